This is an optimization exercise on Yosys and OpenROAD, whose aim is small area, a short achievable clock period and few clock cycles per item, not a production implementation. The RTL was checked by simulation tests, not by an equivalence proof against the original design. Order is by start time. A run may have started before the one above it ended, and the first run may already hold edits. Some runs may be left out. An edit can pass the tests and still lose a function that they never use. Power and IR drop assume default switching activity.

==> design.v <==
module clu_law (
    input  wire        clk,
    input  wire        rst,           
    input  wire        start,
    output wire        ready,
    output reg         done,
    input  wire [23:0] err_value,
    input  wire        err_ovr,
    input  wire [1:0]  win,           
    input  wire [1:0]  nsec,
    input  wire        ffg,
    input  wire        startm,
    input  wire [1:0]  cmd,           
    input  wire [15:0] manduty,
    input  wire [15:0] dmin,
    input  wire [15:0] dmax,
    input  wire [31:0] g_in,          
    input  wire [31:0] kp,
    input  wire [31:0] ki,
    input  wire [31:0] kd,
    input  wire [31:0] imax,
    input  wire [31:0] imin,
    input  wire [31:0] ffk,
    input  wire [31:0] s0b0, input wire [31:0] s0b1, input wire [31:0] s0b2,
    input  wire [31:0] s0a1, input wire [31:0] s0a2,
    input  wire [31:0] s1b0, input wire [31:0] s1b1, input wire [31:0] s1b2,
    input  wire [31:0] s1a1, input wire [31:0] s1a2,
    input  wire [31:0] s2b0, input wire [31:0] s2b1, input wire [31:0] s2b2,
    input  wire [31:0] s2a1, input wire [31:0] s2a2,
    output reg  [31:0] x_out,
    output reg  [31:0] p_out,
    output reg  [31:0] i_out,
    output reg  [31:0] d_out,
    output reg  [31:0] ff_out,
    output reg  [31:0] pre_out,
    output reg  [15:0] duty_out,
    output reg         sat_hi,
    output reg         sat_lo,
    output reg         awhold,
    output reg         nsat,
    output reg         preset_sat,
    output reg  [1:0]  mode           
);
    localparam [1:0] M_WAIT = 2'd1, M_AUTO = 2'd2, M_MAN = 2'd3;
    localparam [1:0] C_AUTO = 2'd1, C_MAN = 2'd2, C_PRESET = 2'd3;
    localparam [3:0] ST_IDLE  = 4'd0,
                     ST_XDIV  = 4'd1,
                     ST_XFIN  = 4'd2,
                     ST_SEC   = 4'd3,
                     ST_SECRS = 4'd4,
                     ST_P     = 4'd5,
                     ST_D     = 4'd6,
                     ST_I     = 4'd7,
                     ST_IDIV  = 4'd8,
                     ST_IFIN  = 4'd9,
                     ST_FF    = 4'd10,
                     ST_PRE   = 4'd11,
                     ST_DUTY  = 4'd12,
                     ST_DONE  = 4'd13;
    localparam signed [31:0] Q_ONE  = 32'sh4000_0000;
    localparam signed [31:0] Q_HALF = 32'sh2000_0000;
    function [32:0] round_sat;
        input signed [71:0] a;
        reg [71:0] mag;
        reg [71:0] r;
        begin
            mag = a[71] ? (~a + 72'd1) : a;
            r = (mag + (72'd1 << 29)) >> 30;
            if (!a[71]) begin
                if (r > 72'h7FFF_FFFF) round_sat = {1'b1, 32'h7FFF_FFFF};
                else                   round_sat = {1'b0, r[31:0]};
            end else begin
                if (r > 72'h8000_0000) round_sat = {1'b1, 32'h8000_0000};
                else                   round_sat = {1'b0, (~r[31:0]) + 32'd1};
            end
        end
    endfunction
    function [32:0] sat36;
        input signed [35:0] a;
        begin
            if (a > 36'sh0_7FFF_FFFF)       sat36 = {1'b1, 32'h7FFF_FFFF};
            else if (a < -36'sh0_8000_0000) sat36 = {1'b1, 32'h8000_0000};
            else                            sat36 = {1'b0, a[31:0]};
        end
    endfunction
    reg [3:0]  st;
    reg [1:0]  sec;           
    reg [2:0]  tap;           
    reg signed [31:0] vk1 [0:2];
    reg signed [31:0] vk2 [0:2];
    reg signed [31:0] yk1 [0:2];
    reg signed [31:0] yk2 [0:2];
    reg signed [31:0] s_prev;
    reg signed [31:0] integ;
    reg               sat_hi_prev, sat_lo_prev;
    reg signed [31:0] v;      
    reg signed [71:0] acc;
    reg        transfer;      
    reg        manual;        
    reg        preset;        
    reg [33:0] div_rem;
    reg [31:0] div_lo;
    reg [31:0] div_q;
    reg [5:0]  div_cnt;
    assign ready = (st == ST_IDLE);
    wire        v_neg   = err_value[23];
    wire [24:0] v_mag   = v_neg ? (25'd0 - {1'b1, err_value}) : {1'b0, err_value};
    wire [16:0] wincode = 17'd4000 << win;
    wire        x_clamp = err_ovr || (v_mag >= {8'd0, wincode});
    wire signed [31:0] x_val = x_clamp ? (v_neg ? -Q_ONE : Q_ONE)
                                       : (v_neg ? -$signed(div_q) : $signed(div_q));
    wire signed [31:0] g_clamped = ($signed(g_in) < Q_HALF) ? Q_HALF : $signed(g_in);
    wire signed [31:0] g_eff     = ffg ? g_clamped : Q_ONE;
    wire [15:0] m_duty = (manduty < dmin) ? dmin : (manduty > dmax) ? dmax : manduty;
    reg signed [31:0] cb0, cb1, cb2, ca1, ca2;
    always @(*) begin
        case (sec)
            2'd0:    begin cb0 = s0b0; cb1 = s0b1; cb2 = s0b2; ca1 = s0a1; ca2 = s0a2; end
            2'd1:    begin cb0 = s1b0; cb1 = s1b1; cb2 = s1b2; ca1 = s1a1; ca2 = s1a2; end
            default: begin cb0 = s2b0; cb1 = s2b1; cb2 = s2b2; ca1 = s2a1; ca2 = s2a2; end
        endcase
    end
    reg signed [33:0] mul_a;
    reg signed [31:0] mul_b;
    wire signed [65:0] prod = mul_a * mul_b;
    wire signed [33:0] s_diff = preset ? 34'sd0 : ({{2{v[31]}}, v} - {{2{s_prev[31]}}, s_prev});
    wire signed [33:0] pid_sum = {{2{p_out[31]}}, p_out} + {{2{integ[31]}}, integ} + {{2{d_out[31]}}, d_out};
    always @(*) begin
        mul_a = 34'sd0;
        mul_b = 32'sd0;
        case (st)
            ST_SEC: begin
                case (tap)
                    3'd0:    begin mul_a = v;          mul_b = cb0; end
                    3'd1:    begin mul_a = vk1[sec];   mul_b = cb1; end
                    3'd2:    begin mul_a = vk2[sec];   mul_b = cb2; end
                    3'd3:    begin mul_a = yk1[sec];   mul_b = ca1; end
                    default: begin mul_a = yk2[sec];   mul_b = ca2; end
                endcase
            end
            ST_P:   begin mul_a = v;       mul_b = kp;    end
            ST_D:   begin mul_a = s_diff;  mul_b = kd;    end
            ST_I:   begin mul_a = v;       mul_b = ki;    end
            ST_FF:  begin mul_a = g_eff;   mul_b = ffk;   end
            ST_PRE: begin mul_a = pid_sum; mul_b = g_eff; end
            default: ;
        endcase
    end
    wire signed [71:0] prod_ext = {{6{prod[65]}}, prod};
    wire [32:0] acc_rs = round_sat(acc);
    wire ki_s_pos = (ki != 32'd0) && (v != 32'sd0) && (ki[31] == v[31]);
    wire ki_s_neg = (ki != 32'd0) && (v != 32'sd0) && (ki[31] != v[31]);
    wire signed [71:0] i_sum = ({{40{integ[31]}}, integ} <<< 30) + prod_ext;
    wire [32:0] i_rs = round_sat(i_sum);
    wire signed [31:0] i_new_raw = i_rs[31:0];
    wire signed [31:0] i_new = (i_new_raw < $signed(imin)) ? $signed(imin) :
                               (i_new_raw > $signed(imax)) ? $signed(imax) : i_new_raw;
    wire signed [35:0] i_pre_sum = $signed({4'd0, div_q}) - {{4{p_out[31]}}, p_out}
                                 - {{4{d_out[31]}}, d_out} - {{4{ffk[31]}}, ffk};
    wire [32:0] i_pre_sat = sat36(i_pre_sum);
    wire signed [31:0] i_pre_raw = i_pre_sat[31:0];
    wire signed [31:0] i_pre = (i_pre_raw < $signed(imin)) ? $signed(imin) :
                               (i_pre_raw > $signed(imax)) ? $signed(imax) : i_pre_raw;
    wire [31:0] pre_mag  = pre_out[31] ? (32'd0 - pre_out) : pre_out;
    wire [18:0] dr_mag   = (pre_mag + 32'd8192) >> 14;
    wire signed [19:0] duty_r = pre_out[31] ? -$signed({1'b0, dr_mag}) : $signed({1'b0, dr_mag});
    wire r_hi = duty_r > $signed({4'd0, dmax});
    wire r_lo = duty_r < $signed({4'd0, dmin});
    wire [33:0] div_try  = {div_rem[32:0], div_lo[31]};
    wire [32:0] div_den_x = {15'd0, wincode, 1'b0};           
    wire [32:0] div_den_g = {g_eff, 1'b0};                    
    wire [32:0] div_den   = (st == ST_XDIV) ? div_den_x : div_den_g;
    wire        div_ge    = div_try >= {1'b0, div_den};
    wire [63:0] x_dividend = ({39'd0, v_mag} << 31) + {47'd0, wincode};
    wire [63:0] g_dividend = ({48'd0, m_duty} << 45) + {32'd0, g_eff};
    integer k;
    always @(posedge clk) begin
        if (rst) begin
            st          <= ST_IDLE;
            done        <= 1'b0;
            sec         <= 2'd0;
            tap         <= 3'd0;
            for (k = 0; k < 3; k = k + 1) begin
                vk1[k] <= 32'sd0; vk2[k] <= 32'sd0;
                yk1[k] <= 32'sd0; yk2[k] <= 32'sd0;
            end
            s_prev      <= 32'sd0;
            integ       <= 32'sd0;
            sat_hi_prev <= 1'b0;
            sat_lo_prev <= 1'b0;
            v           <= 32'sd0;
            acc         <= 72'sd0;
            transfer    <= 1'b0;
            manual      <= 1'b0;
            preset      <= 1'b0;
            div_rem     <= 34'd0;
            div_lo      <= 32'd0;
            div_q       <= 32'd0;
            div_cnt     <= 6'd0;
            x_out       <= 32'd0;
            p_out       <= 32'd0;
            i_out       <= 32'd0;
            d_out       <= 32'd0;
            ff_out      <= 32'd0;
            pre_out     <= 32'd0;
            duty_out    <= 16'd0;
            sat_hi      <= 1'b0;
            sat_lo      <= 1'b0;
            awhold      <= 1'b0;
            nsat        <= 1'b0;
            preset_sat  <= 1'b0;
            mode        <= M_WAIT;
        end else begin
            done <= 1'b0;
            case (st)
                ST_IDLE: begin
                    if (start) begin
                        if (mode == M_WAIT) begin
                            transfer <= !startm;
                            manual   <= startm;
                            preset   <= 1'b0;
                        end else begin
                            transfer <= (mode == M_MAN) && (cmd == C_AUTO);
                            manual   <= ((mode == M_MAN) && (cmd != C_AUTO)) ||
                                        ((mode == M_AUTO) && (cmd == C_MAN));
                            preset   <= (cmd == C_PRESET);
                            if (cmd == C_PRESET) begin
                                for (k = 0; k < 3; k = k + 1) begin
                                    vk1[k] <= 32'sd0; vk2[k] <= 32'sd0;
                                    yk1[k] <= 32'sd0; yk2[k] <= 32'sd0;
                                end
                            end
                        end
                        for (k = 0; k < 3; k = k + 1) begin
                            if (k >= nsec) begin
                                vk1[k] <= 32'sd0; vk2[k] <= 32'sd0;
                                yk1[k] <= 32'sd0; yk2[k] <= 32'sd0;
                            end
                        end
                        nsat       <= 1'b0;
                        preset_sat <= 1'b0;
                        awhold     <= 1'b0;
                        if (x_clamp) begin
                            st <= ST_XFIN;
                        end else begin
                            div_rem <= {2'b00, x_dividend[63:32]};
                            div_lo  <= x_dividend[31:0];
                            div_cnt <= 6'd0;
                            st      <= ST_XDIV;
                        end
                    end
                end
                ST_XDIV, ST_IDIV: begin
                    if (div_ge) begin
                        div_rem <= div_try - {1'b0, div_den};
                        div_q   <= {div_q[30:0], 1'b1};
                    end else begin
                        div_rem <= div_try;
                        div_q   <= {div_q[30:0], 1'b0};
                    end
                    div_lo  <= {div_lo[30:0], 1'b0};
                    div_cnt <= div_cnt + 6'd1;
                    if (div_cnt == 6'd31)
                        st <= (st == ST_XDIV) ? ST_XFIN : ST_IFIN;
                end
                ST_XFIN: begin
                    v     <= x_val;
                    x_out <= x_val;
                    sec <= 2'd0;
                    tap <= 3'd0;
                    acc <= 72'sd0;
                    st  <= (nsec == 2'd0) ? ST_P : ST_SEC;
                end
                ST_SEC: begin
                    if (tap >= 3'd3) acc <= acc - prod_ext;
                    else             acc <= acc + prod_ext;
                    if (tap == 3'd4) st <= ST_SECRS;
                    tap <= tap + 3'd1;
                end
                ST_SECRS: begin
                    vk2[sec] <= vk1[sec];
                    vk1[sec] <= v;
                    yk2[sec] <= yk1[sec];
                    yk1[sec] <= acc_rs[31:0];
                    v        <= acc_rs[31:0];
                    if (acc_rs[32]) nsat <= 1'b1;
                    acc <= 72'sd0;
                    tap <= 3'd0;
                    if ({1'b0, sec} + 3'd1 >= {1'b0, nsec}) begin
                        st <= ST_P;
                    end else begin
                        sec <= sec + 2'd1;
                        st  <= ST_SEC;
                    end
                end
                ST_P: begin
                    acc <= prod_ext;
                    st  <= ST_D;
                end
                ST_D: begin
                    p_out <= acc_rs[31:0];
                    if (acc_rs[32]) nsat <= 1'b1;
                    acc <= prod_ext;
                    st  <= ST_I;
                end
                ST_I: begin
                    d_out  <= acc_rs[31:0];
                    if (acc_rs[32]) nsat <= 1'b1;
                    s_prev <= v;
                    if (transfer) begin
                        div_rem <= {2'b00, g_dividend[63:32]};
                        div_lo  <= g_dividend[31:0];
                        div_cnt <= 6'd0;
                        st      <= ST_IDIV;
                    end else begin
                        if (!manual) begin
                            if ((sat_hi_prev && ki_s_pos) || (sat_lo_prev && ki_s_neg)) begin
                                awhold <= 1'b1;
                            end else begin
                                integ <= i_new;
                                if (i_rs[32]) nsat <= 1'b1;
                            end
                        end
                        st <= ST_FF;
                    end
                end
                ST_IFIN: begin
                    integ <= i_pre;
                    if (i_pre_sat[32]) nsat <= 1'b1;
                    if (i_pre != i_pre_raw) preset_sat <= 1'b1;
                    st <= ST_FF;
                end
                ST_FF: begin
                    acc <= prod_ext;
                    st  <= ST_PRE;
                end
                ST_PRE: begin
                    ff_out <= acc_rs[31:0];
                    if (acc_rs[32]) nsat <= 1'b1;
                    acc <= prod_ext + ({{40{acc_rs[31]}}, acc_rs[31:0]} <<< 30);
                    st  <= ST_DUTY;
                end
                ST_DUTY: begin
                    pre_out <= acc_rs[31:0];
                    if (acc_rs[32]) nsat <= 1'b1;
                    st <= ST_DONE;
                end
                ST_DONE: begin
                    i_out <= integ;
                    if (manual) begin
                        duty_out <= m_duty;
                        sat_hi   <= manduty > dmax;
                        sat_lo   <= manduty < dmin;
                        sat_hi_prev <= manduty > dmax;
                        sat_lo_prev <= manduty < dmin;
                        mode     <= M_MAN;
                    end else begin
                        duty_out <= r_hi ? dmax : r_lo ? dmin : duty_r[15:0];
                        sat_hi   <= r_hi;
                        sat_lo   <= r_lo;
                        sat_hi_prev <= r_hi;
                        sat_lo_prev <= r_lo;
                        mode     <= M_AUTO;
                    end
                    done <= 1'b1;
                    st   <= ST_IDLE;
                end
                default: st <= ST_IDLE;
            endcase
        end
    end
endmodule
==> run.sh <==
#!/bin/bash
# synth_recipe.tcl (not shown) runs the flow's synth.tcl, then flattens the netlist and writes it again
# the make line also repeats each setting of config.mk as NAME=value (left out here)
make -C /OpenROAD-flow-scripts/flow DESIGN_CONFIG=/design/flow/config.mk WORK_HOME=/design/flow/orfs CLKGATE_MAP_FILE= SYNTH_SCRIPT=/design/flow/synth_recipe.tcl finish
==> config.mk <==
export PLATFORM = sky130hd
export DESIGN_NAME = clu_law
export DESIGN_NICKNAME = clu_law
export VERILOG_FILES = /design/flow/design.v
export SDC_FILE = /design/flow/constraint.sdc
export NUM_CORES = 4
export LEC_CHECK = 0
export CAP_MARGIN = 20
export CORE_MARGIN = 2
export CORE_UTILIZATION = 30
export PLACE_DENSITY = 0.5
export SLEW_MARGIN = 20
==> constraint.sdc <==
create_clock -name core_clock -period 25.0 [get_ports {clk}]
set_input_delay 5.0000 -clock core_clock [delete_from_list [all_inputs] [get_ports {clk}]]
set_output_delay 5.0000 -clock core_clock [all_outputs]
set_load 0.01 [all_outputs]
==> impl_metrics.yaml, run 1 <==
run_status:
  outcome: "finished clean"
drt:
  post_drt_wl_per_cell_microns: 29.5
  firstDrtPassIters: 10
  first_iter_violations: 13408
  vias_per_cell: 5.52
  drc_errors: 0
  vias: 115939
  ant_nets: 0
  wl_mm: 619
setup_path:
  worstSetupPathType: "input pin to register"
  cp-end-kind: "register"
  path_depth: 80
  critPathRequiredTime_ps: 25640
  cpLargestDelayFamily: "compound AO/OA/AOI/OAI gates"
  slowest_delay_ps: 680
  cpMostUsedCell: "buf_4"
  crit_slowest_cell: "a2111oi_0"
  worstPathArrival_ps: 24500
  cp_max_fo: 13
  reg2reg_depth: 90
  critPathLaunchType: "input pin"
  crit_buf_inv: 16
timing:
  max_freq_mhz: 41.9
  hold_violations: 0
  worst_slack_ps: 1140
  fin_crit_sh_pct: 95.5
  slew_violations: 0
  worstMarginPinSlew_ps: 1230
  layout_min_cycle_time_ps: 23860
  max-slew-margin-rel_pct: 17.7
  rsz0062_at_grt: "false"
  tns_ps: 0
  setup_viol: 0
  clock_skew_ps: 104
logic_synthesis:
  synth_edf_count: 512
  synth.ff_latch_count: 1013
  synth_top_flop_cell: "edfxtp_1"
  synthArstFlopShare_pct: 0
  synthMuxAreaShare_pct: 3.19
  synth_simple_gate_area_share_pct: 17.5
  yosys_warnings: 1
  synth.cell_area_sq_um: 120000
  synthAdderAreaFrac_pct: 28.1
  syn_inst: 13979
  synth_area_leaders: "fa_1, edfxtp_1, dfxtp_1"
  synth.most_common_cell: "inv_1"
  synth_top_area_share_pct: 20.8
  synth-xor-area-share_pct: 4.56
  synth_compound_area_share_pct: 17.4
  synth_comb_area_leader: "adder cells"
  yosysTopAreaCell: "fa_1"
  synth_nets: 16704
  synth_common_cells: "inv_1, nand2_1, nor2_1, fa_1, a21oi_1"
  syn_area_per_cell_sq_um: 8.57
  ys_seq_area_share_pct: 21.2
  ys_types: 111
cts:
  cts-root-buf: "clkbuf_16"
  path_clk_slew_ps: 60
  clk_latency_ps: 860
  cts-buffers-inserted: 134
  htree_num_levels: 4
  cts_tree: "built"
  clock-sinks: 1013
  cts_buffer_depth: 4
power_and_ir_drop:
  peakVddDrop_mv: 0.0844
  powerDensity_nw_per_um2: 72.4
  p_leak_uw: 0.0643
  p_total_uw: 10800
layout:
  finalNonFillerCells: 20993
  final_nets: 18323
  fin_util_pct: 37.6
  area_delta_synth_final_pct: 25.0
  drive_gt1_share_pct: 12.4
global_route:
  grt_pass1_vias: 113274
  grt_pass1_wl_mm: 870
  overflow: 0
  antenna_found_initial: 91
  grt_max_degree: 144
  grt_usage_pct: 29.8
die:
  boundaryPins: 1005
  die_w_microns: 636
  dieArea_sq_um: 404000
  row_count: 232
  initial_core_util_pct: 30.1
  die_h_microns: 636
  core_area_sq_um: 399000
placed_design:
  dp_slack_ps: 117
  place_inst: 20722
  place.gp.congestion: 0.996
  dpl.hpwl_mm: 500
  numPortBuffers: 1004
min_path:
  hold_class: "register to register"
  holdPathStages: 2
job:
  maxCapViolCount: 0
through the flow:
step	hold slack, ps	instance area [sq um]
2_1_floorplan	432	120000
3_3_place_gp	443	145000
3_5_place_dp	446	145000
4_1_cts	455	150000
5_1_grt	469	150000
6_report	457	150000
kinds of logic after synthesis:
kind of cell | after synthesis
buffers and inverters | 2564
AND/OR/NAND/NOR | 4528
XOR/XNOR | 623
adder cells (fa/ha/maj) | 1939
multiplexers | 220
flip-flops | 1013
AO/OA/AOI/OAI | 3092
report_power, final:
part           switching, uW  internal (uW)  leakage [uW]
Combinational           4090           2590        0.0528
Sequential               165           1950       0.00925
Clock                    848           1190       0.00218
state kept, by name (all words and copies together) (netlist names), 4 cells and up, named ones only:
name / cells
p_out: 32
st: 4
vk1: 128
yk1: 128
ff_out: 32
v: 32
vk2: 128
integ: 32
x_out: 32
div_q: 32
div_rem: 33
d_out: 32
pre_out: 32
s_prev: 32
acc: 72
div_lo: 32
yk2: 128
duty_out: 16
i_out: 32
div_cnt: 6
repair_timing:
action / in CTS / in global routing
setup buffers: 0 / 5
gates resized for setup: 0 / 12
hold buffers: 0 / 0
endpoints found under the setup margin: 0 / 32
metal layers:
metal / vias up / global-route usage, % / share of wire, %
met5: - / 0 / 0.044
met4: 40 / 13.7 / 5.4
met3: 1015 / 6.66 / 9.7
met2: 5697 / 45.5 / 43
met1: 57843 / 40.2 / 42
li1: 51344 / - / -
final timing paths:
path / from / endpoint / slack (ps)
worst min register to register: s_prev[5] / s_prev[5] / 460
worst min-delay path: s_prev[5] / s_prev[5] / 460
worst max-delay path: g_in[31] / integ[22] / 1140
worst max register to register: integ[3] / integ[22] / 1600
worst reg2reg max path, delay by kind of cell (launching register included):
family,cells,cell delay (ps)
AOI/OAI and AO/OA,43,9800
adders and majority gates,13,5970
and+or+nand+nor,18,3470
buffers and inverters,12,1830
xor gates and xnor gates,4,1190
DFF,1,950
area by class of cell:
class / count / area (sq um)
fillers: 40767 / 249000
flip-flops and latches: 1013 / 25400
well taps: 5265 / 6590
inverters: 1748 / 6560
clock buffers: 173 / 3730
diodes: 31 / 77.6
repair buffers: 2299 / 20800
multi-input cells: 10402 / 85800
clock inverters: 62 / 758
layout by cell type, fill, tap and decap left out, types with 188 or more instances in the layout:
master              n
and3_1            323
edfxtp_1          512
nand3_1           195
a21o_1            188
a211oi_1          290
buf_4            1212
nor3_1            198
clkdlybuf4s50_1  1002
xnor2_1           400
fa_1             1246
xor2_1            214
dfxtp_1           496
inv_1            1741
nand2_1          1441
a21oi_1           759
o21ai_0           513
ha_1              684
nor2_1           1431
a22oi_1           229
Testbench counts, summed over its fixed seeds: cycles 455,529, items 9,600.
==> run 2: too many edits to list; what changed since run 1 <==
design.v: 372 -> 2237 lines; modules unchanged: 0
  clu_law: edited, 372 -> 450 lines
  clu_mac: new, 1787 lines, shown in part
==> module clu_law as of run 2 <==
module clu_law (
    input  wire        clk,
    input  wire        rst,           
    input  wire        start,
    output wire        ready,
    output reg         done,
    input  wire [23:0] err_value,
    input  wire        err_ovr,
    input  wire [1:0]  win,           
    input  wire [1:0]  nsec,
    input  wire        ffg,
    input  wire        startm,
    input  wire [1:0]  cmd,           
    input  wire [15:0] manduty,
    input  wire [15:0] dmin,
    input  wire [15:0] dmax,
    input  wire [31:0] g_in,          
    input  wire [31:0] kp,
    input  wire [31:0] ki,
    input  wire [31:0] kd,
    input  wire [31:0] imax,
    input  wire [31:0] imin,
    input  wire [31:0] ffk,
    input  wire [31:0] s0b0, input wire [31:0] s0b1, input wire [31:0] s0b2,
    input  wire [31:0] s0a1, input wire [31:0] s0a2,
    input  wire [31:0] s1b0, input wire [31:0] s1b1, input wire [31:0] s1b2,
    input  wire [31:0] s1a1, input wire [31:0] s1a2,
    input  wire [31:0] s2b0, input wire [31:0] s2b1, input wire [31:0] s2b2,
    input  wire [31:0] s2a1, input wire [31:0] s2a2,
    output reg  [31:0] x_out,
    output reg  [31:0] p_out,
    output wire [31:0] i_out,
    output reg  [31:0] d_out,
    output reg  [31:0] ff_out,
    output reg  [31:0] pre_out,
    output reg  [15:0] duty_out,
    output reg         sat_hi,
    output reg         sat_lo,
    output reg         awhold,
    output reg         nsat,
    output reg         preset_sat,
    output reg  [1:0]  mode           
);
    localparam [1:0] M_WAIT = 2'd1, M_AUTO = 2'd2, M_MAN = 2'd3;
    localparam [1:0] C_AUTO = 2'd1, C_MAN = 2'd2, C_PRESET = 2'd3;
    localparam [3:0] ST_IDLE = 4'd0,  ST_DIV0 = 4'd1,  ST_DIV  = 4'd2,  ST_SEC  = 4'd3,
                     ST_FF   = 4'd4,  ST_XW   = 4'd5,  ST_I    = 4'd6,  ST_P    = 4'd7,
                     ST_D    = 4'd8,  ST_X5   = 4'd9,  ST_ITR2 = 4'd10, ST_TW1  = 4'd11,
                     ST_TW2  = 4'd12, ST_PRE  = 4'd13, ST_W1   = 4'd14, ST_W2   = 4'd15;
    localparam [3:0] A_ZERO = 4'd0,  A_V01 = 4'd1,  A_V02 = 4'd2,  A_Y01 = 4'd3,
                     A_Y02  = 4'd4,  A_Y11 = 4'd5,  A_Y12 = 4'd6,  A_Y21 = 4'd7,
                     A_Y22  = 4'd8,  A_X   = 4'd9,  A_RND = 4'd10, A_SDIF = 4'd11,
                     A_FFK  = 4'd12, A_PSUM = 4'd13, A_MD = 4'd14, A_REM = 4'd15;
    localparam [4:0] B_S0B2 = 5'd0,  B_S0B1 = 5'd1,  B_S0A1 = 5'd2,  B_S0A2 = 5'd3,  B_S0B0 = 5'd4,
                     B_S1B2 = 5'd5,  B_S1B1 = 5'd6,  B_S1A1 = 5'd7,  B_S1A2 = 5'd8,  B_S1B0 = 5'd9,
                     B_S2B2 = 5'd10, B_S2B1 = 5'd11, B_S2A1 = 5'd12, B_S2A2 = 5'd13, B_S2B0 = 5'd14,
                     B_KP   = 5'd15, B_KI   = 5'd16, B_KD   = 5'd17, B_G    = 5'd18, B_ONE  = 5'd19;
    localparam [1:0] K_ZERO = 2'd0, K_INT = 2'd1, K_FF = 2'd2;
    localparam [3:0] R_NOP = 4'd0, R_SEC0 = 4'd1, R_SEC1 = 4'd2, R_SEC2 = 4'd3, R_FF = 4'd4,
                     R_IA  = 4'd5, R_P    = 4'd6, R_D    = 4'd7, R_ITR  = 4'd8, R_PRE = 4'd9;
    localparam signed [31:0] Q_ONE  = 32'sh4000_0000;
    localparam signed [31:0] Q_HALF = 32'sh2000_0000;
    reg [3:0]  st;
    reg [1:0]  sec;
    reg [2:0]  tap;
    reg [4:0]  cnt;           
    reg        first;         
    reg        transfer, manual, preset;
    reg [1:0]  nsec_r;
    reg [31:0] v01, v02, y01, y02, y11, y12, y21, y22;
    reg        f11, f12, f21, f22;
    reg [31:0] s_prev;
    reg [31:0] integ;
    assign i_out = integ;
    assign ready = (st == ST_IDLE);
    reg [33:0] opA;
    reg [31:0] opB;
    reg        m_ld, m_neg;
    reg [1:0]  m_ksel;
    reg [3:0]  m_rtag;
    reg [3:0]  r_tag;
    reg        r_hold;
    reg [65:0] acc;
    reg [23:0] xr_v;
    reg        xr_ovr;
    reg [1:0]  xr_win;
    reg [33:0] xz;
    wire [16:0] wincode = 17'd4000 << xr_win;
    wire        xneg    = xr_v[23];
    wire [23:0] xnegv   = 24'd0 - xr_v;
    wire        xclamp  = xr_ovr || (!xneg && (xr_v >= {7'd0, wincode})) ||
                          (xneg && (xnegv >= {7'd0, wincode}));
    wire [14:0] xt      = xneg ? xnegv[14:0] : xr_v[14:0];
    wire [51:0] xprod   = {37'd0, xt} * 52'd140737488355;
    wire [33:0] xz_n    = xprod[51:18];
    wire [33:0] xround  = xz + ({33'd0, 1'b1} << xr_win);
    wire [29:0] xmag    = xround >> ({1'b0, xr_win} + 3'd1);
    wire [31:0] x_n     = xclamp ? (xneg ? -Q_ONE : Q_ONE)
                                 : (xneg ? (32'd0 - {2'b00, xmag}) : {2'b00, xmag});
    always @(posedge clk) begin
        xr_v   <= err_value;
        xr_ovr <= err_ovr;
        xr_win <= win;
        xz     <= xz_n;
        x_out  <= x_n;
    end
    wire [35:0] acc_hi = acc[65:30];
    wire        acc_inc = acc[29] & (~acc[65] | (|acc[28:0]));
    wire [35:0] r36 = acc_hi + {35'd0, acc_inc};
    wire        ovp = ~r36[35] & (|r36[34:31]);
    wire        ovn = r36[35] & ~(&r36[34:31]);
    wire        rsat = ovp | ovn;
    wire [31:0] rnd = ovp ? 32'h7FFF_FFFF : ovn ? 32'h8000_0000 : r36[31:0];
    wire        i_lo = $signed(rnd) < $signed(imin);
    wire        i_hi = $signed(rnd) > $signed(imax);
    wire [31:0] iclamp = i_lo ? imin : i_hi ? imax : rnd;
    wire        d_inc = rnd[13] & (~rnd[31] | (|rnd[12:0]));
    wire [18:0] duty_r = {rnd[31], rnd[31:14]} + {18'd0, d_inc};
    wire        r_hi = $signed(duty_r) > $signed({3'd0, dmax});
    wire        r_lo = $signed(duty_r) < $signed({3'd0, dmin});
    wire [15:0] m_duty = (manduty < dmin) ? dmin : (manduty > dmax) ? dmax : manduty;
    wire        g_low = g_in[31] | ~(g_in[30] | g_in[29]);
    wire [31:0] g_eff = ffg ? (g_low ? Q_HALF : g_in) : Q_ONE;
    wire [31:0] s_reg = (nsec_r == 2'd0) ? x_out : (nsec_r == 2'd1) ? y01 :
                        (nsec_r == 2'd2) ? y11 : y21;
    wire [33:0] sdiff = preset ? 34'd0 : ({{2{s_reg[31]}}, s_reg} - {{2{s_prev[31]}}, s_prev});
    wire [31:0] psum_d = (st == ST_PRE && transfer) ? d_out : rnd;
    wire [31:0] psum_z = (st == ST_ITR2) ? 32'd0 : integ;
    wire [33:0] psum = {{2{p_out[31]}}, p_out} + {{2{psum_d[31]}}, psum_d} + {{2{psum_z[31]}}, psum_z};
    wire        div_bit = opB[5'd31 - cnt];
    wire [32:0] div_try = {opA[31:0], div_bit};
    wire [32:0] div_den = {opB, 1'b0};
    wire        div_ge  = div_try >= div_den;
    wire [32:0] div_sub = div_try - div_den;
    wire [31:0] div_rem = div_ge ? div_sub[31:0] : div_try[31:0];
    reg [3:0]  asel;
    reg [4:0]  bsel;
    reg        o_ld, o_neg;
    reg [1:0]  o_ksel;
    reg [3:0]  o_rtag;
    always @(*) begin
        asel   = A_ZERO;
        bsel   = B_G;
        o_ld   = 1'b1;
        o_neg  = 1'b0;
        o_ksel = K_ZERO;
        o_rtag = R_NOP;
        case (st)
            ST_IDLE: begin asel = A_V02; bsel = B_S0B2; end
            ST_DIV0: begin asel = A_MD;  bsel = B_G; end
            ST_DIV:  begin asel = A_REM; bsel = B_G; end
            ST_SEC: begin
                o_ld = 1'b0;
                case (tap)
                    3'd0: begin
                        o_ld = 1'b1;
                        case (sec)
                            2'd0:    begin asel = A_V02; bsel = B_S0B2; end
                            2'd1:    begin asel = f12 ? A_Y02 : A_ZERO; bsel = B_S1B2; end
                            default: begin asel = f22 ? A_Y12 : A_ZERO; bsel = B_S2B2; end
                        endcase
                    end
                    3'd1: begin
                        case (sec)
                            2'd0:    begin asel = A_V01; bsel = B_S0B1; end
                            2'd1:    begin asel = f11 ? A_Y01 : A_ZERO; bsel = B_S1B1; end
                            default: begin asel = f21 ? A_Y11 : A_ZERO; bsel = B_S2B1; end
                        endcase
                    end
                    3'd2: begin
                        o_neg = 1'b1;
                        o_ld  = (sec == 2'd0) && preset;
                        case (sec)
                            2'd0:    begin asel = A_Y01; bsel = B_S0A1; end
                            2'd1:    begin asel = A_Y11; bsel = B_S1A1; end
                            default: begin asel = A_Y21; bsel = B_S2A1; end
                        endcase
                    end
                    3'd3: begin
                        o_neg = 1'b1;
                        case (sec)
                            2'd0:    begin asel = A_Y02; bsel = B_S0A2; end
                            2'd1:    begin asel = A_Y12; bsel = B_S1A2; end
                            default: begin asel = A_Y22; bsel = B_S2A2; end
                        endcase
                    end
                    default: begin
                        case (sec)
                            2'd0:    begin asel = A_X;   bsel = B_S0B0; o_rtag = R_SEC0; end
                            2'd1:    begin asel = A_Y01; bsel = B_S1B0; o_rtag = R_SEC1; end
                            default: begin asel = A_Y11; bsel = B_S2B0; o_rtag = R_SEC2; end
                        endcase
                    end
                endcase
            end
            ST_FF:   begin asel = A_FFK; bsel = B_G; o_rtag = R_FF; end
            ST_I: begin
                asel   = (nsec_r == 2'd0) ? A_X : A_RND;
                bsel   = B_KI;
                o_ksel = K_INT;
                o_rtag = (manual || transfer) ? R_NOP : R_IA;
            end
            ST_P: begin
                case (nsec_r)
                    2'd0:    asel = A_X;
                    2'd1:    asel = A_Y01;
                    2'd2:    asel = A_Y11;
                    default: asel = A_Y21;
                endcase
                bsel = B_KP; o_rtag = R_P;
            end
            ST_D:    begin asel = A_SDIF; bsel = B_KD; o_rtag = R_D; end
            ST_X5:   begin asel = A_FFK;  bsel = B_ONE; o_neg = 1'b1; o_ksel = K_INT; end
            ST_ITR2: begin asel = A_PSUM; bsel = B_ONE; o_neg = 1'b1; o_ld = 1'b0; o_rtag = R_ITR; end
            ST_PRE:  begin asel = A_PSUM; bsel = B_G; o_ksel = K_FF; o_rtag = R_PRE; end
            default: ;
        endcase
    end
    reg [33:0] a_nx;
    always @(*) begin
        case (asel)
            A_V01:   a_nx = {{2{v01[31]}}, v01};
            A_V02:   a_nx = {{2{v02[31]}}, v02};
            A_Y01:   a_nx = {{2{y01[31]}}, y01};
            A_Y02:   a_nx = {{2{y02[31]}}, y02};
            A_Y11:   a_nx = {{2{y11[31]}}, y11};
            A_Y12:   a_nx = {{2{y12[31]}}, y12};
            A_Y21:   a_nx = {{2{y21[31]}}, y21};
            A_Y22:   a_nx = {{2{y22[31]}}, y22};
            A_X:     a_nx = {{2{x_out[31]}}, x_out};
            A_RND:   a_nx = {{2{rnd[31]}}, rnd};
            A_SDIF:  a_nx = sdiff;
            A_FFK:   a_nx = {{2{ffk[31]}}, ffk};
            A_PSUM:  a_nx = psum;
            A_MD:    a_nx = {5'd0, m_duty, 13'd0};
            A_REM:   a_nx = {2'b00, div_rem};
            default: a_nx = 34'd0;
        endcase
    end
    reg [31:0] b_nx;
    always @(*) begin
        case (bsel)
            B_S0B2:  b_nx = s0b2;
            B_S0B1:  b_nx = s0b1;
            B_S0A1:  b_nx = s0a1;
            B_S0A2:  b_nx = s0a2;
            B_S0B0:  b_nx = s0b0;
            B_S1B2:  b_nx = s1b2;
            B_S1B1:  b_nx = s1b1;
            B_S1A1:  b_nx = s1a1;
            B_S1A2:  b_nx = s1a2;
            B_S1B0:  b_nx = s1b0;
            B_S2B2:  b_nx = s2b2;
            B_S2B1:  b_nx = s2b1;
            B_S2A1:  b_nx = s2a1;
            B_S2A2:  b_nx = s2a2;
            B_S2B0:  b_nx = s2b0;
            B_KP:    b_nx = kp;
            B_KI:    b_nx = ki;
            B_KD:    b_nx = kd;
            B_ONE:   b_nx = Q_ONE;
            default: b_nx = g_eff;
        endcase
    end
    reg [65:0] kval;
    always @(*) begin
        case (m_ksel)
            K_INT:   kval = {{4{integ[31]}}, integ, 30'd0};
            K_FF:    kval = {{4{ff_out[31]}}, ff_out, 30'd0};
            default: kval = 66'd0;
        endcase
    end
    wire [65:0] mac_c = m_ld ? kval : acc;
    wire [65:0] mac_y;
    clu_mac u_mac (.a(opA), .b(opB), .c(mac_c), .neg(m_neg), .y(mac_y));
    wire a_nz = |opA;
    wire b_nz = |opB;
    wire kis_pos = a_nz && b_nz && (opA[33] == opB[31]);
    wire kis_neg = a_nz && b_nz && (opA[33] != opB[31]);
    always @(posedge clk) begin
        opA    <= a_nx;
        opB    <= b_nx;
        m_ld   <= o_ld;
        m_neg  <= o_neg;
        m_ksel <= o_ksel;
        acc    <= mac_y;
        r_hold <= (sat_hi && kis_pos) || (sat_lo && kis_neg);
    end
    always @(posedge clk) begin
        if (rst) begin
            st         <= ST_IDLE;
            done       <= 1'b0;
            first      <= 1'b0;
            m_rtag     <= R_NOP;
            r_tag      <= R_NOP;
            v01 <= 32'd0; v02 <= 32'd0;
            y01 <= 32'd0; y02 <= 32'd0;
            y11 <= 32'd0; y12 <= 32'd0;
            y21 <= 32'd0; y22 <= 32'd0;
            f11 <= 1'b0; f12 <= 1'b0; f21 <= 1'b0; f22 <= 1'b0;
            s_prev     <= 32'd0;
            integ      <= 32'd0;
            sat_hi     <= 1'b0;
            sat_lo     <= 1'b0;
            mode       <= M_WAIT;
        end else begin
            done   <= 1'b0;
            first  <= 1'b0;
            m_rtag <= o_rtag;
            r_tag  <= m_rtag;
            case (st)
                ST_IDLE: begin
                    if (start) begin
                        first  <= 1'b1;
                        nsec_r <= nsec;
                        if (mode == M_WAIT) begin
                            transfer <= !startm;
                            manual   <= startm;
                            preset   <= 1'b0;
                        end else begin
                            transfer <= (mode == M_MAN) && (cmd == C_AUTO);
                            manual   <= ((mode == M_MAN) && (cmd != C_AUTO)) ||
                                        ((mode == M_AUTO) && (cmd == C_MAN));
                            preset   <= (cmd == C_PRESET);
                        end
                        nsat       <= 1'b0;
                        preset_sat <= 1'b0;
                        awhold     <= 1'b0;
                        sec <= 2'd0;
                        tap <= 3'd1;
                        if ((mode == M_WAIT) ? !startm : ((mode == M_MAN) && (cmd == C_AUTO)))
                            st <= ST_DIV0;
                        else if (nsec == 2'd0)
                            st <= ST_FF;
                        else
                            st <= ST_SEC;
                    end
                end
                ST_DIV0: begin
                    cnt <= 5'd0;
                    st  <= ST_DIV;
                end
                ST_DIV: begin
                    integ <= {integ[30:0], div_ge};
                    cnt   <= cnt + 5'd1;
                    sec   <= 2'd0;
                    tap   <= 3'd0;
                    if (cnt == 5'd31)
                        st <= (nsec_r == 2'd0) ? ST_FF : ST_SEC;
                end
                ST_SEC: begin
                    if (tap == 3'd4) begin
                        tap <= 3'd0;
                        if ({1'b0, sec} + 3'd1 >= {1'b0, nsec_r})
                            st <= ST_FF;
                        else
                            sec <= sec + 2'd1;
                    end else begin
                        tap <= tap + 3'd1;
                    end
                end
                ST_FF:   st <= (nsec_r == 2'd0 && !transfer) ? ST_XW : ST_I;
                ST_XW:   st <= ST_I;
                ST_I:    st <= ST_P;
                ST_P:    st <= ST_D;
                ST_D: begin
                    s_prev <= s_reg;
                    st     <= ST_X5;
                end
                ST_X5:   st <= transfer ? ST_ITR2 : ST_PRE;
                ST_ITR2: st <= ST_TW1;
                ST_TW1:  st <= ST_TW2;
                ST_TW2:  st <= ST_PRE;
                ST_PRE:  st <= ST_W1;
                ST_W1:   st <= ST_W2;
                default: st <= ST_IDLE;      
            endcase
            if (first) begin
                if (preset || nsec_r == 2'd0) begin
                    v01 <= 32'd0; v02 <= 32'd0; y01 <= 32'd0; y02 <= 32'd0;
                end
                if (preset || nsec_r <= 2'd1) begin
                    y11 <= 32'd0; y12 <= 32'd0; f11 <= 1'b0; f12 <= 1'b0;
                end
                if (preset || nsec_r <= 2'd2) begin
                    y21 <= 32'd0; y22 <= 32'd0; f21 <= 1'b0; f22 <= 1'b0;
                end
            end
            case (r_tag)
                R_SEC0: begin
                    v02 <= v01; v01 <= x_out;
                    y02 <= y01; y01 <= rnd;
                    if (rsat) nsat <= 1'b1;
                end
                R_SEC1: begin
                    f12 <= f11; f11 <= 1'b1;
                    y12 <= y11; y11 <= rnd;
                    if (rsat) nsat <= 1'b1;
                end
                R_SEC2: begin
                    f22 <= f21; f21 <= 1'b1;
                    y22 <= y21; y21 <= rnd;
                    if (rsat) nsat <= 1'b1;
                end
                R_FF: begin
                    ff_out <= rnd;
                    if (rsat) nsat <= 1'b1;
                end
                R_IA: begin
                    if (r_hold) begin
                        awhold <= 1'b1;
                    end else begin
                        integ <= iclamp;
                        if (rsat) nsat <= 1'b1;
                    end
                end
                R_P: begin
                    p_out <= rnd;
                    if (rsat) nsat <= 1'b1;
                end
                R_D: begin
                    d_out <= rnd;
                    if (rsat) nsat <= 1'b1;
                end
                R_ITR: begin
                    integ <= iclamp;
                    if (rsat) nsat <= 1'b1;
                    if (i_lo || i_hi) preset_sat <= 1'b1;
                end
                R_PRE: begin
                    pre_out <= rnd;
                    if (rsat) nsat <= 1'b1;
                    if (manual) begin
                        duty_out <= m_duty;
                        sat_hi   <= manduty > dmax;
                        sat_lo   <= manduty < dmin;
                        mode     <= M_MAN;
                    end else begin
                        duty_out <= r_hi ? dmax : r_lo ? dmin : duty_r[15:0];
                        sat_hi   <= r_hi;
                        sat_lo   <= r_lo;
                        mode     <= M_AUTO;
                    end
                    done <= 1'b1;
                end
                default: ;
            endcase
        end
    end
endmodule
==> module clu_mac as of run 2, first 36 of 1787 lines <==
module clu_mac (
    input  wire [33:0] a,
    input  wire [31:0] b,
    input  wire [65:0] c,
    input  wire neg,
    output wire [65:0] y
);
    wire sg0 = b[0] ^ 1'b0;
    wire db0 = (b[1] & ~b[0] & ~1'b0) | (~b[1] & b[0] & 1'b0);
    wire ng0 = b[1] ^ neg;
    wire [34:0] pp0;
    assign pp0[0] = ((sg0 & a[0]) | (db0 & 1'b0)) ^ ng0;
    assign pp0[1] = ((sg0 & a[1]) | (db0 & a[0])) ^ ng0;
    assign pp0[2] = ((sg0 & a[2]) | (db0 & a[1])) ^ ng0;
    assign pp0[3] = ((sg0 & a[3]) | (db0 & a[2])) ^ ng0;
    assign pp0[4] = ((sg0 & a[4]) | (db0 & a[3])) ^ ng0;
    assign pp0[5] = ((sg0 & a[5]) | (db0 & a[4])) ^ ng0;
    assign pp0[6] = ((sg0 & a[6]) | (db0 & a[5])) ^ ng0;
    assign pp0[7] = ((sg0 & a[7]) | (db0 & a[6])) ^ ng0;
    assign pp0[8] = ((sg0 & a[8]) | (db0 & a[7])) ^ ng0;
    assign pp0[9] = ((sg0 & a[9]) | (db0 & a[8])) ^ ng0;
    assign pp0[10] = ((sg0 & a[10]) | (db0 & a[9])) ^ ng0;
    assign pp0[11] = ((sg0 & a[11]) | (db0 & a[10])) ^ ng0;
    assign pp0[12] = ((sg0 & a[12]) | (db0 & a[11])) ^ ng0;
    assign pp0[13] = ((sg0 & a[13]) | (db0 & a[12])) ^ ng0;
    assign pp0[14] = ((sg0 & a[14]) | (db0 & a[13])) ^ ng0;
    assign pp0[15] = ((sg0 & a[15]) | (db0 & a[14])) ^ ng0;
    assign pp0[16] = ((sg0 & a[16]) | (db0 & a[15])) ^ ng0;
    assign pp0[17] = ((sg0 & a[17]) | (db0 & a[16])) ^ ng0;
    assign pp0[18] = ((sg0 & a[18]) | (db0 & a[17])) ^ ng0;
    assign pp0[19] = ((sg0 & a[19]) | (db0 & a[18])) ^ ng0;
    assign pp0[20] = ((sg0 & a[20]) | (db0 & a[19])) ^ ng0;
    assign pp0[21] = ((sg0 & a[21]) | (db0 & a[20])) ^ ng0;
    assign pp0[22] = ((sg0 & a[22]) | (db0 & a[21])) ^ ng0;
    assign pp0[23] = ((sg0 & a[23]) | (db0 & a[22])) ^ ng0;
    assign pp0[24] = ((sg0 & a[24]) | (db0 & a[23])) ^ ng0;
==> impl_metrics.yaml, run 2 <==
layout:
  largest_register: "acc"
  drive_gt1_share_pct: 6.33
  multi_input_area_sq_um: 59600
  layout_commonest_cell: "inv_1"
  area_delta_synth_final_pct: 22.4
  largestRegisters: "acc x66, opA x34, xz x34"
  finalNonFillerCells: 13688
  final_nets: 12022
  fin_area_sq_um: 99600
  register_area_sq_um: 16300
  num-fill-cells: 27563
  largest_reg_flops: 66
  final_cell_mix: "inv_1, clkdlybuf4s50_1, a22oi_1"
logic_synthesis:
  synth_top_area_share_pct: 17.2
  synth_nets: 11353
  synth_top_flop_cell: "dfxtp_1"
  synth_common_cells: "inv_1, a22oi_1, fa_1, clkbuf_1, xor2_1"
  synth_edf_count: 162
  ys_types: 91
  synthArstFlopShare_pct: 0
  yosys_warnings: 1
  synth_compound_area_share_pct: 22.0
  ys_seq_area_share_pct: 20.1
  yosysTopAreaCell: "fa_1"
  syn_area_per_cell_sq_um: 8.75
  synth_area_leaders: "fa_1, dfxtp_1, ha_1"
  syn_inst: 9302
  synth_comb_area_leader: "adder cells"
  synth_simple_gate_area_share_pct: 10.6
  synth.most_common_cell: "inv_1"
  synthMuxAreaShare_pct: 3.97
  synth-xor-area-share_pct: 9.62
  synthAdderAreaFrac_pct: 25.9
  synth.cell_area_sq_um: 81400
  synth.ff_latch_count: 734
cts:
  ctsResizeCount: 0
  cts_setup_buffers: 0
  cts_buffer_depth: 3
  clock-sinks: 734
  path_clk_slew_ps: 60
  cts-root-buf: "clkbuf_16"
  cts_tree: "built"
  cts-buffers-inserted: 98
  clk_latency_ps: 820
  htree_num_levels: 3
  hold_buffers: 0
global_route:
  antenna_found_initial: 86
  grt_usage_pct: 31.8
  grt_max_degree: 88
  overflow: 0
  grt_pass1_wl_mm: 629
  grt_pass1_vias: 78531
min_path:
  min-delay-start: "y11[12]"
  holdPathStages: 2
  hold_end: "y12[12]"
  hold_class: "register to register"
run_status:
  outcome: "finished clean"
setup_path:
  r2r-start: "acc[65]"
  slowest_delay_ps: 660
  r2r_end: "duty_out[7]"
  crit_slowest_cell: "or4_1"
  reg2reg_depth: 31
  worstPathArrival_ps: 10430
  critPathLaunchType: "register"
  cp-end-kind: "register"
  critPathRequiredTime_ps: 25500
  cpMostUsedCell: "o21a_1"
  r2r_slack_ps: 15070
  worstSetupPathType: "register to register"
  cp_max_fo: 30
die:
  die_w_microns: 525
  row_count: 191
  boundaryPins: 1005
  initial_core_util_pct: 30.1
  core_area_sq_um: 270000
  dieArea_sq_um: 275000
  die_h_microns: 525
drt:
  vias: 79339
  firstDrtPassIters: 9
  drc_errors: 0
  vias_per_cell: 5.80
  wl_mm: 454
  ant_nets: 0
  first_iter_violations: 9802
  post_drt_wl_per_cell_microns: 33.2
timing:
  setup_viol: 0
  fin_crit_sh_pct: 39.7
  worstMarginPinSlew_ps: 1250
  slew_violations: 0
  rsz0062_at_grt: "false"
  hold_violations: 0
  worst_slack_ps: 15070
  max_freq_mhz: 101
  layout_min_cycle_time_ps: 9930
  max-slew-margin-rel_pct: 16.3
  clock_skew_ps: 65.3
  tns_ps: 0
job:
  maxCapViolCount: 0
placed_design:
  dp_slack_ps: 15280
  place.gp.congestion: 0.999
  numPortBuffers: 1004
  place_inst: 13441
  dpl_cell_area_sq_um: 96100
  dpl.hpwl_mm: 351
run 2: cells by family after synthesis:
family                   Yosys count
AO/OA/AOI/OAI                   2587
AND/OR/NAND/NOR                 1866
buffers and inverters           1689
adder cells (fa/ha/maj)         1264
XOR/XNOR                         894
flip-flops                       734
multiplexers                     268
run 2: critical path, delay by kind of cell, from the launching register on:
family	cells	cell delay, ps
fa+ha+maj	5	1480
xor+xnor	1	430
compound gates	16	3870
simple gates	6	2260
buf+inv	3	1050
flops	1	500
run 2: area by class of cell:
cell class / count / share of cell area (%)
antenna: 64 / 0.161
clock buffer: 128 / 2.75
clock inverter: 55 / 0.606
inverter: 1012 / 3.81
multi-input combinational: 6879 / 59.9
sequential: 734 / 16.4
tap: 3570 / 4.49
timing repair buffer: 1246 / 11.9
run 2: routing by layer:
layer	vias up	GRT usage [%]	share of wire (%)
li1	34138	-	-
met1	40232	42.1	42
met3	659	7.10	8.7
met4	24	12.7	4.6
met5	-	0	0.033
met2	4286	50.1	45
run 2: worst max-delay path by stage:
stage / startpoint / endpoint / slack (ps)
2_1_floorplan: rst / ff_out[0] / 15980
3_3_place_gp: acc[65] / duty_out[7] / 15040
3_5_place_dp: imin[10] / preset_sat / 15280
4_1_cts: acc[65] / duty_out[7] / 15270
5_1_grt: acc[65] / duty_out[6] / 14850
6_report: acc[65] / duty_out[7] / 15070
run 2: per-stage QoR:
stage | hold slack (ps) | utilization (%)
after floorplan | 414 | -
after global placement | 442 | 35.5
after detailed placement | 447 | 35.5
after CTS | 448 | 36.8
after global routing | 465 | 36.8
final | 452 | 36.8
Testbench counts for the RTL of run 2, summed over its fixed seeds: cycles 148,900, items 9,600.
Power of run 2 is not shown: default switching activity piles up to over one toggle a cycle in this logic, so the estimate is an artifact.
==> run 3, diff against run 2 <==
==> flow/run.sh (new file) <==
#!/bin/bash
# Standard layout; timing repair aims at a setup margin below the 25 ns
# clock so that the achieved period is short.
set -euo pipefail
bash standard.sh SETUP_SLACK_MARGIN=17 finish > standard.log 2>&1
==> standard.sh (new file) <==
#!/bin/bash
# synth_recipe.tcl (not shown) runs the flow's synth.tcl, then flattens the netlist and writes it again
# the make line also repeats each setting of config.mk as NAME=value (left out here)
make -C /OpenROAD-flow-scripts/flow DESIGN_CONFIG=/design/flow/config.mk WORK_HOME=/design/flow/orfs CLKGATE_MAP_FILE= SYNTH_SCRIPT=/design/flow/synth_recipe.tcl "${@:-finish}"
removed: run.sh
==> impl_metrics.yaml, run 3 <==
run_status:
  outcome: "finished clean"
setup_path:
  crit_chain: "clkdlybuf4s50_1 -> inv_1 -> ha_1 -> nand4_1 -> nor2_2 -> and3_1 -> o21ai_0 -> a21oi_2 -> o21ai_4 -> buf_6 -> mux2i_1 -> nor2_1 -> a21oi_2 -> o221ai_1 -> a211oi_2 -> nand2_1"
  cpLargestDelayFamily: "compound AO/OA/AOI/OAI gates"
  cp-end-kind: "register"
  r2r-start: "acc[65]"
  cp_max_fo: 14
  crit_slowest_cell: "clkdlybuf4s50_1"
  worstSetupPathType: "input pin to register"
  r2r_slack_ps: 17130
  cpMostUsedCell: "a21oi_2"
  worstPathArrival_ps: 8520
  critPathLaunchType: "input pin"
  reg2reg_depth: 33
  critPathRequiredTime_ps: 25630
  slowest_delay_ps: 590
  crit_buf_inv: 3
  r2r_end: "opA[26]"
die:
  row_count: 191
  initial_core_util_pct: 30.1
  dieArea_sq_um: 275000
  die_h_microns: 525
  boundaryPins: 1005
  core_area_sq_um: 270000
  die_w_microns: 525
drt:
  firstDrtPassIters: 7
  vias: 79501
  ant_nets: 0
  wl_mm: 448
  drc_errors: 0
  vias_per_cell: 5.77
  post_drt_wl_per_cell_microns: 32.5
  first_iter_violations: 9145
min_path:
  min-delay-start: "s_prev[12]"
  hold_end: "s_prev[12]"
  holdPathStages: 2
  hold_class: "register to register"
global_route:
  antenna_found_initial: 91
  grt_pass1_vias: 78145
  grt_pass1_wl_mm: 619
  grt_usage_pct: 31.2
  grt_max_degree: 87
  overflow: 0
logic_synthesis:
  synth_top_area_share_pct: 17.2
  syn_area_per_cell_sq_um: 8.75
  synth.cell_area_sq_um: 81400
  synth.most_common_cell: "inv_1"
  synth_edf_count: 162
  synth_top_flop_cell: "dfxtp_1"
  synth_area_leaders: "fa_1, dfxtp_1, ha_1"
  synth_common_cells: "inv_1, a22oi_1, fa_1, clkbuf_1, xor2_1"
  synthArstFlopShare_pct: 0
  synth_nets: 11353
  ys_seq_area_share_pct: 20.1
  yosys_warnings: 1
  yosysTopAreaCell: "fa_1"
  syn_inst: 9302
  synth.ff_latch_count: 734
  ys_types: 91
timing:
  clock_skew_ps: 52.8
  tns_ps: 0
  rsz0062_at_grt: "true"
  setup_viol: 0
  max_freq_mhz: 127
  fin_crit_sh_pct: 31.6
  max-slew-margin-rel_pct: 20.0
  worstMarginPinSlew_ps: 1200
  slew_violations: 0
  hold_violations: 0
  layout_min_cycle_time_ps: 7890
layout:
  largestRegisters: "acc x66, opA x34, xz x34"
  drive_gt1_share_pct: 8.72
  area_delta_synth_final_pct: 25.2
  largest_reg_flops: 66
  layout_commonest_cell: "clkdlybuf4s50_1"
  largest_register: "acc"
  final_nets: 12109
  final_cell_mix: "clkdlybuf4s50_1, inv_1, a22oi_1"
placed_design:
  numPortBuffers: 1004
  place.gp.congestion: 0.967
  dpl.hpwl_mm: 347
job:
  maxCapViolCount: 0
cts:
  clock-sinks: 734
  htree_num_levels: 3
  cts_buffer_depth: 3
  cts_tree: "built"
  path_clk_slew_ps: 60
  cts-root-buf: "clkbuf_16"
  cts-buffers-inserted: 97
  clk_latency_ps: 780
run 3: changes by cell type in the layout (fill, tap and decap cells not counted), moves of 9 or more:
cell      change
a21oi_2      +13
clkinv_2      +9
dfxtp_2      +14
buf_6        +39
o21ai_1      +12
nor4_1        -9
a21oi_1      -16
xor2_1        -9
clkinv_1      -9
o21ai_0      -17
dfxtp_1      -22
buf_4        +18
buf_12       +14
a211oi_1      -9
run 3: what timing repair did:
| item | 4_1_cts | 5_1_grt |
|---|---|---|
| pin swaps | 27 | 40 |
| cloned | 1 | 5 |
| endpoints found under the setup margin | 136 | 94 |
| gates resized for setup | 163 | 155 |
| hold buffers | 0 | 0 |
| setup buffers | 35 | 49 |
run 3: area by class of cell:
class | count | area, sq um
Fill cell | 27146 | 168000
Multi-Input combinational cell | 6881 | 60600
Sequential cell | 734 | 16400
Timing Repair Buffer | 1332 | 13000
Tap cell | 3570 | 4470
Inverter | 1012 | 3810
Clock buffer | 123 | 2740
Clock inverter | 58 | 754
Antenna cell | 60 | 150
run 3: worst max-delay path by stage:
stage	cells past startpoint	endpoint	startpoint
2_1_floorplan	17	integ[31]	imin[17]
3_3_place_gp	30	opA[26]	acc[65]
3_5_place_dp	30	opA[26]	acc[65]
4_1_cts	31	opA[26]	acc[65]
5_1_grt	33	opA[26]	acc[65]
6_report	16	opA[23]	dmax[13]
run 3: through the flow:
step / instances / setup slack (ps) / hold slack [ps] / instance area [sq um] / utilization, %
6_report: 13770 / 17110 / 454 / 102000 / 37.7
5_1_grt: 13745 / 16940 / 476 / 102000 / 37.7
4_1_cts: 13656 / 16870 / 455 / 101000 / 37.2
3_5_place_dp: 13439 / 15140 / 446 / 96100 / 35.6
3_3_place_gp: 13439 / 15260 / 442 / 96100 / 35.6
2_1_floorplan: 9302 / 17050 / 414 / 81400 / -
run 3: layer usage:
metal / vias to the layer above / share of wire [%] / track usage, %
met3: 679 / 8.6 / 6.71
met4: 26 / 4.7 / 12.6
met1: 40297 / 42 / 41.4
li1: 34306 / - / -
met5: - / 0.12 / 0.139
met2: 4193 / 45 / 49.1
run 3: cell families (layout without fill, tap and decap cells):
logic type | Yosys count | in the layout | synth area share (%)
XOR/XNOR | 894 | 894 | 9.62
buffers and inverters | 1689 | 2525 | 7.81
multiplexers | 268 | 268 | 3.97
AND/OR/NAND/NOR | 1866 | 1867 | 10.6
AO/OA/AOI/OAI | 2587 | 2588 | 22.0
other | 0 | 60 | 0
adder cells (fa/ha/maj) | 1264 | 1264 | 25.9
flip-flops | 734 | 734 | 20.1
run 3: tightest hold or removal path, delay by kind of cell (launching register included):
| family | cells | cell delay (ps) |
|---|---|---|
| flops | 1 | 310 |
| simple gates | 1 | 50 |
| compound gates | 1 | 50 |
Power of run 3 is left out for the same reason.
--- run 4: outline of the changes from run 3 ---
design.v: 2237 -> 2817 lines; modules unchanged: 0
  clu_law: edited, 450 -> 499 lines
  clu_mac: edited, 1787 -> 1922 lines, shown in part
  clu_xmul: new, 396 lines, not shown
==> module clu_law, changes in run 4 <==
@@ -43,10 +43,11 @@
 );
     localparam [1:0] M_WAIT = 2'd1, M_AUTO = 2'd2, M_MAN = 2'd3;
     localparam [1:0] C_AUTO = 2'd1, C_MAN = 2'd2, C_PRESET = 2'd3;
-    localparam [3:0] ST_IDLE = 4'd0,  ST_DIV0 = 4'd1,  ST_DIV  = 4'd2,  ST_SEC  = 4'd3,
-                     ST_FF   = 4'd4,  ST_XW   = 4'd5,  ST_I    = 4'd6,  ST_P    = 4'd7,
-                     ST_D    = 4'd8,  ST_X5   = 4'd9,  ST_ITR2 = 4'd10, ST_TW1  = 4'd11,
-                     ST_TW2  = 4'd12, ST_PRE  = 4'd13, ST_W1   = 4'd14, ST_W2   = 4'd15;
+    localparam [4:0] ST_IDLE = 5'd0,  ST_DIV0 = 5'd1,  ST_DIV  = 5'd2,  ST_SEC  = 5'd3,
+                     ST_FF   = 5'd4,  ST_XW   = 5'd5,  ST_I    = 5'd6,  ST_P    = 5'd7,
+                     ST_D    = 5'd8,  ST_X5   = 5'd9,  ST_ITR2 = 5'd10, ST_TW1  = 5'd11,
+                     ST_TW2  = 5'd12, ST_PRE  = 5'd13, ST_W1   = 5'd14, ST_W2   = 5'd15,
+                     ST_X6   = 5'd16, ST_DIVW = 5'd17, ST_TW3 = 5'd18;
     localparam [3:0] A_ZERO = 4'd0,  A_V01 = 4'd1,  A_V02 = 4'd2,  A_Y01 = 4'd3,
                      A_Y02  = 4'd4,  A_Y11 = 4'd5,  A_Y12 = 4'd6,  A_Y21 = 4'd7,
                      A_Y22  = 4'd8,  A_X   = 4'd9,  A_RND = 4'd10, A_SDIF = 4'd11,
@@ -60,7 +61,7 @@
                      R_IA  = 4'd5, R_P    = 4'd6, R_D    = 4'd7, R_ITR  = 4'd8, R_PRE = 4'd9;
     localparam signed [31:0] Q_ONE  = 32'sh4000_0000;
     localparam signed [31:0] Q_HALF = 32'sh2000_0000;
-    reg [3:0]  st;
+    reg [4:0]  st;
     reg [1:0]  sec;
     reg [2:0]  tap;
     reg [4:0]  cnt;           
@@ -72,7 +73,8 @@
     reg [31:0] s_prev;
     reg [31:0] integ;
     assign i_out = integ;
-    assign ready = (st == ST_IDLE);
+    reg    rdy;               
+    assign ready = rdy;
     reg [33:0] opA;
     reg [31:0] opB;
     reg        m_ld, m_neg;
@@ -80,19 +82,18 @@
     reg [3:0]  m_rtag;
     reg [3:0]  r_tag;
     reg        r_hold;
-    reg [65:0] acc;
+    reg [65:0] accS, accC;    
+    wire [65:0] acc = accS + accC;
     reg [23:0] xr_v;
     reg        xr_ovr;
     reg [1:0]  xr_win;
     reg [33:0] xz;
     wire [16:0] wincode = 17'd4000 << xr_win;
     wire        xneg    = xr_v[23];
-    wire [23:0] xnegv   = 24'd0 - xr_v;
-    wire        xclamp  = xr_ovr || (!xneg && (xr_v >= {7'd0, wincode})) ||
-                          (xneg && (xnegv >= {7'd0, wincode}));
-    wire [14:0] xt      = xneg ? xnegv[14:0] : xr_v[14:0];
-    wire [51:0] xprod   = {37'd0, xt} * 52'd140737488355;
-    wire [33:0] xz_n    = xprod[51:18];
+    wire        xclamp  = xr_ovr || ($signed(xr_v) >= $signed({8'd0, wincode})) ||
+                          ($signed(xr_v) <= -$signed({8'd0, wincode}));
+    wire [33:0] xz_n;
+    clu_xmul u_xmul (.t(xr_v[14:0] ^ {15{xneg}}), .s(xneg), .y(xz_n));
     wire [33:0] xround  = xz + ({33'd0, 1'b1} << xr_win);
     wire [29:0] xmag    = xround >> ({1'b0, xr_win} + 3'd1);
     wire [31:0] x_n     = xclamp ? (xneg ? -Q_ONE : Q_ONE)
@@ -106,25 +107,63 @@
     end
     wire [35:0] acc_hi = acc[65:30];
     wire        acc_inc = acc[29] & (~acc[65] | (|acc[28:0]));
-    wire [35:0] r36 = acc_hi + {35'd0, acc_inc};
-    wire        ovp = ~r36[35] & (|r36[34:31]);
-    wire        ovn = r36[35] & ~(&r36[34:31]);
+    wire [31:0] rcy;
+    genvar gi;
+    generate
+        for (gi = 0; gi < 32; gi = gi + 1) begin : g_rcy
+            if (gi == 0) begin : g0
+                assign rcy[gi] = acc_inc;
+            end else begin : gn
+                assign rcy[gi] = acc_inc & (&acc_hi[gi-1:0]);
+            end
+        end
+    endgenerate
+    wire [30:0] rlow = acc_hi[30:0] ^ rcy[30:0];
+    wire [4:0]  rtop = acc_hi[35:31] + {4'd0, rcy[31]};
+    wire        ovp = ~rtop[4] & (|rtop[3:0]);
+    wire        ovn = rtop[4] & ~(&rtop[3:0]);
     wire        rsat = ovp | ovn;
-    wire [31:0] rnd = ovp ? 32'h7FFF_FFFF : ovn ? 32'h8000_0000 : r36[31:0];
-    wire        i_lo = $signed(rnd) < $signed(imin);
-    wire        i_hi = $signed(rnd) > $signed(imax);
-    wire [31:0] iclamp = i_lo ? imin : i_hi ? imax : rnd;
-    wire        d_inc = rnd[13] & (~rnd[31] | (|rnd[12:0]));
-    wire [18:0] duty_r = {rnd[31], rnd[31:14]} + {18'd0, d_inc};
-    wire        r_hi = $signed(duty_r) > $signed({3'd0, dmax});
-    wire        r_lo = $signed(duty_r) < $signed({3'd0, dmin});
-    wire [15:0] m_duty = (manduty < dmin) ? dmin : (manduty > dmax) ? dmax : manduty;
+    wire [31:0] rnd = ovp ? 32'h7FFF_FFFF : ovn ? 32'h8000_0000 : {rtop[0], rlow};
+    reg  [31:0] imin_r, imax_r;
+    reg  [15:0] dmin_r, dmax_r, mand_r;
+    always @(posedge clk) begin
+        imin_r <= imin;
+        imax_r <= imax;
+        dmin_r <= dmin;
+        dmax_r <= dmax;
+        mand_r <= manduty;
+    end
+    reg  [31:0] rr;
+    reg         rr_sat;
+    reg  [1:0]  r2_op;        
+    wire        i_lo = $signed(rr) < $signed(imin_r);
+    wire        i_hi = $signed(rr) > $signed(imax_r);
+    wire [31:0] iclamp = i_lo ? imin_r : i_hi ? imax_r : rr;
+    wire [21:0] dh   = acc_hi[35:14];
+    wire [21:0] dh1  = dh + 22'd1;
+    wire        dc   = (acc_inc == acc[65]) ? acc_hi[13] :
+                       acc_inc ? (acc_hi[13] | (&acc_hi[12:0])) :
+                                 (acc_hi[13] & (|acc_hi[12:0]));
+    wire        dhi0 = $signed(dh)  > $signed({6'd0, dmax_r});
+    wire        dhi1 = $signed(dh1) > $signed({6'd0, dmax_r});
+    wire        dlo0 = $signed(dh)  < $signed({6'd0, dmin_r});
+    wire        dlo1 = $signed(dh1) < $signed({6'd0, dmin_r});
+    wire        r_hi = ovp | (!ovn & (dc ? dhi1 : dhi0));
+    wire        r_lo = ovn | (!ovp & (dc ? dlo1 : dlo0));
+    wire [15:0] duty_r = dc ? dh1[15:0] : dh[15:0];
+    reg  [15:0] m_duty;
+    reg         m_hi, m_lo;
+    always @(posedge clk) begin
+        m_duty <= (mand_r < dmin_r) ? dmin_r : (mand_r > dmax_r) ? dmax_r : mand_r;
+        m_hi   <= mand_r > dmax_r;
+        m_lo   <= mand_r < dmin_r;
+    end
     wire        g_low = g_in[31] | ~(g_in[30] | g_in[29]);
     wire [31:0] g_eff = ffg ? (g_low ? Q_HALF : g_in) : Q_ONE;
     wire [31:0] s_reg = (nsec_r == 2'd0) ? x_out : (nsec_r == 2'd1) ? y01 :
                         (nsec_r == 2'd2) ? y11 : y21;
     wire [33:0] sdiff = preset ? 34'd0 : ({{2{s_reg[31]}}, s_reg} - {{2{s_prev[31]}}, s_prev});
-    wire [31:0] psum_d = (st == ST_PRE && transfer) ? d_out : rnd;
+    wire [31:0] psum_d = d_out;
     wire [31:0] psum_z = (st == ST_ITR2) ? 32'd0 : integ;
     wire [33:0] psum = {{2{p_out[31]}}, p_out} + {{2{psum_d[31]}}, psum_d} + {{2{psum_z[31]}}, psum_z};
     wire        div_bit = opB[5'd31 - cnt];
@@ -210,7 +249,7 @@
                 bsel = B_KP; o_rtag = R_P;
             end
             ST_D:    begin asel = A_SDIF; bsel = B_KD; o_rtag = R_D; end
-            ST_X5:   begin asel = A_FFK;  bsel = B_ONE; o_neg = 1'b1; o_ksel = K_INT; end
+            ST_X6:   begin asel = A_FFK;  bsel = B_ONE; o_neg = 1'b1; o_ksel = K_INT; end
             ST_ITR2: begin asel = A_PSUM; bsel = B_ONE; o_neg = 1'b1; o_ld = 1'b0; o_rtag = R_ITR; end
             ST_PRE:  begin asel = A_PSUM; bsel = B_G; o_ksel = K_FF; o_rtag = R_PRE; end
             default: ;
@@ -270,9 +309,10 @@
             default: kval = 66'd0;
         endcase
     end
-    wire [65:0] mac_c = m_ld ? kval : acc;
-    wire [65:0] mac_y;
-    clu_mac u_mac (.a(opA), .b(opB), .c(mac_c), .neg(m_neg), .y(mac_y));
+    wire [65:0] mac_c = m_ld ? kval : accS;
+    wire [65:0] mac_d = m_ld ? 66'd0 : accC;
+    wire [65:0] mac_s, mac_k;
+    clu_mac u_mac (.a(opA), .b(opB), .c(mac_c), .d(mac_d), .neg(m_neg), .ys(mac_s), .yc(mac_k));
     wire a_nz = |opA;
     wire b_nz = |opB;
     wire kis_pos = a_nz && b_nz && (opA[33] == opB[31]);
@@ -283,16 +323,19 @@
         m_ld   <= o_ld;
         m_neg  <= o_neg;
         m_ksel <= o_ksel;
-        acc    <= mac_y;
+        accS   <= mac_s;
+        accC   <= mac_k;
         r_hold <= (sat_hi && kis_pos) || (sat_lo && kis_neg);
     end
     always @(posedge clk) begin
         if (rst) begin
             st         <= ST_IDLE;
+            rdy        <= 1'b1;
             done       <= 1'b0;
             first      <= 1'b0;
             m_rtag     <= R_NOP;
             r_tag      <= R_NOP;
+            r2_op      <= 2'd0;
             v01 <= 32'd0; v02 <= 32'd0;
             y01 <= 32'd0; y02 <= 32'd0;
             y11 <= 32'd0; y12 <= 32'd0;
@@ -311,6 +354,7 @@
             case (st)
                 ST_IDLE: begin
                     if (start) begin
+                        rdy    <= 1'b0;
                         first  <= 1'b1;
                         nsec_r <= nsec;
                         if (mode == M_WAIT) begin
@@ -329,13 +373,14 @@
                         sec <= 2'd0;
                         tap <= 3'd1;
                         if ((mode == M_WAIT) ? !startm : ((mode == M_MAN) && (cmd == C_AUTO)))
-                            st <= ST_DIV0;
+                            st <= ST_DIVW;
                         else if (nsec == 2'd0)
                             st <= ST_FF;
                         else
                             st <= ST_SEC;
                     end
                 end
+                ST_DIVW: st <= ST_DIV0;
                 ST_DIV0: begin
                     cnt <= 5'd0;
                     st  <= ST_DIV;
@@ -367,13 +412,18 @@
                     s_prev <= s_reg;
                     st     <= ST_X5;
                 end
-                ST_X5:   st <= transfer ? ST_ITR2 : ST_PRE;
+                ST_X5:   st <= ST_X6;
+                ST_X6:   st <= transfer ? ST_ITR2 : ST_PRE;
                 ST_ITR2: st <= ST_TW1;
                 ST_TW1:  st <= ST_TW2;
-                ST_TW2:  st <= ST_PRE;
+                ST_TW2:  st <= ST_TW3;
+                ST_TW3:  st <= ST_PRE;
                 ST_PRE:  st <= ST_W1;
                 ST_W1:   st <= ST_W2;
-                default: st <= ST_IDLE;      
+                default: begin               
+                    st  <= ST_IDLE;
+                    rdy <= 1'b1;
+                end
             endcase
             if (first) begin
                 if (preset || nsec_r == 2'd0) begin
@@ -386,6 +436,14 @@
                     y21 <= 32'd0; y22 <= 32'd0; f21 <= 1'b0; f22 <= 1'b0;
                 end
             end
+            r2_op  <= (r_tag == R_IA && !r_hold) ? 2'd1 : (r_tag == R_ITR) ? 2'd2 : 2'd0;
+            rr     <= rnd;
+            rr_sat <= rsat;
+            if (r2_op != 2'd0) begin
+                integ <= iclamp;
+                if (rr_sat) nsat <= 1'b1;
+                if (r2_op == 2'd2 && (i_lo || i_hi)) preset_sat <= 1'b1;
+            end
             case (r_tag)
                 R_SEC0: begin
                     v02 <= v01; v01 <= x_out;
@@ -407,12 +465,7 @@
                     if (rsat) nsat <= 1'b1;
                 end
                 R_IA: begin
-                    if (r_hold) begin
-                        awhold <= 1'b1;
-                    end else begin
-                        integ <= iclamp;
-                        if (rsat) nsat <= 1'b1;
-                    end
+                    if (r_hold) awhold <= 1'b1;
                 end
                 R_P: begin
                     p_out <= rnd;
@@ -422,21 +475,17 @@
                     d_out <= rnd;
                     if (rsat) nsat <= 1'b1;
                 end
-                R_ITR: begin
-                    integ <= iclamp;
-                    if (rsat) nsat <= 1'b1;
-                    if (i_lo || i_hi) preset_sat <= 1'b1;
-                end
+                R_ITR: ;
                 R_PRE: begin
                     pre_out <= rnd;
                     if (rsat) nsat <= 1'b1;
                     if (manual) begin
                         duty_out <= m_duty;
-                        sat_hi   <= manduty > dmax;
-                        sat_lo   <= manduty < dmin;
+                        sat_hi   <= m_hi;
+                        sat_lo   <= m_lo;
                         mode     <= M_MAN;
                     end else begin
-                        duty_out <= r_hi ? dmax : r_lo ? dmin : duty_r[15:0];
+                        duty_out <= r_hi ? dmax_r : r_lo ? dmin_r : duty_r[15:0];
                         sat_hi   <= r_hi;
                         sat_lo   <= r_lo;
                         mode     <= M_AUTO;
==> module clu_mac as of run 4, first 37 of 1922 lines <==
module clu_mac (
    input  wire [33:0] a,
    input  wire [31:0] b,
    input  wire [65:0] c,
    input  wire [65:0] d,
    input  wire neg,
    output wire [65:0] ys,
    output wire [65:0] yc
);
    wire sg0 = b[0] ^ 1'b0;
    wire db0 = (b[1] & ~b[0] & ~1'b0) | (~b[1] & b[0] & 1'b0);
    wire ng0 = b[1] ^ neg;
    wire [34:0] pp0;
    assign pp0[0] = ((sg0 & a[0]) | (db0 & 1'b0)) ^ ng0;
    assign pp0[1] = ((sg0 & a[1]) | (db0 & a[0])) ^ ng0;
    assign pp0[2] = ((sg0 & a[2]) | (db0 & a[1])) ^ ng0;
    assign pp0[3] = ((sg0 & a[3]) | (db0 & a[2])) ^ ng0;
    assign pp0[4] = ((sg0 & a[4]) | (db0 & a[3])) ^ ng0;
    assign pp0[5] = ((sg0 & a[5]) | (db0 & a[4])) ^ ng0;
    assign pp0[6] = ((sg0 & a[6]) | (db0 & a[5])) ^ ng0;
    assign pp0[7] = ((sg0 & a[7]) | (db0 & a[6])) ^ ng0;
    assign pp0[8] = ((sg0 & a[8]) | (db0 & a[7])) ^ ng0;
    assign pp0[9] = ((sg0 & a[9]) | (db0 & a[8])) ^ ng0;
    assign pp0[10] = ((sg0 & a[10]) | (db0 & a[9])) ^ ng0;
    assign pp0[11] = ((sg0 & a[11]) | (db0 & a[10])) ^ ng0;
    assign pp0[12] = ((sg0 & a[12]) | (db0 & a[11])) ^ ng0;
    assign pp0[13] = ((sg0 & a[13]) | (db0 & a[12])) ^ ng0;
    assign pp0[14] = ((sg0 & a[14]) | (db0 & a[13])) ^ ng0;
    assign pp0[15] = ((sg0 & a[15]) | (db0 & a[14])) ^ ng0;
    assign pp0[16] = ((sg0 & a[16]) | (db0 & a[15])) ^ ng0;
    assign pp0[17] = ((sg0 & a[17]) | (db0 & a[16])) ^ ng0;
    assign pp0[18] = ((sg0 & a[18]) | (db0 & a[17])) ^ ng0;
    assign pp0[19] = ((sg0 & a[19]) | (db0 & a[18])) ^ ng0;
    assign pp0[20] = ((sg0 & a[20]) | (db0 & a[19])) ^ ng0;
    assign pp0[21] = ((sg0 & a[21]) | (db0 & a[20])) ^ ng0;
    assign pp0[22] = ((sg0 & a[22]) | (db0 & a[21])) ^ ng0;
    assign pp0[23] = ((sg0 & a[23]) | (db0 & a[22])) ^ ng0;
==> flow/run.sh (replaced) <==
#!/bin/bash
# Standard layout (standard.sh, standard synthesis) with a denser
# floorplan, the smallest buffer on every port, and timing repair aiming at a
# setup margin below the 25 ns clock so that the achieved period is short.
set -euo pipefail
bash standard.sh CORE_UTILIZATION=40 PLACE_DENSITY=0.55 SETUP_SLACK_MARGIN=18.5 \
    "BUFFER_PORTS_ARGS=-buffer_cell sky130_fd_sc_hd__buf_1" finish > standard.log 2>&1
==> impl_metrics.yaml, run 4 <==
timing:
  hold_violations: 0
  slew_violations: 0
  fin_crit_sh_pct: 26.5
  rsz0062_at_grt: "true"
  max_freq_mhz: 151
  layout_min_cycle_time_ps: 6630
  tns_ps: 0
  setup_viol: 0
  max-slew-margin-rel_pct: 17.6
  worstMarginPinSlew_ps: 1240
  clock_skew_ps: 69.4
die:
  core_area_sq_um: 218000
  boundaryPins: 1005
  die_w_microns: 472
  initial_core_util_pct: 40.3
  row_count: 171
  dieArea_sq_um: 223000
  die_h_microns: 472
logic_synthesis:
  synth.ff_latch_count: 966
  synth_top_flop_cell: "dfxtp_1"
  yosysTopAreaCell: "dfxtp_1"
  synthArstFlopShare_pct: 0
  synth_common_cells: "inv_1, a22oi_1, dfxtp_1, fa_1, nor2_1"
  synth_area_leaders: "dfxtp_1, fa_1, ha_1"
  ys_types: 106
  synth.most_common_cell: "inv_1"
  syn_inst: 9871
  synth_top_area_share_pct: 17.6
  ys_seq_area_share_pct: 24.3
  yosys_warnings: 1
  synth_nets: 11919
  synth.cell_area_sq_um: 87800
  syn_area_per_cell_sq_um: 8.89
  synth_edf_count: 195
layout:
  final_nets: 12708
  final_cell_mix: "inv_1, buf_1, a22oi_1"
  num-fill-cells: 21212
  fin_util_pct: 47.0
  area_delta_synth_final_pct: 16.6
  largest_register: "accS"
  layout_commonest_cell: "inv_1"
  largestRegisters: "accS x66, accC x65"
  largest_reg_flops: 66
  drive_gt1_share_pct: 10.4
setup_path:
  cpMostUsedCell: "fa_1"
  r2r_slack_ps: 18370
  critPathRequiredTime_ps: 25710
  cp-end-kind: "register"
  r2r-start: "xr_v[23]"
  cp_max_fo: 7
  reg2reg_depth: 25
  worstPathArrival_ps: 7340
  crit_slowest_cell: "fa_1"
  critPathLaunchType: "register"
  slowest_delay_ps: 560
  crit_buf_inv: 3
  worstSetupPathType: "register to register"
  r2r_end: "xz[33]"
  cpLargestDelayFamily: "compound AO/OA/AOI/OAI gates"
drt:
  post_drt_wl_per_cell_microns: 34.8
  vias: 86339
  vias_per_cell: 6.28
  wl_mm: 478
  firstDrtPassIters: 7
  ant_nets: 0
  first_iter_violations: 11656
  drc_errors: 0
cts:
  cts_buffer_depth: 3
  cts-buffers-inserted: 112
  htree_num_levels: 3
  clk_latency_ps: 800
  cts-root-buf: "clkbuf_16"
  path_clk_slew_ps: 60
  hold_buffers: 0
  cts_tree: "built"
  clock-sinks: 966
run_status:
  outcome: "finished clean"
global_route:
  grt_max_degree: 153
  grt_pass1_wl_mm: 652
  overflow: 0
  grt_usage_pct: 41.2
  antenna_found_initial: 192
  grt_pass1_vias: 82364
min_path:
  hold_end: "r_tag[3]"
  hold_class: "register to register"
  holdPathStages: 1
  min-delay-start: "m_rtag[3]"
placed_design:
  place.gp.congestion: 1.12
  dpl.hpwl_mm: 364
  numPortBuffers: 1004
job:
  maxCapViolCount: 0
[run 4: how the worst max path moves through the flow]
stage	start	end	cells after the start
final	xr_v[23]	xz[33]	25
after global routing	xr_v[23]	xz[33]	25
after CTS	d_out[23]	d_out[23]	1
after detailed placement	accS[29]	duty_out[5]	24
after global placement	ki[29]	opB[29]	6
after floorplan	ffg	opB[4]	10
[run 4: worst reg2reg max path: stages, from the launching register on]
cell and delay (ps):
dfxtp_4 400, buf_16 190, xor2_4 290, buf_6 180, fa_1 450, fa_1 560, inv_1 60, fa_1 550
fa_1 450, ha_4 250, a21oi_2 120, o21bai_1 100, a21oi_2 180, a21o_1 200, a31oi_4 130, a211oi_2 330
a2111o_1 270, a31oi_4 120, a41o_1 230, a221oi_2 240, nor2b_1 100, o21a_1 220, o21a_1 200, or4_4 440
a31oi_2 180, xnor2_1 150
[run 4: repair_timing]
item	CTS	global route
pin swaps	59	45
endpoints found under the setup margin	579	251
setup buffers	118	42
cloned	4	1
gates resized for setup	290	126
[run 4: area by class of cell]
cell class | count | area, sq um | share of cell area, %
Timing Repair Buffer | 1387 | 7210 | 7.04
Multi-Input combinational cell | 7027 | 61400 | 60.0
Sequential cell | 966 | 21500 | 21.0
Clock inverter | 59 | 668 | 0.653
Tap cell | 2854 | 3570 | 3.49
Antenna cell | 127 | 318 | 0.311
Inverter | 1166 | 4420 | 4.32
Clock buffer | 155 | 3280 | 3.21
[run 4: metal layers]
metal	track usage (%)	share of wire, %
met1	50.8	37
met2	63.0	44
met3	12.8	12
met4	24.4	7.4
met5	0	0.080
[run 4: per-stage QoR]
stage / cells / worst slack [ps] / hold WS, ps / cell area [sq um]
after floorplan: 9871 / 18430 / 402 / 88200
after global placement: 13231 / 16860 / 433 / 95000
after detailed placement: 13232 / 17000 / 443 / 95100
after CTS: 13568 / 18430 / 452 / 101000
after global routing: 13692 / 18210 / 470 / 102000
final: 13741 / 18370 / 453 / 102000
[run 4: logic make-up after synthesis]
family / after synthesis / share of synthesized area (%)
buf+inv: 1879 / 8.12
fa+ha+maj: 1261 / 24.2
mux: 173 / 2.62
compound gates: 2567 / 20.4
simple gates: 2164 / 11.7
flops: 966 / 24.3
xor+xnor: 861 / 8.61
Testbench counts for the RTL of run 4, summed over its fixed seeds: cycles 158,610, items 9,600.
Power of run 4 is left out for the same reason.
==> run 5, diff against run 4 <==
==> flow/run.sh (replaced) <==
#!/bin/bash
# Standard layout (standard.sh, standard synthesis) with a denser
# floorplan, the smallest buffer on every port, and timing repair aiming at a
# setup margin below the 25 ns clock so that the achieved period is short.
set -euo pipefail
bash standard.sh CORE_UTILIZATION=30 PLACE_DENSITY=0.5 SETUP_SLACK_MARGIN=18.5 \
    "BUFFER_PORTS_ARGS=-buffer_cell sky130_fd_sc_hd__buf_1" finish > standard.log 2>&1
==> impl_metrics.yaml, run 5 <==
timing:
  slew_violations: 0
  layout_min_cycle_time_ps: 6600
  setup_viol: 0
  rsz0062_at_grt: "true"
  tns_ps: 0
  worstMarginPinSlew_ps: 1230
  clock_skew_ps: 85.3
  fin_crit_sh_pct: 26.4
  max_freq_mhz: 151
  max-slew-margin-rel_pct: 17.2
  hold_violations: 0
logic_synthesis:
  syn_area_per_cell_sq_um: 8.89
  synth.ff_latch_count: 966
  yosysTopAreaCell: "dfxtp_1"
  synth_top_area_share_pct: 17.6
  synth_top_flop_cell: "dfxtp_1"
  ys_seq_area_share_pct: 24.3
  syn_inst: 9871
  synth_common_cells: "inv_1, a22oi_1, dfxtp_1, fa_1, nor2_1"
  synthArstFlopShare_pct: 0
  synth_area_leaders: "dfxtp_1, fa_1, ha_1"
  synth_nets: 11919
  synth.cell_area_sq_um: 87800
  yosys_warnings: 1
  synth_edf_count: 195
  synth.most_common_cell: "inv_1"
  ys_types: 106
cts:
  htree_num_levels: 3
  cts-buffers-inserted: 118
  hold_buffers: 0
  cts_buffer_depth: 3
  cts_tree: "built"
  cts-root-buf: "clkbuf_16"
  clk_latency_ps: 800
  clock-sinks: 966
  path_clk_slew_ps: 60
layout:
  largest_reg_flops: 66
  drive_gt1_share_pct: 11.3
  final_nets: 12730
  largest_register: "accS"
  area_delta_synth_final_pct: 18.7
  fin_util_pct: 35.8
  final_cell_mix: "inv_1, buf_1, a22oi_1"
  largestRegisters: "accS x66, accC x65"
  layout_commonest_cell: "inv_1"
min_path:
  hold_end: "y22[21]"
  min-delay-start: "y21[21]"
  holdPathStages: 2
  hold_class: "register to register"
placed_design:
  place.gp.congestion: 1.03
  dpl.hpwl_mm: 360
  numPortBuffers: 1004
drt:
  drc_errors: 0
  first_iter_violations: 9953
  ant_nets: 0
  firstDrtPassIters: 9
  vias: 84660
  wl_mm: 480
  vias_per_cell: 5.74
  post_drt_wl_per_cell_microns: 32.5
job:
  maxCapViolCount: 0
setup_path:
  crit_chain: "buf_1 -> a221o_1 -> a221oi_2 -> nand4_1 -> a221oi_1 -> a31oi_1"
  worstSetupPathType: "input pin to register"
  r2r_slack_ps: 18480
  slowest_delay_ps: 830
  r2r-start: "xr_v[23]"
  critPathRequiredTime_ps: 25590
  crit_buf_inv: 1
  worstPathArrival_ps: 7190
  crit_slowest_cell: "a221oi_1"
  r2r_end: "xz[33]"
  reg2reg_depth: 27
  critPathLaunchType: "input pin"
  cp-end-kind: "register"
  cpLargestDelayFamily: "compound AO/OA/AOI/OAI gates"
  cp_max_fo: 1
global_route:
  grt_usage_pct: 31.0
  overflow: 0
  grt_pass1_wl_mm: 655
  grt_pass1_vias: 83437
  grt_max_degree: 196
  antenna_found_initial: 112
die:
  boundaryPins: 1005
  die_h_microns: 545
  dieArea_sq_um: 297000
  row_count: 198
  die_w_microns: 545
  core_area_sq_um: 291000
  initial_core_util_pct: 30.2
run_status:
  outcome: "finished clean"
==> run 5: cell types whose count changed in the layout (fill, tap and decap cells not counted), sizes merged, moves of 2 or more <==
cell	delta
bufbuf	-2
buf	+6
bufinv	-2
clkinv	+4
clkbuf	+11
inv	+7
diode	-74
clkinvlp	+2
==> run 5: layout make-up <==
type | instances | area [sq um]
Antenna cell | 53 | 133
Clock buffer | 155 | 3380
Clock inverter | 70 | 701
Fill cell | 30060 | 187000
Inverter | 1166 | 4410
Multi-Input combinational cell | 7028 | 61800
Sequential cell | 966 | 21500
Tap cell | 3900 | 4880
Timing Repair Buffer | 1402 | 7490
==> run 5: worst max path at each step <==
stage | end | startpoint | cells after the start | slack, ps
2_1_floorplan | opB[4] | ffg | 10 | 18430
3_3_place_gp | opB[27] | g_in[31] | 9 | 16690
3_5_place_dp | duty_out[10] | accS[1] | 25 | 16660
4_1_cts | ff_out[3] | ff_out[3] | 1 | 18390
5_1_grt | xz[33] | xr_v[23] | 27 | 18240
6_report | opB[24] | kd[24] | 6 | 18400
==> run 5: worst register-to-register path: stages, from the launching register on <==
cell	delay, ps
dfxtp_4	430
buf_12	140
buf_8	110
xor2_4	290
clkinvlp_4	230
fa_2	570
fa_1	430
inv_2	70
fa_2	440
fa_1	540
ha_4	190
a211oi_2	190
nand2_1	90
nand2_1	80
a21o_1	140
a31oi_1	70
buf_4	170
a211oi_4	230
a2111o_1	240
a31oi_4	110
a41o_4	260
a221oi_2	210
nor2b_1	90
o21a_1	190
o21a_1	190
or4_4	440
a31oi_4	180
xnor2_1	80
==> run 5: repair_timing <==
action / 4_1_cts / 5_1_grt
pin swaps: 69 / 81
setup endpoints to repair: 534 / 240
cloned: 1 / 3
setup buffers: 135 / 42
resized for setup: 356 / 170
==> run 5: metrics by stage <==
| step | hold slack, ps | setup slack, ps | cells | cell area [sq um] |
|---|---|---|---|---|
| global route | 463 | 18240 | 14712 | 104000 |
| CTS | 455 | 18390 | 14640 | 103000 |
| global placement | 442 | 16690 | 14277 | 96400 |
| finish | 431 | 18400 | 14740 | 104000 |
| detailed placement | 447 | 16660 | 14279 | 96400 |
| floorplan | 402 | 18430 | 9871 | 88200 |
==> run 5: routing by layer <==
metal	track usage (%)	share of wire, %	up-vias
li1	-	-	36003
met1	39.6	40	42437
met2	47.4	43	5089
met3	9.47	11	1091
met4	15.2	5.8	40
met5	0	0.057	-
==> run 5: cells by family after synthesis <==
group                    Yosys count  share of synthesized area [%]
buffers and inverters           1879                           8.12
AO/OA/AOI/OAI                   2567                           20.4
XOR/XNOR                         861                           8.61
multiplexers                     173                           2.62
adder cells (fa/ha/maj)         1261                           24.2
AND/OR/NAND/NOR                 2164                           11.7
flip-flops                       966                           24.3
Power of run 5 is left out for the same reason.
==> run 6, diff against run 5 <==
--- a/design.v
+++ b/design.v
@@ -47,7 +47,7 @@
                      ST_FF   = 5'd4,  ST_XW   = 5'd5,  ST_I    = 5'd6,  ST_P    = 5'd7,
                      ST_D    = 5'd8,  ST_X5   = 5'd9,  ST_ITR2 = 5'd10, ST_TW1  = 5'd11,
                      ST_TW2  = 5'd12, ST_PRE  = 5'd13, ST_W1   = 5'd14, ST_W2   = 5'd15,
-                     ST_X6   = 5'd16, ST_DIVW = 5'd17, ST_TW3 = 5'd18;
+                     ST_X6   = 5'd16, ST_DIVW = 5'd17, ST_TW3 = 5'd18, ST_XW2 = 5'd19;
     localparam [3:0] A_ZERO = 4'd0,  A_V01 = 4'd1,  A_V02 = 4'd2,  A_Y01 = 4'd3,
                      A_Y02  = 4'd4,  A_Y11 = 4'd5,  A_Y12 = 4'd6,  A_Y21 = 4'd7,
                      A_Y22  = 4'd8,  A_X   = 4'd9,  A_RND = 4'd10, A_SDIF = 4'd11,
@@ -87,22 +87,28 @@
     reg [23:0] xr_v;
     reg        xr_ovr;
     reg [1:0]  xr_win;
-    reg [33:0] xz;
+    reg [33:0] xzs, xzc;      
+    reg        xzy;
+    reg [29:0] xm;            
     wire [16:0] wincode = 17'd4000 << xr_win;
     wire        xneg    = xr_v[23];
     wire        xclamp  = xr_ovr || ($signed(xr_v) >= $signed({8'd0, wincode})) ||
                           ($signed(xr_v) <= -$signed({8'd0, wincode}));
-    wire [33:0] xz_n;
-    clu_xmul u_xmul (.t(xr_v[14:0] ^ {15{xneg}}), .s(xneg), .y(xz_n));
-    wire [33:0] xround  = xz + ({33'd0, 1'b1} << xr_win);
+    wire [33:0] xzs_n, xzc_n;
+    wire        xzy_n;
+    clu_xmul u_xmul (.t(xr_v[14:0] ^ {15{xneg}}), .s(xneg), .ys(xzs_n), .yc(xzc_n), .cy(xzy_n));
+    wire [33:0] xround  = xzs + xzc + {33'd0, xzy} + ({33'd0, 1'b1} << xr_win);
     wire [29:0] xmag    = xround >> ({1'b0, xr_win} + 3'd1);
     wire [31:0] x_n     = xclamp ? (xneg ? -Q_ONE : Q_ONE)
-                                 : (xneg ? (32'd0 - {2'b00, xmag}) : {2'b00, xmag});
+                                 : (xneg ? (32'd0 - {2'b00, xm}) : {2'b00, xm});
     always @(posedge clk) begin
         xr_v   <= err_value;
         xr_ovr <= err_ovr;
         xr_win <= win;
-        xz     <= xz_n;
+        xzs    <= xzs_n;
+        xzc    <= xzc_n;
+        xzy    <= xzy_n;
+        xm     <= xmag;
         x_out  <= x_n;
     end
     wire [35:0] acc_hi = acc[65:30];
@@ -163,9 +169,14 @@
     wire [31:0] s_reg = (nsec_r == 2'd0) ? x_out : (nsec_r == 2'd1) ? y01 :
                         (nsec_r == 2'd2) ? y11 : y21;
     wire [33:0] sdiff = preset ? 34'd0 : ({{2{s_reg[31]}}, s_reg} - {{2{s_prev[31]}}, s_prev});
-    wire [31:0] psum_d = d_out;
-    wire [31:0] psum_z = (st == ST_ITR2) ? 32'd0 : integ;
-    wire [33:0] psum = {{2{p_out[31]}}, p_out} + {{2{psum_d[31]}}, psum_d} + {{2{psum_z[31]}}, psum_z};
+    reg         psum_noi;     
+    wire [31:0] psum_z = psum_noi ? 32'd0 : integ;
+    wire [33:0] ps_a = {{2{p_out[31]}}, p_out};
+    wire [33:0] ps_b = {{2{d_out[31]}}, d_out};
+    wire [33:0] ps_c = {{2{psum_z[31]}}, psum_z};
+    wire [33:0] ps_s = ps_a ^ ps_b ^ ps_c;
+    wire [33:0] ps_k = (ps_a & ps_b) | (ps_a & ps_c) | (ps_b & ps_c);
+    wire [33:0] psum = ps_s + {ps_k[32:0], 1'b0};
     wire        div_bit = opB[5'd31 - cnt];
     wire [32:0] div_try = {opA[31:0], div_bit};
     wire [32:0] div_den = {opB, 1'b0};
@@ -351,6 +362,7 @@
             first  <= 1'b0;
             m_rtag <= o_rtag;
             r_tag  <= m_rtag;
+            psum_noi <= (st == ST_X6) && transfer;
             case (st)
                 ST_IDLE: begin
                     if (start) begin
@@ -405,7 +417,8 @@
                     end
                 end
                 ST_FF:   st <= (nsec_r == 2'd0 && !transfer) ? ST_XW : ST_I;
-                ST_XW:   st <= ST_I;
+                ST_XW:   st <= ST_XW2;
+                ST_XW2:  st <= ST_I;
                 ST_I:    st <= ST_P;
                 ST_P:    st <= ST_D;
                 ST_D: begin
@@ -2419,7 +2432,7 @@
     assign ys = r0;
     assign yc = r1;
 endmodule
-module clu_xmul (input wire [14:0] t, input wire s, output wire [33:0] y);
+module clu_xmul (input wire [14:0] t, input wire s, output wire [33:0] ys, output wire [33:0] yc, output wire cy);
     wire s1 = ~t[13] ^ t[11];
     wire k2 = ~t[13] & t[11];
     wire s3 = ~t[14] ^ t[12];
@@ -2812,6 +2825,8 @@
     wire k390 = t[14] & 1'b1;
     wire [51:0] r0 = {k388, k386, k384, k382, k380, k378, k376, k374, k372, k370, k368, k366, k364, k362, k360, k358, k356, k354, k352, k350, k348, k346, k344, k342, k340, k338, k336, k334, k332, k330, k328, k326, k324, k322, k320, k318, k316, k314, k312, k310, k308, k306, k304, k302, k300, k298, k296, k294, k292, s291, ~t[1], ~t[0]};
     wire [51:0] r1 = {s389, s387, s385, s383, s381, s379, s377, s375, s373, s371, s369, s367, s365, s363, s361, s359, s357, s355, s353, s351, s349, s347, s345, s343, s341, s339, s337, s335, s333, s331, s329, s327, s325, s323, s321, s319, s317, s315, s313, s311, s309, s307, s305, s303, s301, s299, s297, s295, s293, s, 1'b0, ~s};
-    wire [51:0] sum = r0 + r1;
-    assign y = sum[51:18];
+    wire [18:0] lsum = {1'b0, r0[17:0]} + {1'b0, r1[17:0]};
+    assign cy = lsum[18];
+    assign ys = r0[51:18];
+    assign yc = r1[51:18];
 endmodule
==> flow/run.sh (replaced) <==
#!/bin/bash
# Standard layout (standard.sh, standard synthesis) with a somewhat denser
# floorplan, the smallest buffer on every port, and timing repair aiming at a
# setup margin below the 25 ns clock so that the achieved period is short.
set -euo pipefail
bash standard.sh CORE_UTILIZATION=40 PLACE_DENSITY=0.55 SETUP_SLACK_MARGIN=18.5 \
    "BUFFER_PORTS_ARGS=-buffer_cell sky130_fd_sc_hd__buf_1" finish > standard.log 2>&1
==> impl_metrics.yaml, run 6 <==
setup_path:
  crit_chain: "buf_8 -> nor2_4 -> nor3b_4 -> buf_6 -> and2_4 -> buf_12 -> a222oi_1 -> o21ai_2 -> a221oi_4 -> nand4_1"
  crit_slowest_cell: "a222oi_1"
  cp_max_fo: 2
  cp-end-kind: "register"
  slowest_delay_ps: 780
  r2r-start: "accC[1]"
  worstPathArrival_ps: 7430
  worstSetupPathType: "input pin to register"
  critPathLaunchType: "input pin"
  critPathLaunch: "g_in[30]"
  critPathRequiredTime_ps: 25570
die:
  core_area_sq_um: 222000
  dieArea_sq_um: 227000
  row_count: 173
  boundaryPins: 1005
  die_w_microns: 477
  initial_core_util_pct: 40.2
  die_h_microns: 477
cts:
  cts-root-buf: "clkbuf_16"
  hold_buffers: 0
  cts_buffer_depth: 3
  cts_tree: "built"
  clk_latency_ps: 830
  htree_num_levels: 3
  cts-buffers-inserted: 114
  path_clk_slew_ps: 60
  clock-sinks: 1032
timing:
  max-slew-margin-rel_pct: 15.7
  worstMarginPinSlew_ps: 1260
  max_freq_mhz: 146
  setup_viol: 0
  rsz0062_at_grt: "true"
  layout_min_cycle_time_ps: 6860
  hold_violations: 0
  slew_violations: 0
  fin_crit_sh_pct: 27.4
  clock_skew_ps: 108
  tns_ps: 0
layout:
  largest_register: "accS"
  register_area_sq_um: 22800
  largest_reg_flops: 66
  multi_input_area_sq_um: 61500
  drive_gt1_share_pct: 10.2
  final_cell_mix: "inv_1, buf_1, a22oi_1"
  final_nets: 12654
  largestRegisters: "accS x66, accC x65"
  layout_commonest_cell: "inv_1"
  area_delta_synth_final_pct: 15.5
  num-fill-cells: 21899
global_route:
  overflow: 0
  grt_pass1_vias: 82649
  antenna_found_initial: 110
  grt_pass1_wl_mm: 667
  grt_max_degree: 94
  grt_usage_pct: 41.4
logic_synthesis:
  synth_edf_count: 196
  synth_area_leaders: "dfxtp_1, fa_1, ha_1"
  synth.cell_area_sq_um: 89400
  synth_common_cells: "inv_1, dfxtp_1, a22oi_1, fa_1, nor2_1"
  yosys_warnings: 1
  yosysTopAreaCell: "dfxtp_1"
  syn_area_per_cell_sq_um: 9.13
  synth_top_area_share_pct: 18.7
  synth_nets: 11876
  synth.ff_latch_count: 1032
  synth_top_flop_cell: "dfxtp_1"
  ys_types: 109
  synth.most_common_cell: "inv_1"
  synthArstFlopShare_pct: 0
  ys_seq_area_share_pct: 25.3
  syn_inst: 9798
min_path:
  hold_class: "register to register"
  min-delay-start: "m_rtag[3]"
drt:
  drt-met1-wl_mm: 188
  post_drt_wl_per_cell_microns: 35.7
  highest_layer: "met5"
  vias: 85282
  first_iter_violations: 11609
  drc_errors: 0
  ant_nets: 0
  met2_length_mm: 210
  vias_per_cell: 6.22
  wl_mm: 489
  firstDrtPassIters: 10
  wl_met3_mm: 58.1
run_status:
  outcome: "finished clean"
job:
  maxCapViolCount: 0
placed_design:
  numPortBuffers: 1004
  dpl.hpwl_mm: 374
  place.gp.congestion: 1.13
-- run 6: area by class of cell --
class                      count  share of cell area [%]
multi-input combinational   6925                    59.6
antenna                       61                   0.148
timing repair buffer        1338                    6.48
inverter                    1165                    4.24
clock buffer                 158                    3.23
clock inverter                60                   0.674
tap                         2975                    3.60
sequential                  1032                    22.0
-- run 6: per-layer routing --
metal / up-vias / global-route usage [%]
li1: 35782 / -
met1: 42831 / 52.2
met2: 5438 / 62.2
met3: 1181 / 14.5
met4: 50 / 21.8
met5: - / 0
-- run 6: path summary, 6_finish.rpt --
path	cells past startpoint	slack [ps]	to
max reg2reg	25	18590	duty_out[7]
min	1	400	r_tag[3]
max	10	18140	opB[8]
min reg2reg	1	400	r_tag[3]
-- run 6: critical path: cells and delay by family --
family | cells | cell delay, ps
buf+inv | 3 | 350
simple gates | 4 | 560
compound gates | 3 | 1490
-- run 6: cell families (layout without fill, tap and decap cells) --
logic type                 Yosys count  in the layout  share of synthesized area (%)
buffers and inverters             1843           2721                           7.83
and+or+nand+nor                   2028           2030                           10.8
DFF                               1032           1032                           25.3
xor gates and xnor gates           846            846                           8.30
other                                0             61                              0
AOI/OAI and AO/OA                 2465           2465                           19.5
adders and majority gates         1291           1291                           24.2
muxes                              293            293                           4.03
-- run 6: repair_timing --
action                                  4_1_cts  5_1_grt
endpoints found under the setup margin      476      323
resized for setup                           243      132
cloned                                        4        0
pin swaps                                    31       58
endpoints found under the hold margin         0        0
setup buffers                                72       30
-- run 6: metrics by stage --
stage,instance area [sq um],worst slack [ps],hold slack (ps),instances,util (%)
final,103000,18140,401,13714,46.5
after global routing,103000,18290,418,13679,46.4
after CTS,102000,18430,410,13620,46.0
after detailed placement,96800,16690,436,13326,43.5
after global placement,96800,16730,440,13325,43.5
after floorplan,89500,17930,402,9798,-
Testbench counts for the RTL of run 6, summed over its fixed seeds: cycles 160,515, items 9,600.
Power of run 6 is left out for the same reason.
==> run 7, diff against run 6 <==
--- a/design.v
+++ b/design.v
@@ -130,11 +130,8 @@
     wire        ovn = rtop[4] & ~(&rtop[3:0]);
     wire        rsat = ovp | ovn;
     wire [31:0] rnd = ovp ? 32'h7FFF_FFFF : ovn ? 32'h8000_0000 : {rtop[0], rlow};
-    reg  [31:0] imin_r, imax_r;
     reg  [15:0] dmin_r, dmax_r, mand_r;
     always @(posedge clk) begin
-        imin_r <= imin;
-        imax_r <= imax;
         dmin_r <= dmin;
         dmax_r <= dmax;
         mand_r <= manduty;
@@ -142,9 +139,9 @@
     reg  [31:0] rr;
     reg         rr_sat;
     reg  [1:0]  r2_op;        
-    wire        i_lo = $signed(rr) < $signed(imin_r);
-    wire        i_hi = $signed(rr) > $signed(imax_r);
-    wire [31:0] iclamp = i_lo ? imin_r : i_hi ? imax_r : rr;
+    wire        i_lo = $signed(rr) < $signed(imin);
+    wire        i_hi = $signed(rr) > $signed(imax);
+    wire [31:0] iclamp = i_lo ? imin : i_hi ? imax : rr;
     wire [21:0] dh   = acc_hi[35:14];
     wire [21:0] dh1  = dh + 22'd1;
     wire        dc   = (acc_inc == acc[65]) ? acc_hi[13] :
==> impl_metrics.yaml, run 7 <==
drt:
  ant_nets: 0
  first_iter_violations: 11299
  post_drt_wl_per_cell_microns: 35.0
  vias: 86637
  drc_errors: 0
  firstDrtPassIters: 10
  wl_mm: 483
  vias_per_cell: 6.28
logic_synthesis:
  synth_compound_area_share_pct: 19.7
  synthArstFlopShare_pct: 0
  synth.ff_latch_count: 968
  synth_area_leaders: "dfxtp_1, fa_1, ha_1"
  synth_nets: 11919
  synth-xor-area-share_pct: 8.26
  syn_area_per_cell_sq_um: 8.99
  yosys_warnings: 1
  ys_types: 105
  synth_top_area_share_pct: 17.5
  synth_common_cells: "inv_1, a22oi_1, dfxtp_1, fa_1, clkbuf_1"
  synthMuxAreaShare_pct: 4.14
  synth.cell_area_sq_um: 88400
  synth_comb_area_leader: "adder cells"
  synth_top_flop_cell: "dfxtp_1"
  ys_seq_area_share_pct: 24.1
  synthAdderAreaFrac_pct: 24.5
  syn_inst: 9841
  synth_edf_count: 196
  synth_simple_gate_area_share_pct: 11.4
  synth.most_common_cell: "inv_1"
  yosysTopAreaCell: "dfxtp_1"
timing:
  slew_violations: 0
  hold_violations: 0
  layout_min_cycle_time_ps: 7470
  fin_crit_sh_pct: 29.9
  tns_ps: 0
  rsz0062_at_grt: "true"
  max_freq_mhz: 134
  setup_viol: 0
  max-slew-margin-rel_pct: 12.7
  clock_skew_ps: 92.3
  worstMarginPinSlew_ps: 1310
cts:
  path_clk_slew_ps: 60
  hold_buffers: 0
  cts-root-buf: "clkbuf_16"
  cts-buffers-inserted: 117
  clk_latency_ps: 840
  cts_tree: "built"
  htree_num_levels: 3
  cts_buffer_depth: 3
  clock-sinks: 968
setup_path:
  crit_buf_inv: 4
  slowest_delay_ps: 380
  crit_slowest_cell: "or3_4"
  reg2reg_depth: 27
  worstSetupPathType: "input pin to register"
  cp-end-kind: "register"
  critPathRequiredTime_ps: 25640
  cpLargestDelayFamily: "compound AO/OA/AOI/OAI gates"
  worstPathArrival_ps: 8110
  r2r-start: "accS[13]"
  r2r_end: "duty_out[10]"
  critPathLaunchType: "input pin"
  cp_max_fo: 7
  r2r_slack_ps: 18560
  crit_chain: "buf_1 -> inv_1 -> ha_1 -> a21o_1 -> a21o_1 -> a21o_1 -> a21oi_2 -> nor2b_1 -> o21ai_1 -> nand2b_1 -> a21oi_2 -> o21ai_2 -> or3_4 -> a32oi_4 -> buf_4 -> clkbuf_16 -> mux2_4 -> a21oi_2 -> a211oi_1"
  critPathLaunch: "imax[25]"
layout:
  largestRegisters: "accS x66, accC x65"
  final_cell_mix: "inv_1, buf_1, a22oi_1"
  drive_gt1_share_pct: 10.7
  largest_register: "accS"
  final_nets: 12696
  area_delta_synth_final_pct: 16.6
  largest_reg_flops: 66
  layout_commonest_cell: "inv_1"
min_path:
  hold_class: "register to register"
  holdPathStages: 1
  hold_end: "r_tag[0]"
  min-delay-start: "m_rtag[0]"
global_route:
  grt_pass1_vias: 81795
  grt_max_degree: 190
  grt_pass1_wl_mm: 654
  antenna_found_initial: 172
  overflow: 0
  grt_usage_pct: 41.5
die:
  die_w_microns: 474
  dieArea_sq_um: 225000
  core_area_sq_um: 220000
  initial_core_util_pct: 40.2
  die_h_microns: 474
  boundaryPins: 1005
  row_count: 172
placed_design:
  place.gp.congestion: 1.48
  dpl.hpwl_mm: 372
  numPortBuffers: 1004
job:
  maxCapViolCount: 0
run_status:
  outcome: "finished clean"
run 7: changes by cell type after synthesis, sizes merged, moves of 41 or more:
cell / delta
a21oi: +99
a221oi: -73
a22o: -62
dfxtp: -64
mux2i: -44
nand2: +64
nand3: +50
nor2: -41
run 7: cells by family (layout without fill, tap and decap cells):
family,after synthesis,after routing
AO/OA/AOI/OAI,2508,2508
XOR/XNOR,833,833
adder cells (fa/ha/maj),1291,1291
buffers and inverters,1853,2733
flip-flops,968,968
multiplexers,275,275
other,0,125
AND/OR/NAND/NOR,2113,2115
run 7: metrics by stage:
step	utilization [%]	cells	hold WS (ps)	cell area, sq um	setup slack [ps]
6_report	46.9	13806	435	103000	17530
3_3_place_gp	43.7	13361	418	96100	15680
2_1_floorplan	-	9841	402	88900	17100
5_1_grt	46.9	13744	455	103000	17480
3_5_place_dp	43.8	13362	425	96100	15760
4_1_cts	46.2	13630	439	102000	17590
run 7: worst max path at each step:
stage	to	depth (start not counted)
3_5_place_dp	integ[2]	18
4_1_cts	integ[26]	19
6_report	integ[17]	19
2_1_floorplan	integ[10]	17
3_3_place_gp	integ[1]	18
5_1_grt	integ[10]	19
run 7: area by class of cell:
cell class | count | area, sq um
flip-flops and latches | 968 | 21500
clock inverters | 62 | 897
repair buffers | 1339 | 6730
fillers | 21423 | 117000
inverters | 1169 | 4440
well taps | 2958 | 3700
multi-input cells | 7022 | 62200
clock buffers | 162 | 3330
diodes | 125 | 313
repair inverters | 1 | 5.00
run 7: layer usage:
layer  track usage, %  vias up  wire length [microns]
li1                 -    36004                      -
met1             51.1    43249                 182000
met2             58.8     5957                 200000
met3             15.8     1361                  60600
met4             29.9       66                  39400
met5             2.31        -                    640
run 7: worst register-to-register path, cell delays in order, from the launching register on:
cell and delay, ps:
dfxtp_1 310, ha_1 450, nand3_2 170, o31a_1 430
a2111o_1 550, a2111o_1 530, nand2_2 140, xnor2_4 120
inv_2 130, ha_4 160, inv_4 70, nor3_4 170
buf_4 150, nand3_4 130, or2_4 280, nor3_2 170
ha_2 240, ha_4 160, nor4b_4 210, xnor2_1 140
buf_4 160, inv_6 80, nand3_4 130, o211ai_1 220
o211ai_4 400, or2_4 230, buf_12 150, o21ai_1 90
run 7: timing repair:
action                     CTS  global route
cloned                       5             5
setup buffers               39            45
pin swaps                   42            79
resized for setup          267           150
setup endpoints to repair  642           441
Testbench counts for the RTL of run 7, summed over its fixed seeds: cycles 160,515, items 9,600.
Power of run 7 is left out for the same reason.

separate check: timing with driven ports:
No port has a modelled driver above. Below, the same layouts with a new extraction and two added sets of constraints.
Step 1: set_driving_cell puts a clkbuf_16 on clk and a buf_2 on each other input, an assumption about the parent block.
Step 2 times the ports against the registers' clock, not the clock port: input delays grow and output delays shrink by t, the midpoint of the rising clock arrivals with the driver on.
Three values: ideal, step 1, step 2; two values: the first two.
run | t (ns) | setup WS [ns] | worst register clock-pin slew, ns
run 1 | 0.921 | 1.137 / 1.229 / 0.308 | 0.07 / 0.07
run 2 | 0.889 | 15.073 / 15.073 / 15.073 | 0.07 / 0.07
run 3 | 0.863 | 17.110 / 17.133 / 16.328 | 0.08 / 0.08
run 4 | 0.881 | 18.369 / 18.328 / 17.613 | 0.07 / 0.07
run 5 | 0.875 | 18.399 / 18.301 / 17.581 | 0.09 / 0.09
run 6 | 0.852 | 18.145 / 18.118 / 17.266 | 0.08 / 0.08
run 7 | 0.873 | 17.533 / 17.574 / 16.701 | 0.07 / 0.07
After both steps every run listed still meets setup and hold. For run 6, which loses most, drivers alone change the setup slack by -0.027 ns; drivers and shift together by -0.879 ns.
